This design comes from an exercise in tuning for small area, a short achievable clock period and few clock cycles per item on the open sky130 flow, not from production work.
Only simulation tests tie the RTL to the original design; equivalence was not proved.
The runs stand in the order in which they began. Some may have run side by side, so a run need not build on the results above it, and the first need not be the original design.
Not every run is shown, and edits may drop behaviour that the tests do not exercise.

## run.sh

```bash
#!/bin/bash
# synth_recipe.tcl (not shown) runs the flow's synth.tcl, then flattens the netlist and writes it again
# the make line also repeats each setting of config.mk as NAME=value (left out here)
make -C /OpenROAD-flow-scripts/flow DESIGN_CONFIG=/design/flow/config.mk WORK_HOME=/design/flow/orfs CLKGATE_MAP_FILE= SYNTH_SCRIPT=/design/flow/synth_recipe.tcl finish
```

## config.mk

```make
export PLATFORM = sky130hd
export DESIGN_NAME = le_lane
export DESIGN_NICKNAME = le_lane
export VERILOG_FILES = /design/flow/design.v
export SDC_FILE = /design/flow/constraint.sdc
export NUM_CORES = 4
export LEC_CHECK = 0
export CAP_MARGIN = 20
export CORE_MARGIN = 2
export CORE_UTILIZATION = 25
export SETUP_SLACK_MARGIN = 0.2
export SLEW_MARGIN = 20
```

## constraint.sdc

```tcl
create_clock -name core_clock -period 18.0 [get_ports {clk}]
set_input_delay 3.6000 -clock core_clock [delete_from_list [all_inputs] [get_ports {clk}]]
set_output_delay 3.6000 -clock core_clock [all_outputs]
set_load 0.01 [all_outputs]
```

## design.v

```verilog
module le_lane (
    input  wire         clk,
    input  wire         rst,         
    input  wire         start,
    output wire         ready,
    output reg          done,
    input  wire [1:0]   typ,         
    input  wire [2:0]   nnotch,      
    input  wire [1:0]   mode,        
    input  wire         xfer_i,      
    input  wire [379:0] notch_c,     
    input  wire [132:0] type_c,      
    input  wire [15:0]  umin,
    input  wire [15:0]  umax,
    input  wire [14:0]  dumax,
    input  wire [15:0]  r,
    input  wire [15:0]  y,
    input  wire [15:0]  v,
    input  wire [15:0]  t,
    input  wire [39:0]  integ_i,
    input  wire [15:0]  uprev_i,
    input  wire [15:0]  xs0_i,       
    input  wire [15:0]  xs1_i,       
    input  wire [255:0] nst_i,       
    output reg  [15:0]  u_o,
    output reg  [39:0]  integ_o,
    output reg  [15:0]  xs0_o,
    output reg  [15:0]  xs1_o,
    output reg  [255:0] nst_o,
    output reg          xfer_o,
    output reg          accsat,
    output reg          rlim,
    output reg          ulim
);
    localparam T_PID2 = 2'd1, T_LEADLAG = 2'd2, T_FILTER = 2'd3;
    localparam M_AUTO = 2'd0, M_MANUAL = 2'd1, M_TRACK = 2'd2, M_FREEZE = 2'd3;
    localparam S_IDLE = 4'd0, S_BQ = 4'd1, S_PW = 4'd2, S_PD = 4'd3,
               S_PI = 4'd4, S_PT = 4'd5, S_LL = 4'd6, S_FIN = 4'd7, S_INT = 4'd8;
    localparam [18:0] C_ONE   = {3'd1, 16'h4000};
    localparam [18:0] C_MINUS = {3'd0, 16'h8000};
    localparam [18:0] C_ZERO  = 19'd0;
    reg [3:0]  st;
    reg        cut;      
    reg        cut_up;   
    reg [2:0]  k;
    reg [1:0]  b;
    reg signed [39:0] acc;
    reg signed [39:0] inew;
    reg [15:0] ych;      
    reg [15:0] wv;
    reg [15:0] dv;
    assign ready = (st == S_IDLE);
    function signed [39:0] sat40(input signed [40:0] x);
        if (x[40] != x[39])
            sat40 = x[40] ? 40'h80_0000_0000 : 40'h7F_FFFF_FFFF;
        else
            sat40 = x[39:0];
    endfunction
    function [15:0] sat16_18(input signed [17:0] x);
        if (x > 18'sd32767)
            sat16_18 = 16'h7FFF;
        else if (x < -18'sd32768)
            sat16_18 = 16'h8000;
        else
            sat16_18 = x[15:0];
    endfunction
    function [15:0] put(input signed [39:0] a);
        reg signed [24:0] q;
        reg signed [25:0] qr;
        reg [14:0] rem;
        begin
            q   = a[39:15];
            rem = a[14:0];
            if (rem > 15'h4000 || (rem == 15'h4000 && q[0]))
                qr = q + 26'sd1;
            else
                qr = q;
            if (qr > 26'sd32767)
                put = 16'h7FFF;
            else if (qr < -26'sd32768)
                put = 16'h8000;
            else
                put = qr[15:0];
        end
    endfunction
    function [18:0] ncoef(input [1:0] bi, input [2:0] ki);
        ncoef = notch_c[19 * (5 * bi + ki) +: 19];
    endfunction
    function [18:0] tcoef(input [2:0] ki);
        tcoef = type_c[19 * ki +: 19];
    endfunction
    function [15:0] nfield(input [1:0] bi, input [1:0] fi);
        nfield = nst_i[64 * bi + 16 * fi +: 16];
    endfunction
    wire        m_auto = (mode == M_AUTO);
    wire        pid    = (typ == T_PID2);
    wire        law    = m_auto && !(pid && xfer_i);    
    wire [15:0] e  = sat16_18($signed({{2{r[15]}}, r}) - $signed({{2{ych[15]}}, ych}));
    wire [15:0] dw = sat16_18($signed({{2{wv[15]}}, wv}) - $signed({{2{xs0_i[15]}}, xs0_i}));
    reg  [18:0] cw;
    reg  [15:0] xop;
    reg         mac_en;
    reg  [1:0]  base_sel;     
    always @(*) begin
        cw       = C_ZERO;
        xop      = 16'd0;
        mac_en   = 1'b0;
        base_sel = 2'd0;
        case (st)
            S_BQ: begin
                if (k <= 3'd4) begin
                    mac_en = 1'b1;
                    cw     = ncoef(b, k);
                    case (k)
                        3'd0:    begin xop = ych; base_sel = 2'd1; end
                        3'd1:    xop = nfield(b, 2'd0);
                        3'd2:    xop = nfield(b, 2'd1);
                        3'd3:    xop = nfield(b, 2'd2);
                        default: xop = nfield(b, 2'd3);
                    endcase
                end
            end
            S_PW: begin
                if (k == 3'd0) begin
                    mac_en = 1'b1; cw = tcoef(3'd3); xop = r; base_sel = 2'd1;
                end else if (k == 3'd1) begin
                    mac_en = 1'b1; cw = C_MINUS; xop = ych;
                end
            end
            S_PD: begin
                if (k == 3'd0) begin
                    mac_en = 1'b1; cw = tcoef(3'd4); xop = xs1_i; base_sel = 2'd1;
                end else if (k == 3'd1) begin
                    mac_en = 1'b1; cw = tcoef(3'd5); xop = dw;
                end
            end
            S_PI: begin
                mac_en = 1'b1; cw = tcoef(3'd2); xop = e; base_sel = 2'd2;
            end
            S_PT: begin
                mac_en = 1'b1;
                case (k)
                    3'd0:    begin cw = tcoef(3'd0); xop = r; base_sel = law ? 2'd0 : 2'd1; end
                    3'd1:    begin cw = tcoef(3'd1); xop = ych; end
                    3'd2:    begin cw = C_ONE;       xop = dv; end
                    default: begin cw = tcoef(3'd6); xop = v; end
                endcase
            end
            S_LL: begin
                mac_en = 1'b1;
                case (k)
                    3'd0:    begin cw = tcoef(3'd0); xop = e; base_sel = 2'd1; end
                    3'd1:    begin cw = tcoef(3'd1); xop = xs0_i; end
                    default: begin cw = tcoef(3'd2); xop = uprev_i; end
                endcase
            end
            default: ;
        endcase
    end
    wire signed [15:0] cval = cw[15:0];
    wire        [2:0]  csh  = cw[18:16];
    wire signed [31:0] prod = cval * $signed(xop);
    wire signed [38:0] sprod = $signed({{7{prod[31]}}, prod}) <<< csh;
    wire signed [39:0] abase = (base_sel == 2'd1) ? 40'sd0 :
                               (base_sel == 2'd2) ? $signed(integ_i) : acc;
    wire signed [40:0] msum = {abase[39], abase} + {{2{sprod[38]}}, sprod};
    wire signed [39:0] macv = sat40(msum);
    wire               msat = (msum != {macv[39], macv});
    wire        rate   = (mode == M_AUTO) || (mode == M_MANUAL);
    wire        limit_on = !(mode == M_FREEZE || (m_auto && pid && xfer_i));
    wire [15:0] put_acc = put(acc);
    reg  [15:0] u0;
    always @(*) begin
        if (m_auto && typ == T_FILTER)
            u0 = ych;
        else if (law)
            u0 = put_acc;
        else if (mode == M_MANUAL || mode == M_TRACK)
            u0 = t;
        else
            u0 = uprev_i;
    end
    wire signed [17:0] u0x  = $signed({{2{u0[15]}}, u0});
    wire signed [17:0] rlo  = $signed({{2{uprev_i[15]}}, uprev_i}) - $signed({3'b000, dumax});
    wire signed [17:0] rhi  = $signed({{2{uprev_i[15]}}, uprev_i}) + $signed({3'b000, dumax});
    wire signed [17:0] umnx = $signed({{2{umin[15]}}, umin});
    wire signed [17:0] umxx = $signed({{2{umax[15]}}, umax});
    reg signed [17:0] xr, xl, xm;
    always @(*) begin
        xr = u0x;
        if (rate && dumax != 15'd0) begin
            if (xr < rlo) xr = rlo;
            if (xr > rhi) xr = rhi;
        end
        xl = xr;
        if (xl < umnx) xl = umnx;
        xm = xl;
        if (xm > umxx) xm = umxx;
    end
    wire [15:0] ul     = limit_on ? xm[15:0] : uprev_i;
    wire        rlim_n = limit_on && (xr != u0x);
    wire        ulim_n = limit_on && (xm != xr);
    wire signed [41:0] ilo = $signed({{11{umin[15]}}, umin, 15'd0});
    wire signed [41:0] ihi = $signed({{11{umax[15]}}, umax, 15'd0});
    wire signed [40:0] di   = {inew[39], inew} - {integ_i[39], integ_i};
    wire               hold = cut && (di != 41'sd0) && (di[40] == !cut_up);
    wire signed [39:0] isel = hold ? $signed(integ_i) : inew;
    wire signed [41:0] ilaw = {{2{isel[39]}}, isel};
    wire signed [41:0] iback = $signed({{11{u_o[15]}}, u_o, 15'd0}) - {{2{acc[39]}}, acc};
    wire signed [41:0] iraw = law ? ilaw : iback;
    wire signed [41:0] iclamp1 = (iraw < ilo) ? ilo : iraw;
    wire signed [41:0] iclamp  = (iclamp1 > ihi) ? ihi : iclamp1;
    reg [3:0] after_chain;
    always @(*) begin
        if (pid)
            after_chain = S_PW;
        else if (typ == T_LEADLAG && m_auto)
            after_chain = S_LL;
        else
            after_chain = S_FIN;
    end
    always @(posedge clk) begin
        if (rst) begin
            st   <= S_IDLE;
            done <= 1'b0;
        end else begin
            done <= 1'b0;
            if (mac_en) begin
                acc <= macv;
                if (msat) accsat <= 1'b1;
            end
            case (st)
                S_IDLE: begin
                    if (start) begin
                        nst_o   <= nst_i;
                        integ_o <= integ_i;
                        xs0_o   <= xs0_i;
                        xs1_o   <= xs1_i;
                        xfer_o  <= xfer_i;
                        accsat  <= 1'b0;
                        rlim    <= 1'b0;
                        ulim    <= 1'b0;
                        ych     <= y;
                        b       <= 2'd0;
                        k       <= 3'd0;
                        st      <= (nnotch != 3'd0) ? S_BQ : after_chain;
                    end
                end
                S_BQ: begin
                    if (k == 3'd5) begin
                        nst_o[64 * b +: 64] <= {nfield(b, 2'd2), put_acc, nfield(b, 2'd0), ych};
                        ych <= put_acc;
                        b   <= b + 2'd1;
                        k   <= 3'd0;
                        if ({1'b0, b} + 3'd1 == nnotch)
                            st <= after_chain;
                    end else begin
                        k <= k + 3'd1;
                    end
                end
                S_PW: begin
                    if (k == 3'd2) begin
                        wv    <= put_acc;
                        xs0_o <= put_acc;
                        k     <= 3'd0;
                        st    <= S_PD;
                    end else begin
                        k <= k + 3'd1;
                    end
                end
                S_PD: begin
                    if (k == 3'd2) begin
                        dv    <= put_acc;
                        xs1_o <= put_acc;
                        k     <= 3'd0;
                        st    <= law ? S_PI : S_PT;
                    end else begin
                        k <= k + 3'd1;
                    end
                end
                S_PI: begin
                    inew <= macv;
                    k    <= 3'd0;
                    st   <= S_PT;
                end
                S_PT: begin
                    if (k == 3'd3) begin
                        k  <= 3'd0;
                        st <= S_FIN;
                    end else begin
                        k <= k + 3'd1;
                    end
                end
                S_LL: begin
                    if (k == 3'd0)
                        xs0_o <= e;
                    if (k == 3'd2) begin
                        k  <= 3'd0;
                        st <= S_FIN;
                    end else begin
                        k <= k + 3'd1;
                    end
                end
                S_FIN: begin
                    u_o    <= ul;
                    rlim   <= rlim_n;
                    ulim   <= ulim_n;
                    cut    <= (ul != u0);
                    cut_up <= (u0x > $signed({{2{ul[15]}}, ul}));
                    if (m_auto)
                        xfer_o <= 1'b0;
                    if (pid) begin
                        st <= S_INT;
                    end else begin
                        done <= 1'b1;
                        st   <= S_IDLE;
                    end
                end
                S_INT: begin
                    integ_o <= iclamp[39:0];
                    done    <= 1'b1;
                    st      <= S_IDLE;
                end
                default: st <= S_IDLE;
            endcase
        end
    end
endmodule
```

==> metrics.md, run 1 <==
| Metric | Value |
|---|---|
| Status | complete, no violations |
| TNS Setup | 0 ps |
| Placed cell count | 10,800 |
| Normalized max-slew margin | between 20% and 30% |
| Routability cong. | roughly 1.1 |
| Reg-to-reg critical path endpoint | cut_up |
| Hold wc startpoint | nst_o[28] |
| CP max FO | 22 |
| Pins Over Slew Limit | 0 |
| Layout area overhead | 40.4% |
| I/O pin total | roughly 1,300 |
| Core Footprint | between 200,000 and 250,000 um2 |
| Global-route wire length before repair | approximately 530 mm |
| Syn Inst Count | between 6,000 and 7,000 |
| Via/cell ratio | ~5.7 |
| Asr flop ratio synth | 0% |
| Crit path capture type | flop |
| Vias in the first global route | about 60,000 |
| Detailed placement HPWL | ~330 mm |
| DRC | 0 |
| Final ANT Viol Nets | 0 |
| Hold Path Class | flop to flop |
| Clock Path Buffers | 3 |
| Final period util | around 95% |
| Final Non-Filler Cells | ~11,000 |
| TritonRoute pass-1 iters | 18 |
| Initial antenna violation count | 98 |
| DR iter-0 viols | between 7,000 and 8,000 |
| Tmin final | between 15,000 and 20,000 ps |
| Gr usage total | 33.6% |
| Initial Utilization | about 25% |
| Predominant post-synthesis flop cell | edfxtp_1 |
| Most common cell after layout, fill and taps aside | clkdlybuf4s50_1 |
| Die Ht | approximately 480 um |
| Slew @ Worst Pin | 1170 ps |
| Die area | ~230,000 um2 |
| RSZ-0062 raised after global routing | true |
| Final hold vios | 0 |
| Pin count of the biggest net entering global routing | 169 |
| Yosys warns | 1 |
| Clock skew | 72.9 ps |
| Setup Viol. Count Final | 0 |
| Cell taking the most area after synthesis | edfxtp_1 |
| Share of layout cells above drive strength 1 | a little over an eighth |
| FF-to-FF path depth | 72 |
| CTS tree | done |
| Worst r2r src | acc[8] |
| Critical path type | input port to flop |
| Worst stage delay on the critical path | 550 ps |
| TritonCTS Buffers | 70 |
| Avg Inst Size Synth | 9.03 um2 |
| Port Buffers | approximately 1,300 |
| DP Area | about 77,000 um2 |
| Die X | 481 um |
| Worst EP required | about 18,000 ps |
| Startpoint types | input port |
| Hold depth | 2 |
| # fillers | 23,500 |
| Crit path DAT | around 18,000 ps |
| Synth unique cells | between 90 and 100 |
| # hold bufs at CTS | 0 |
| Post-synth EDFFs | just under 500 |
| Clk root buf | clkbuf_16 |
| MaxCap Viol Count | 0 |
| Syn Nets | 7,955 |
| Reg-to-reg slack, setup | between 2000 and 2500 ps |
| Slowest stage cell, crit path | fa_1 |
| Nets | around 9,500 |
| Post-layout util | 35.2% |
| Clock sinks | 488 |
| Most frequent cells in the layout | clkdlybuf4s50_1 (1,323), nor2_1 (795), inv_1 (614) |
| CP most frequent cell | fa_1 |
| Synth area leaders | edfxtp_1 (25%), fa_1 (9.5%), ha_1 (8.9%) |
| Via Count | roughly 63,000 |
| Max Clock Freq | just under 60 MHz |
| Hold Crit Endpoint | nst_o[28] |
| Post-Syn Area | 56,900 um2 |
| Sum of routed wire length over all layers | roughly 400 mm |
| Seq/Total Area, Yosys | around a quarter |
| Finished layout cell area | between 70,000 and 80,000 um2 |
| Share of the synthesized area in the top cell type | roughly 25% |
| Worst skew pair latency | roughly 740 ps |
| Htree depth | 3 |
| Remaining global-route overflow | 0 |
| Clock transition at path regs | ~60 ps |
| Wire per inst | between 30 and 40 um |
| Synth Register Bits | between 400 and 500 |
| FP Rows | about 180 |
## cell type report
cell class	instances	area (um2)	area share, %
Antenna cell	63	158	0.197
Clock buffer	82	1800	2.25
Clock inverter	43	551	0.689
Inverter	621	2330	2.92
Multi-Input combinational cell	4808	39100	48.9
Sequential cell	488	14600	18.3
Tap cell	3009	3760	4.71
Timing Repair Buffer	1881	17600	22.0
## registers in the layout, summed over array words and instances (netlist names), 2 cells and up
register  count
xs0_o        16
k             3
xs1_o        16
wv           16
ych          16
inew         40
b             2
dv           16
acc          40
u_o          16
integ_o      40
st            4
nst_o       256
## kinds of logic (layout without fill, tap and decap cells)
family	Yosys count	after routing	synth area share, %
flip-flops	488	488	25.7
AO/OA/AOI/OAI	1599	1599	20.1
buffers and inverters	1006	2627	6.67
XOR/XNOR	177	177	2.73
multiplexers	370	370	10.6
other	0	63	0
adder cells (fa/ha/maj)	674	674	18.4
AND/OR/NAND/NOR	1988	1988	15.9
## metrics by stage
stage | setup slack [ps] | hold WS [ps]
finish | 855 | 618
global route | 141 | 649
CTS | 213 | 620
detailed placement | -750 | 605
global placement | -1030 | 599
floorplan | 871 | 654
## Yosys cell counts, drive strengths merged, types with 22 or more instances
| master | n |
|---|---|
| o21ai | 313 |
| nor3 | 96 |
| a21boi | 44 |
| a22oi | 98 |
| o21bai | 22 |
| nand2 | 532 |
| o221a | 29 |
| inv | 620 |
| a21oi | 257 |
| nand4 | 43 |
| o211ai | 24 |
| a221o | 87 |
| xnor2 | 129 |
| nand3 | 73 |
| a21o | 87 |
| o21a | 60 |
| and2 | 54 |
| or2 | 33 |
| o221ai | 22 |
| and3 | 44 |
| nor4 | 39 |
| ha | 405 |
| clkbuf | 326 |
| mux2 | 59 |
| nor2b | 70 |
| mux2i | 133 |
| a221oi | 234 |
| nand2b | 80 |
| mux4 | 178 |
| a211oi | 69 |
| xor2 | 48 |
| nor3b | 71 |
| buf | 59 |
| a31oi | 39 |
| fa | 269 |
| nor2 | 801 |
| o22ai | 51 |
| edfxtp | 483 |
## critical path: cells and delay by family
kind	cells	cell delay, ps
muxes	2	730
AOI/OAI and AO/OA	28	4970
and+or+nand+nor	9	2020
xor gates and xnor gates	1	150
buffers and inverters	11	1650
adders and majority gates	11	4450
## worst max-delay path by stage
stage                from       end  slack (ps)  cells after the start
2_1_floorplan  uprev_i[0]    cut_up         870                     81
3_3_place_gp   uprev_i[0]    cut_up       -1030                     78
3_5_place_dp     dumax[0]    cut_up        -750                     75
4_1_cts          dumax[0]    cut_up         210                     78
5_1_grt        uprev_i[0]    cut_up         140                     82
6_report             r[0]  inew[38]         860                     62
## repair_timing
action	4_1_cts	5_1_grt
cloned	0	1
resized for setup	6	89
setup buffers	0	9
setup endpoints to repair	1	83
pin swaps	1	21
## routing by layer
layer / global-route usage [%] / wire length [um]
met3: 6.57 / 33700
met1: 41.5 / 156000
met5: 0 / 165
met4: 25.5 / 36800
met2: 51.7 / 176000
Testbench counts, summed over its fixed seeds: cycles 133,152, samples 8,000.
Power of run 1 is not shown: the default activity estimate is doubtful for this run.
==> run 2: too many edits to list; what changed since run 1 <==
design.v: 328 -> 4321 lines; modules unchanged: 0
  le_lane: edited, 328 -> 440 lines
  le_mac5: new, 3881 lines, shown in part
==> module le_lane as of run 2 <==
module le_lane (
    input  wire         clk,
    input  wire         rst,         
    input  wire         start,
    output wire         ready,
    output reg          done,
    input  wire [1:0]   typ,         
    input  wire [2:0]   nnotch,      
    input  wire [1:0]   mode,        
    input  wire         xfer_i,      
    input  wire [379:0] notch_c,     
    input  wire [132:0] type_c,      
    input  wire [15:0]  umin,
    input  wire [15:0]  umax,
    input  wire [14:0]  dumax,
    input  wire [15:0]  r,
    input  wire [15:0]  y,
    input  wire [15:0]  v,
    input  wire [15:0]  t,
    input  wire [39:0]  integ_i,
    input  wire [15:0]  uprev_i,
    input  wire [15:0]  xs0_i,       
    input  wire [15:0]  xs1_i,       
    input  wire [255:0] nst_i,       
    output reg  [15:0]  u_o,
    output reg  [39:0]  integ_o,
    output reg  [15:0]  xs0_o,
    output reg  [15:0]  xs1_o,
    output reg  [255:0] nst_o,
    output reg          xfer_o,
    output reg          accsat,
    output reg          rlim,
    output reg          ulim
);
    localparam T_PID2 = 2'd1, T_LEADLAG = 2'd2, T_FILTER = 2'd3;
    localparam M_AUTO = 2'd0, M_MANUAL = 2'd1, M_TRACK = 2'd2, M_FREEZE = 2'd3;
    localparam O_IDLE = 4'd0,  O_Q   = 4'd1,  O_P1  = 4'd2,  O_P2  = 4'd3,
               O_P3   = 4'd4,  O_P4  = 4'd5,  O_P4A = 4'd6,  O_P4B = 4'd7,
               O_P5   = 4'd8,  O_P5A = 4'd9,  O_P5B = 4'd10, O_P6R = 4'd11,
               O_L1   = 4'd12, O_L2  = 4'd13, O_PC  = 4'd14, O_L0 = 4'd15;
    reg [3:0] op;
    reg [1:0] bi;        
    reg       bk;        
    reg       pend;      
    reg [1:0] pb;        
    reg       cf;        
    reg       pid_r, law_r, llauto_r, ymode_r;
    assign ready = (op == O_IDLE) || (op == O_PC);
    function [22:0] pre(input [18:0] cw);      
        pre = $signed({{7{cw[15]}}, cw[15:0]}) <<< cw[18:16];
    endfunction
    function [23:0] benc(input [15:0] x, input ng);
        integer j;
        reg b2, b1, b0;
        begin
            for (j = 0; j < 8; j = j + 1) begin
                b2 = x[2*j+1];
                b1 = x[2*j];
                b0 = (j == 0) ? 1'b0 : x[2*j-1];
                benc[3*j+2] = (b2 & ~(b1 & b0)) ^ ng;
                benc[3*j+1] = (b2 & ~b1 & ~b0) | (~b2 & b1 & b0);
                benc[3*j]   = b1 ^ b0;
            end
        end
    endfunction
    function [15:0] ssub(input [15:0] a, input [15:0] b);    
        reg [16:0] d;
        begin
            d = {a[15], a} - {b[15], b};
            if (d[16] != d[15])
                ssub = d[16] ? 16'h8000 : 16'h7FFF;
            else
                ssub = d[15:0];
        end
    endfunction
    function [15:0] putr(input [41:0] s);
        reg [26:0] q;
        begin
            q = {s[41:16], s[15] & (s[14:0] != 15'd0)};
            if (q[26:15] == 12'h000 || q[26:15] == 12'hFFF)
                putr = q[15:0];
            else
                putr = q[26] ? 16'h8000 : 16'h7FFF;
        end
    endfunction
    function [39:0] sat40(input [41:0] s);
        if (s[41:39] == 3'b000 || s[41:39] == 3'b111)
            sat40 = s[39:0];
        else
            sat40 = s[41] ? 40'h80_0000_0000 : 40'h7F_FFFF_FFFF;
    endfunction
    function ovf40(input [41:0] s);
        ovf40 = !(s[41:39] == 3'b000 || s[41:39] == 3'b111);
    endfunction
    function [41:0] sx40(input [39:0] a);
        sx40 = {{2{a[39]}}, a};
    endfunction
    function [39:0] iclamp(input [39:0] a, input [15:0] lo, input [15:0] hi);
        reg [25:0] q;
        begin
            q = {a[39], a[39:15]};
            if ($signed(q) < $signed({{10{lo[15]}}, lo}))
                iclamp = {{9{lo[15]}}, lo, 15'd0};
            else if ($signed(q) > $signed({{10{hi[15]}}, hi}) ||
                     (q == {{10{hi[15]}}, hi} && a[14:0] != 15'd0))
                iclamp = {{9{hi[15]}}, hi, 15'd0};
            else
                iclamp = a;
        end
    endfunction
    wire        m_auto   = (mode == M_AUTO);
    wire        pid      = (typ == T_PID2);
    wire        llauto   = (typ == T_LEADLAG) && m_auto;
    wire        law      = pid && m_auto && !xfer_i;      
    wire        limit_on = !(mode == M_FREEZE || (pid && m_auto && xfer_i));
    wire        rate     = (mode == M_AUTO) || (mode == M_MANUAL);
    wire [18:0] K_KPB = type_c[19*0 +: 19];      
    wire [18:0] K_KPN = type_c[19*1 +: 19];      
    wire [18:0] K_KI  = type_c[19*2 +: 19];      
    wire [18:0] K_DC  = type_c[19*3 +: 19];
    wire [18:0] K_AD  = type_c[19*4 +: 19];
    wire [18:0] K_BD  = type_c[19*5 +: 19];
    wire [18:0] K_KFF = type_c[19*6 +: 19];
    wire        fastc = (integ_i[39] == integ_i[38]) &&
                        !(K_KI[18] & K_KI[17]) && !(K_KPB[18] & K_KPB[17]) &&
                        !(K_KPN[18] & K_KPN[17]) && !(K_KFF[18] & K_KFF[17]);
    wire [17:0] umin18 = {{2{umin[15]}}, umin};
    wire [17:0] umax18 = {{2{umax[15]}}, umax};
    wire [17:0] up18   = {{2{uprev_i[15]}}, uprev_i};
    wire        rate_on = limit_on && rate && (dumax != 15'd0);
    wire [17:0] rlo_n  = rate_on ? up18 - {3'b000, dumax} : 18'h20000;
    wire [17:0] rhi_n  = rate_on ? up18 + {3'b000, dumax} : 18'h1FFFF;
    wire        rlo_lt = $signed(rlo_n) < $signed(umin18);
    wire        rlo_gt = $signed(rlo_n) > $signed(umax18);
    wire        rhi_lt = $signed(rhi_n) < $signed(umin18);
    wire        rhi_gt = $signed(rhi_n) > $signed(umax18);
    wire [17:0] clo_n  = !limit_on ? 18'h20000 : rlo_lt ? umin18 : rlo_gt ? umax18 : rlo_n;
    wire [17:0] chi_n  = !limit_on ? 18'h1FFFF : rhi_lt ? umin18 : rhi_gt ? umax18 : rhi_n;
    reg  [17:0] rlo, rhi, clo, chi;      
    reg         rlo_cut, rhi_cut;        
    reg  [15:0] u0bc;                    
    reg  [15:0] uminr, umaxr;
    always @(posedge clk) begin
        rlo <= rlo_n; rhi <= rhi_n; clo <= clo_n; chi <= chi_n;
        rlo_cut <= rlo_lt | rlo_gt;
        rhi_cut <= rhi_lt | rhi_gt;
        u0bc <= (limit_on && mode != M_AUTO) ? t : uprev_i;
        uminr <= umin;
        umaxr <= umax;
    end
    wire [17:0] ubc18 = {{2{u0bc[15]}}, u0bc};
    reg  [15:0] ulbc;
    always @(posedge clk)
        ulbc <= ($signed(ubc18) < $signed(clo)) ? clo[15:0] :
                ($signed(ubc18) > $signed(chi)) ? chi[15:0] : u0bc;
    reg  [22:0] c0, c1, c2;
    reg  [23:0] e0, e1, e2;
    reg         rnd;
    reg         bs_accb, bs_acca, bs_nym, bs_ul;    
    reg         bs_d, bs_dr, d_neg;                 
    reg         wr_accb, wr_acca;                   
    reg  [41:0] accb;
    reg  [41:0] acca;        
    reg  [15:0] ymr;         
    wire [39:0] accas  = sat40(acca);
    wire [15:0] putb   = putr(accb);
    wire [15:0] puta   = putr(acca);
    wire [15:0] ym_op  = pend ? putb : ymr;              
    wire [15:0] ym_cur = ready ? y : ym_op;              
    wire [16:0] d2src  = bs_nym ? {ym_op[15], ym_op} : bs_dr ? {xs1_o[15], xs1_o} :
                         {putb[15], putb};
    wire [16:0] d2     = (bs_nym || bs_d || bs_dr) ? (d2src ^ {17{d_neg}}) : 17'd0;
    wire [41:0] base = ({42{bs_accb}} & accb) |
                       ({42{bs_acca}} & sx40(accas)) |
                       ({42{bs_ul}}   & {{11{ulbc[15]}}, ulbc, 15'd0});
    wire [41:0] ta, tb;
    le_mac5 u_mac (.c0(c0), .e0(e0), .c1(c1), .e1(e1), .c2(c2), .e2(e2),
                   .d2(d2), .base(base), .rnd(rnd), .c15(d_neg),
                   .ta(ta), .tb(tb));
    wire [41:0] s = ta + tb;
    reg  [3:0] nop;
    reg  [1:0] nbi;
    reg        nbk;
    reg  [3:0] first_law;
    always @(*) begin
        if (pid)         first_law = O_P1;
        else if (llauto) first_law = ready ? O_L0 : O_L1;
        else             first_law = O_PC;
    end
    always @(*) begin
        nop = op;
        nbi = bi;
        nbk = bk;
        case (op)
            O_IDLE, O_PC: begin
                nbi = 2'd0;
                nbk = 1'b0;
                if (start)
                    nop = (nnotch != 3'd0) ? O_Q : first_law;
                else
                    nop = O_IDLE;
            end
            O_Q: begin
                if (bk) begin
                    nbk = 1'b0;
                    nbi = bi + 2'd1;
                    if ({1'b0, bi} + 3'd1 == nnotch)
                        nop = first_law;
                end else begin
                    nbk = 1'b1;
                end
            end
            O_P1:  nop = O_P2;
            O_P2:  nop = O_P3;
            O_P3:  nop = (law && !fastc) ? O_P4A : O_P4;
            O_P4:  nop = O_PC;
            O_P4A: nop = O_P4B;
            O_P4B: nop = O_P5A;
            O_P5A: nop = O_P5B;
            O_P5B: nop = O_P6R;
            O_P6R: nop = O_PC;
            O_L1:  nop = O_L2;
            O_L2:  nop = O_PC;
            O_L0:  nop = O_PC;
            default: nop = O_IDLE;
        endcase
    end
    wire [15:0] e_cur  = ssub(r, ym_cur);
    wire [15:0] dw_cur = ssub(putb, xs0_i);
    wire [94:0] ncs = notch_c[95 * nbi +: 95];
    wire [63:0] nss = nst_i[64 * nbi +: 64];
    wire [15:0] xchain = (nbi == 2'd0) ? y : putb;
    reg [18:0] fc0, fc1, fc2;
    reg [15:0] fx0, fx1, fx2;
    reg        fneg, frnd, fb_accb, fb_acca, fb_nym, fb_ul, fb_d, fb_dr, fw_accb, fw_acca;
    always @(*) begin
        fc0 = 19'd0; fx0 = 16'd0;
        fc1 = 19'd0; fx1 = 16'd0;
        fc2 = 19'd0; fx2 = 16'd0;
        fneg = 1'b0; frnd = 1'b0;
        fb_accb = 1'b0; fb_acca = 1'b0; fb_nym = 1'b0; fb_ul = 1'b0; fb_d = 1'b0; fb_dr = 1'b0;
        fw_accb = 1'b0; fw_acca = 1'b0;
        case (nop)
            O_Q: begin
                fw_accb = 1'b1;
                if (!nbk) begin
                    fc0 = ncs[19*1 +: 19]; fx0 = nss[15:0];
                    fc1 = ncs[19*2 +: 19]; fx1 = nss[31:16];
                    fc2 = ncs[19*3 +: 19]; fx2 = nss[47:32];
                end else begin
                    fc0 = ncs[19*0 +: 19]; fx0 = xchain;
                    fc1 = ncs[19*4 +: 19]; fx1 = nss[63:48];
                    fb_accb = 1'b1; frnd = 1'b1;
                end
            end
            O_P1: begin
                fc0 = K_DC; fx0 = r;
                fb_nym = 1'b1; frnd = 1'b1; fw_accb = 1'b1;
            end
            O_P2: begin
                fc0 = law ? K_KI : 19'd0; fx0 = e_cur;
                fb_acca = law; fb_ul = !law; fw_acca = 1'b1;
            end
            O_P3: begin
                fc0 = K_AD; fx0 = xs1_i; fc1 = K_BD; fx1 = dw_cur;
                frnd = 1'b1; fw_accb = 1'b1;
            end
            O_P4: begin
                fc0 = K_KPB; fx0 = r; fc1 = K_KPN; fx1 = ym_cur; fc2 = K_KFF; fx2 = v;
                fneg = !law; frnd = law; fb_acca = 1'b1; fb_d = 1'b1; fw_acca = 1'b1;
            end
            O_P4A: begin fc0 = K_KPB; fx0 = r;      fb_acca = 1'b1; fw_acca = 1'b1; end
            O_P4B: begin fc1 = K_KPN; fx1 = ym_cur; fb_acca = 1'b1; fw_acca = 1'b1; end
            O_P5A: begin fb_dr = 1'b1;              fb_acca = 1'b1; fw_acca = 1'b1; end
            O_P5B: begin fc2 = K_KFF; fx2 = v;      fb_acca = 1'b1; fw_acca = 1'b1; end
            O_P6R: begin frnd = 1'b1;               fb_acca = 1'b1; fw_acca = 1'b1; end
            O_L0: begin
                fc0 = K_KPB; fx0 = e_cur; fc1 = K_KPN; fx1 = xs0_i; fc2 = K_KI; fx2 = uprev_i;
                frnd = 1'b1; fw_accb = 1'b1;
            end
            O_L1: begin
                fc1 = K_KPN; fx1 = xs0_i; fc2 = K_KI; fx2 = uprev_i;
                fw_accb = 1'b1;
            end
            O_L2: begin
                fc0 = K_KPB; fx0 = e_cur;
                fb_accb = 1'b1; frnd = 1'b1; fw_accb = 1'b1;
            end
            default: ;
        endcase
    end
    reg         dpos, dneg;      
    reg         big0, big1, big2;    
    wire [39:0] icl_a = iclamp(accas, uminr, umaxr);
    wire [39:0] icl_i = iclamp(integ_i, umin, umax);
    reg  [39:0] integ_r;         
    reg         accs_r;          
    wire [26:0] qa     = {acca[41:16], acca[15] & (acca[14:0] != 15'd0)};
    wire        la_clo = ($signed(qa) < $signed({{9{clo[17]}}, clo})) && (clo != 18'h38000);
    wire        ga_chi = ($signed(qa) > $signed({{9{chi[17]}}, chi})) && (chi != 18'h07FFF);
    wire [17:0] pa18   = {{2{puta[15]}}, puta};
    wire        la_rlo = $signed(pa18) < $signed(rlo);
    wire        ga_rhi = $signed(pa18) > $signed(rhi);
    wire [15:0] ul_a   = la_clo ? clo[15:0] : ga_chi ? chi[15:0] : puta;
    wire        rlim_a = la_rlo | ga_rhi;
    wire        ulim_a = la_rlo ? rlo_cut : ga_rhi ? rhi_cut : (la_clo | ga_chi);
    wire        hold   = (dpos && ga_chi) || (dneg && la_clo);
    wire [15:0] u0     = ymode_r ? ((pend || llauto_r) ? putb : ymr) : u0bc;
    wire [17:0] u018   = {{2{u0[15]}}, u0};
    wire        lt_rlo = $signed(u018) < $signed(rlo);
    wire        gt_rhi = $signed(u018) > $signed(rhi);
    wire        lt_clo = $signed(u018) < $signed(clo);
    wire        gt_chi = $signed(u018) > $signed(chi);
    wire [15:0] ul_o   = lt_clo ? clo[15:0] : gt_chi ? chi[15:0] : u0;
    wire        rlim_o = lt_rlo | gt_rhi;
    wire        ulim_o = lt_rlo ? rlo_cut : gt_rhi ? rhi_cut : (lt_clo | gt_chi);
    wire        bq_ovf = ($signed(accb) > $signed({3'b001, 24'h000000, 15'h3FFF})) ||
                         ($signed(accb) < $signed({3'b111, 24'h000000, 15'h4000}));
    always @(posedge clk) begin
        if (rst)
            op <= O_IDLE;
        else
            op <= nop;
        bi   <= nbi;
        bk   <= nbk;
        c0   <= pre(fc0);
        c1   <= pre(fc1);
        c2   <= pre(fc2);
        e0   <= benc(fx0, fneg);
        e1   <= benc(fx1, fneg);
        e2   <= benc(fx2, fneg);
        bs_d <= fb_d;
        bs_dr <= fb_dr;
        d_neg <= fb_nym || (fb_d && fneg);    
        rnd  <= frnd;
        bs_accb <= fb_accb; bs_acca <= fb_acca; bs_nym <= fb_nym; bs_ul <= fb_ul;
        wr_accb <= fw_accb; wr_acca <= fw_acca;
        big0 <= (fc0 == {3'd7, 16'h8000}) && (fx0 == 16'h8000);
        big1 <= (fc1 == {3'd7, 16'h8000}) && (fx1 == 16'h8000);
        big2 <= (fc2 == {3'd7, 16'h8000}) && (fx2 == 16'h8000);
        pend <= (op == O_Q) && bk;
        pb   <= bi;
        if (ready) begin
            pid_r    <= pid;
            law_r    <= law;
            llauto_r <= llauto;
            ymode_r  <= !pid && m_auto;
        end
        if (nop == O_P2) begin
            dpos <= (K_KI[15:0] != 16'd0) && (e_cur != 16'd0) && !(K_KI[15] ^ e_cur[15]) &&
                    (integ_i != 40'h7F_FFFF_FFFF);
            dneg <= (K_KI[15:0] != 16'd0) && (e_cur != 16'd0) &&  (K_KI[15] ^ e_cur[15]) &&
                    (integ_i != 40'h80_0000_0000);
        end
        if (wr_accb)
            accb <= s;
        else if (op == O_P4 || op == O_P6R)
            accb <= sx40(icl_i);     
        if (ready)
            acca <= sx40(integ_i);
        else if (wr_acca)
            acca <= s;
        if (op == O_Q) begin
            if (!bk)
                cf <= big0 & big1 & big2;
            else
                cf <= cf & big0;
        end
        xfer_o <= m_auto ? 1'b0 : xfer_i;
        if (ready) begin
            integ_r <= integ_i;
            accs_r  <= 1'b0;
            ymr     <= y;
        end else begin
            if (pend) begin
                ymr <= putb;
                if (cf || bq_ovf) accs_r <= 1'b1;
            end
            if (law_r && (op == O_P2 || op == O_P4A || op == O_P4B ||
                          op == O_P5A || op == O_P5B) && ovf40(s))
                accs_r <= 1'b1;
            if (op == O_P3 && law_r)
                integ_r <= icl_a;                
        end
        if (op == O_P2)
            xs0_o <= putb;
        else if (nop == O_L2 || nop == O_L0)
            xs0_o <= e_cur;
        else if (ready)
            xs0_o <= xs0_i;
        if (op == O_P4 || op == O_P4A)
            xs1_o <= putb;
        else if (ready)
            xs1_o <= xs1_i;
    end
    always @(*) begin
        done    = (op == O_PC);
        u_o     = law_r ? ul_a : ul_o;
        rlim    = law_r ? rlim_a : rlim_o;
        ulim    = law_r ? ulim_a : ulim_o;
        accsat  = accs_r || (pend && (cf || bq_ovf));
        if (!pid_r)
            integ_o = integ_r;
        else if (!law_r)
            integ_o = icl_a;                     
        else if (hold)
            integ_o = accb[39:0];                
        else
            integ_o = integ_r;                   
    end
    reg  [63:0] y1r;             
    reg  [191:0] nsr;            
    genvar gb;
    generate
        for (gb = 0; gb < 4; gb = gb + 1) begin : g_bq
            wire use_b = (nnotch > gb);
            always @(posedge clk) begin
                if (gb == 0)
                    nsr[0 +: 16] <= use_b ? y : nst_i[0 +: 16];
                else
                    nsr[48*gb +: 16] <= use_b ? y1r[16*(gb-1) +: 16] : nst_i[64*gb +: 16];
                nsr[48*gb + 16 +: 16] <= use_b ? nst_i[64*gb +: 16]      : nst_i[64*gb + 16 +: 16];
                nsr[48*gb + 32 +: 16] <= use_b ? nst_i[64*gb + 32 +: 16] : nst_i[64*gb + 48 +: 16];
                if (!use_b)
                    y1r[16*gb +: 16] <= nst_i[64*gb + 32 +: 16];
                else if (pend && pb == gb)
                    y1r[16*gb +: 16] <= putb;
            end
        end
    endgenerate
    integer ob;
    always @(*) begin
        for (ob = 0; ob < 4; ob = ob + 1) begin
            nst_o[64*ob +: 16]      = nsr[48*ob +: 16];
            nst_o[64*ob + 16 +: 16] = nsr[48*ob + 16 +: 16];
            nst_o[64*ob + 32 +: 16] = (pend && {30'd0, pb} == ob) ? putb : y1r[16*ob +: 16];
            nst_o[64*ob + 48 +: 16] = nsr[48*ob + 32 +: 16];
        end
    end
endmodule
==> module le_mac5 as of run 2, first 93 of 3881 lines <==
module le_mac5 (
    input  wire [22:0] c0, c1, c2,
    input  wire [23:0] e0, e1, e2,
    input  wire [16:0] d2,
    input  wire [41:0] base,
    input  wire        rnd, c15,
    output wire [41:0] ta, tb
);
    wire s0_p0_0;
    wire s0_p0_1;
    wire s0_p0_2;
    wire s0_p0_3;
    wire s0_p0_4;
    wire s0_p0_5;
    wire s0_p0_6;
    wire s0_p0_7;
    wire s0_p0_8;
    wire s0_p0_9;
    wire s0_p0_10;
    wire s0_p0_11;
    wire s0_p0_12;
    wire s0_p0_13;
    wire s0_p0_14;
    wire s0_p0_15;
    wire s0_p0_16;
    wire s0_p0_17;
    wire s0_p0_18;
    wire s0_p0_19;
    wire s0_p0_20;
    wire s0_p0_21;
    wire s0_p0_22;
    wire s0_p0_23;
    wire s0_p0_24;
    wire s0_p1_0;
    wire s0_p1_1;
    wire s0_p1_2;
    wire s0_p1_3;
    wire s0_p1_4;
    wire s0_p1_5;
    wire s0_p1_6;
    wire s0_p1_7;
    wire s0_p1_8;
    wire s0_p1_9;
    wire s0_p1_10;
    wire s0_p1_11;
    wire s0_p1_12;
    wire s0_p1_13;
    wire s0_p1_14;
    wire s0_p1_15;
    wire s0_p1_16;
    wire s0_p1_17;
    wire s0_p1_18;
    wire s0_p1_19;
    wire s0_p1_20;
    wire s0_p1_21;
    wire s0_p1_22;
    wire s0_p1_23;
    wire s0_p1_24;
    wire s0_p2_0;
    wire s0_p2_1;
    wire s0_p2_2;
    wire s0_p2_3;
    wire s0_p2_4;
    wire s0_p2_5;
    wire s0_p2_6;
    wire s0_p2_7;
    wire s0_p2_8;
    wire s0_p2_9;
    wire s0_p2_10;
    wire s0_p2_11;
    wire s0_p2_12;
    wire s0_p2_13;
    wire s0_p2_14;
    wire s0_p2_15;
    wire s0_p2_16;
    wire s0_p2_17;
    wire s0_p2_18;
    wire s0_p2_19;
    wire s0_p2_20;
    wire s0_p2_21;
    wire s0_p2_22;
    wire s0_p2_23;
    wire s0_p2_24;
    wire s0_p3_0;
    wire s0_p3_1;
    wire s0_p3_2;
    wire s0_p3_3;
    wire s0_p3_4;
    wire s0_p3_5;
    wire s0_p3_6;
    wire s0_p3_7;
    wire s0_p3_8;
    wire s0_p3_9;
--- a/config.mk
+++ b/config.mk
@@ -7,6 +7,6 @@
 export LEC_CHECK = 0
 export CAP_MARGIN = 20
 export CORE_MARGIN = 2
-export CORE_UTILIZATION = 25
+export CORE_UTILIZATION = 55
 export SETUP_SLACK_MARGIN = 0.2
 export SLEW_MARGIN = 20
==> run 2 against run 1 <==
The flow now stops in global routing (5_1_grt). Area after synthesis rose by 38%. Synthesized cell count grew 51%.
==> metrics.md, run 2 <==
| Metric | Value |
|---|---|
| Cell taking the most area after synthesis | fa_1 |
| Most frequent cell after synthesis | nand2_1 |
| Clk root buf | clkbuf_16 |
| Predominant post-synthesis flop cell | dfxtp_1 |
| FP Rows | 138 (-21%) |
| Seq/Total Area, Yosys | 20.9% (-4.7 points) |
| Share of the synthesized area in the top cell type | 15.5% (-10 points) |
| Pin count of the biggest net entering global routing | 150 |
| Synth unique cells | 99 (+4.2%) |
| Commonest cells post-synth | nand2_1 (1,673), inv_1 (854), fa_1 (606) |
| Synth area leaders | fa_1 (15%), dfxtp_1 (15%), ha_1 (8.4%) |
| First Err | [ERROR GRT-0116] Global routing finished with congestion. Check the congestion regions in the DRC Viewer. |
| # hold bufs at CTS | 0 (unchanged) |
| Pre-CTS WS | 7540 ps (+8290 ps) |
| Asr flop ratio synth | 0% (unchanged) |
| Routability cong. | 1.37 (+29%) |
| Placed cell count | 12,300 (+14%) |
| Syn Nets | 11,700 (+46%) |
| Syn Inst Count | 9,535 (+51%) |
| Synth Register Bits | 739 (+51%) |
| Port Buffers | 1,328 (unchanged) |
| Initial Utilization | 55.4% (+30 points) |
| Avg Inst Size Synth | 8.23 um2 (-8.8%) |
| Post-Syn Area | 78,500 um2 (+38%) |
| Yosys warns | 1 (unchanged) |
| Post-synth EDFFs | 163 (-66%) |
| Status | aborted with a tool error |
| Htree depth | 3 (unchanged) |
| Detailed placement HPWL | 463 mm (+38%) |
| I/O pin total | 1,329 (unchanged) |
| Die Ht | 382 um (-21%) |
| Post-CTS Resized | 0 (-6) |
| Fail Step | global routing (5_1_grt) |
| TritonCTS Buffers | 89 (+27%) |
| Die X | 382 um (-21%) |
| Clock sinks | 739 (+51%) |
| Post-CTS Setup Bufs | 0 (unchanged) |
| Clock Path Buffers | 3 (unchanged) |
run 2: changes by cell type after synthesis, moves of 133 or more:
cell | before | now
nand2_1 | 532 | 1673
dfxtp_1 | 5 | 576
a22oi_1 | 98 | 546
nor2_1 | 801 | 363
fa_1 | 269 | 606
edfxtp_1 | 483 | 163
xnor2_1 | 129 | 394
xor2_1 | 48 | 312
inv_1 | 615 | 854
nand3_1 | 73 | 304
a221oi_1 | 234 | 27
clkbuf_1 | 326 | 527
mux4_2 | 178 | 2
a21oi_1 | 255 | 388
run 2: logic make-up after synthesis:
kind of cell             count (synthesis)  synth area share [%]
AO/OA/AOI/OAI                         2170                  18.9
XOR/XNOR                               706                  7.88
adder cells (fa/ha/maj)               1138                  23.9
buffers and inverters                 1560                  7.66
flip-flops                             739                  20.9
multiplexers                           343                  4.64
AND/OR/NAND/NOR                       2879                  16.0
run 2: through the flow:
stage               area, um2  hold WS (ps)
CTS                     96600           382
detailed placement      93500           376
global placement        93500           381
floorplan               78500           363
run 2: worst max path at each step:
stage | to | start | slack, ps | cells past startpoint
floorplan | u_o[10] | accb[32] | 9820 | 22
global placement | big1 | type_c[131] | 7530 | 13
detailed placement | big1 | integ_i[38] | 7540 | 15
CTS | u_o[15] | accb[41] | 7200 | 21
Testbench counts for the RTL of run 2, summed over its fixed seeds: cycles 48,131, samples 8,000.
==> inputs of run 3 (changes only) <==
--- a/design.v
+++ b/design.v
@@ -36,7 +36,7 @@
     localparam M_AUTO = 2'd0, M_MANUAL = 2'd1, M_TRACK = 2'd2, M_FREEZE = 2'd3;
     localparam O_IDLE = 4'd0,  O_Q   = 4'd1,  O_P1  = 4'd2,  O_P2  = 4'd3,
                O_P3   = 4'd4,  O_P4  = 4'd5,  O_P4A = 4'd6,  O_P4B = 4'd7,
-               O_P5   = 4'd8,  O_P5A = 4'd9,  O_P5B = 4'd10, O_P6R = 4'd11,
+               O_W    = 4'd8,  O_P5A = 4'd9,  O_P5B = 4'd10, O_P6R = 4'd11,
                O_L1   = 4'd12, O_L2  = 4'd13, O_PC  = 4'd14, O_L0 = 4'd15;
     reg [3:0] op;
     reg [1:0] bi;        
@@ -73,10 +73,10 @@
                 ssub = d[15:0];
         end
     endfunction
-    function [15:0] putr(input [41:0] s);
+    function [15:0] putr(input [41:0] s, input z);
         reg [26:0] q;
         begin
-            q = {s[41:16], s[15] & (s[14:0] != 15'd0)};
+            q = {s[41:16], s[15] & !z};
             if (q[26:15] == 12'h000 || q[26:15] == 12'hFFF)
                 putr = q[15:0];
             else
@@ -95,17 +95,17 @@
     function [41:0] sx40(input [39:0] a);
         sx40 = {{2{a[39]}}, a};
     endfunction
-    function [39:0] iclamp(input [39:0] a, input [15:0] lo, input [15:0] hi);
-        reg [25:0] q;
+    function [39:0] iclamp(input [41:0] a, input [15:0] lo, input [15:0] hi);
+        reg [26:0] q;
         begin
-            q = {a[39], a[39:15]};
-            if ($signed(q) < $signed({{10{lo[15]}}, lo}))
+            q = a[41:15];
+            if ($signed(q) < $signed({{11{lo[15]}}, lo}))
                 iclamp = {{9{lo[15]}}, lo, 15'd0};
-            else if ($signed(q) > $signed({{10{hi[15]}}, hi}) ||
-                     (q == {{10{hi[15]}}, hi} && a[14:0] != 15'd0))
+            else if ($signed(q) > $signed({{11{hi[15]}}, hi}) ||
+                     (q == {{11{hi[15]}}, hi} && a[14:0] != 15'd0))
                 iclamp = {{9{hi[15]}}, hi, 15'd0};
             else
-                iclamp = a;
+                iclamp = a[39:0];
         end
     endfunction
     wire        m_auto   = (mode == M_AUTO);
@@ -130,29 +130,40 @@
     wire        rate_on = limit_on && rate && (dumax != 15'd0);
     wire [17:0] rlo_n  = rate_on ? up18 - {3'b000, dumax} : 18'h20000;
     wire [17:0] rhi_n  = rate_on ? up18 + {3'b000, dumax} : 18'h1FFFF;
-    wire        rlo_lt = $signed(rlo_n) < $signed(umin18);
-    wire        rlo_gt = $signed(rlo_n) > $signed(umax18);
-    wire        rhi_lt = $signed(rhi_n) < $signed(umin18);
-    wire        rhi_gt = $signed(rhi_n) > $signed(umax18);
-    wire [17:0] clo_n  = !limit_on ? 18'h20000 : rlo_lt ? umin18 : rlo_gt ? umax18 : rlo_n;
-    wire [17:0] chi_n  = !limit_on ? 18'h1FFFF : rhi_lt ? umin18 : rhi_gt ? umax18 : rhi_n;
-    reg  [17:0] rlo, rhi, clo, chi;      
-    reg         rlo_cut, rhi_cut;        
+    reg  [17:0] rlo, rhi;                
+    reg         lim_r;                   
     reg  [15:0] u0bc;                    
     reg  [15:0] uminr, umaxr;
     always @(posedge clk) begin
-        rlo <= rlo_n; rhi <= rhi_n; clo <= clo_n; chi <= chi_n;
-        rlo_cut <= rlo_lt | rlo_gt;
-        rhi_cut <= rhi_lt | rhi_gt;
-        u0bc <= (limit_on && mode != M_AUTO) ? t : uprev_i;
+        rlo   <= rlo_n;
+        rhi   <= rhi_n;
+        lim_r <= limit_on;
+        u0bc  <= (limit_on && mode != M_AUTO) ? t : uprev_i;
         uminr <= umin;
         umaxr <= umax;
     end
+    wire [17:0] umin18r = {{2{uminr[15]}}, uminr};
+    wire [17:0] umax18r = {{2{umaxr[15]}}, umaxr};
+    wire        rlo_lt = $signed(rlo) < $signed(umin18r);
+    wire        rlo_gt = $signed(rlo) > $signed(umax18r);
+    wire        rhi_lt = $signed(rhi) < $signed(umin18r);
+    wire        rhi_gt = $signed(rhi) > $signed(umax18r);
+    reg  [17:0] clo, chi;                
+    reg         rlo_cut, rhi_cut;        
+    always @(posedge clk) begin
+        clo <= !lim_r ? 18'h20000 : rlo_lt ? umin18r : rlo_gt ? umax18r : rlo;
+        chi <= !lim_r ? 18'h1FFFF : rhi_lt ? umin18r : rhi_gt ? umax18r : rhi;
+        rlo_cut <= rlo_lt | rlo_gt;
+        rhi_cut <= rhi_lt | rhi_gt;
+    end
     wire [17:0] ubc18 = {{2{u0bc[15]}}, u0bc};
+    wire [17:0] ubx1  = ($signed(ubc18) < $signed(rlo)) ? rlo :
+                        ($signed(ubc18) > $signed(rhi)) ? rhi : ubc18;
     reg  [15:0] ulbc;
     always @(posedge clk)
-        ulbc <= ($signed(ubc18) < $signed(clo)) ? clo[15:0] :
-                ($signed(ubc18) > $signed(chi)) ? chi[15:0] : u0bc;
+        ulbc <= !lim_r ? u0bc :
+                ($signed(ubx1) < $signed(umin18r)) ? uminr :
+                ($signed(ubx1) > $signed(umax18r)) ? umaxr : ubx1[15:0];
     reg  [22:0] c0, c1, c2;
     reg  [23:0] e0, e1, e2;
     reg         rnd;
@@ -163,10 +174,11 @@
     reg  [41:0] acca;        
     reg  [15:0] ymr;         
     wire [39:0] accas  = sat40(acca);
-    wire [15:0] putb   = putr(accb);
-    wire [15:0] puta   = putr(acca);
+    reg         tie_a, tie_b;    
+    wire [15:0] putb   = putr(accb, tie_b);
+    wire [15:0] puta   = putr(acca, tie_a);
     wire [15:0] ym_op  = pend ? putb : ymr;              
-    wire [15:0] ym_cur = ready ? y : ym_op;              
+    wire [15:0] ym_cur = ym_op;                          
     wire [16:0] d2src  = bs_nym ? {ym_op[15], ym_op} : bs_dr ? {xs1_o[15], xs1_o} :
                          {putb[15], putb};
     wire [16:0] d2     = (bs_nym || bs_d || bs_dr) ? (d2src ^ {17{d_neg}}) : 17'd0;
@@ -174,7 +186,7 @@
                        ({42{bs_acca}} & sx40(accas)) |
                        ({42{bs_ul}}   & {{11{ulbc[15]}}, ulbc, 15'd0});
     wire [41:0] ta, tb;
-    le_mac5 u_mac (.c0(c0), .e0(e0), .c1(c1), .e1(e1), .c2(c2), .e2(e2),
+    le_mac6 u_mac (.c0(c0), .e0(e0), .c1(c1), .e1(e1), .c2(c2), .e2(e2),
                    .d2(d2), .base(base), .rnd(rnd), .c15(d_neg),
                    .ta(ta), .tb(tb));
     wire [41:0] s = ta + tb;
@@ -184,8 +196,8 @@
     reg  [3:0] first_law;
     always @(*) begin
         if (pid)         first_law = O_P1;
-        else if (llauto) first_law = ready ? O_L0 : O_L1;
-        else             first_law = O_PC;
+        else if (llauto) first_law = O_L1;
+        else             first_law = ready ? O_W : O_PC;    
     end
     always @(*) begin
         nop = op;
@@ -214,6 +226,7 @@
             O_P2:  nop = O_P3;
             O_P3:  nop = (law && !fastc) ? O_P4A : O_P4;
             O_P4:  nop = O_PC;
+            O_W:   nop = O_PC;
             O_P4A: nop = O_P4B;
             O_P4B: nop = O_P5A;
             O_P5A: nop = O_P5B;
@@ -221,12 +234,14 @@
             O_P6R: nop = O_PC;
             O_L1:  nop = O_L2;
             O_L2:  nop = O_PC;
-            O_L0:  nop = O_PC;
             default: nop = O_IDLE;
         endcase
     end
-    wire [15:0] e_cur  = ssub(r, ym_cur);
-    wire [15:0] dw_cur = ssub(putb, xs0_i);
+    reg  [15:0] rr;
+    always @(posedge clk)
+        rr <= r;
+    wire [15:0] e_cur  = ssub(rr, ym_cur);
+    wire [15:0] dw_cur = ssub(putb, xs0_o);
     wire [94:0] ncs = notch_c[95 * nbi +: 95];
     wire [63:0] nss = nst_i[64 * nbi +: 64];
     wire [15:0] xchain = (nbi == 2'd0) ? y : putb;
@@ -274,10 +289,6 @@
             O_P5A: begin fb_dr = 1'b1;              fb_acca = 1'b1; fw_acca = 1'b1; end
             O_P5B: begin fc2 = K_KFF; fx2 = v;      fb_acca = 1'b1; fw_acca = 1'b1; end
             O_P6R: begin frnd = 1'b1;               fb_acca = 1'b1; fw_acca = 1'b1; end
-            O_L0: begin
-                fc0 = K_KPB; fx0 = e_cur; fc1 = K_KPN; fx1 = xs0_i; fc2 = K_KI; fx2 = uprev_i;
-                frnd = 1'b1; fw_accb = 1'b1;
-            end
             O_L1: begin
                 fc1 = K_KPN; fx1 = xs0_i; fc2 = K_KI; fx2 = uprev_i;
                 fw_accb = 1'b1;
@@ -290,30 +301,46 @@
         endcase
     end
     reg         dpos, dneg;      
-    reg         big0, big1, big2;    
-    wire [39:0] icl_a = iclamp(accas, uminr, umaxr);
-    wire [39:0] icl_i = iclamp(integ_i, umin, umax);
+    wire        big0 = (c0 == 23'h400000) && (e0 == 24'hC00000);
+    wire        big1 = (c1 == 23'h400000) && (e1 == 24'hC00000);
+    wire        big2 = (c2 == 23'h400000) && (e2 == 24'hC00000);
+    wire [39:0] icl_a = iclamp(acca, uminr, umaxr);
+    wire [39:0] icl_i = iclamp(sx40(integ_i), umin, umax);
     reg  [39:0] integ_r;         
     reg         accs_r;          
-    wire [26:0] qa     = {acca[41:16], acca[15] & (acca[14:0] != 15'd0)};
-    wire        la_clo = ($signed(qa) < $signed({{9{clo[17]}}, clo})) && (clo != 18'h38000);
-    wire        ga_chi = ($signed(qa) > $signed({{9{chi[17]}}, chi})) && (chi != 18'h07FFF);
-    wire [17:0] pa18   = {{2{puta[15]}}, puta};
-    wire        la_rlo = $signed(pa18) < $signed(rlo);
-    wire        ga_rhi = $signed(pa18) > $signed(rhi);
+    wire        clo_in = (clo != 18'h38000);             
+    wire        chi_in = (chi != 18'h07FFF);             
+    wire        rlo_in = ($signed(rlo) > $signed(18'h38000));
+    wire        rhi_in = ($signed(rhi) < $signed(18'h07FFF));
+    wire [26:0] clo27  = {{9{clo[17]}}, clo};
+    wire [26:0] chi27  = {{9{chi[17]}}, chi};
+    wire [26:0] rlo27  = {{9{rlo[17]}}, rlo};
+    wire [26:0] rhi27  = {{9{rhi[17]}}, rhi};
+    wire [26:0] qa     = {acca[41:16], acca[15] & !tie_a};
+    wire        la_clo = ($signed(qa) < $signed(clo27)) && clo_in;
+    wire        ga_chi = ($signed(qa) > $signed(chi27)) && chi_in;
+    wire        la_rlo = ($signed(qa) < $signed(rlo27)) && rlo_in;
+    wire        ga_rhi = ($signed(qa) > $signed(rhi27)) && rhi_in;
     wire [15:0] ul_a   = la_clo ? clo[15:0] : ga_chi ? chi[15:0] : puta;
     wire        rlim_a = la_rlo | ga_rhi;
     wire        ulim_a = la_rlo ? rlo_cut : ga_rhi ? rhi_cut : (la_clo | ga_chi);
     wire        hold   = (dpos && ga_chi) || (dneg && la_clo);
-    wire [15:0] u0     = ymode_r ? ((pend || llauto_r) ? putb : ymr) : u0bc;
-    wire [17:0] u018   = {{2{u0[15]}}, u0};
-    wire        lt_rlo = $signed(u018) < $signed(rlo);
-    wire        gt_rhi = $signed(u018) > $signed(rhi);
-    wire        lt_clo = $signed(u018) < $signed(clo);
-    wire        gt_chi = $signed(u018) > $signed(chi);
-    wire [15:0] ul_o   = lt_clo ? clo[15:0] : gt_chi ? chi[15:0] : u0;
-    wire        rlim_o = lt_rlo | gt_rhi;
-    wire        ulim_o = lt_rlo ? rlo_cut : gt_rhi ? rhi_cut : (lt_clo | gt_chi);
+    wire [26:0] qb     = {accb[41:16], accb[15] & !tie_b};
+    wire        lb_clo = ($signed(qb) < $signed(clo27)) && clo_in;
+    wire        gb_chi = ($signed(qb) > $signed(chi27)) && chi_in;
+    wire        lb_rlo = ($signed(qb) < $signed(rlo27)) && rlo_in;
+    wire        gb_rhi = ($signed(qb) > $signed(rhi27)) && rhi_in;
+    wire [15:0] ul_b   = lb_clo ? clo[15:0] : gb_chi ? chi[15:0] : putb;
+    wire        rlim_b = lb_rlo | gb_rhi;
+    wire        ulim_b = lb_rlo ? rlo_cut : gb_rhi ? rhi_cut : (lb_clo | gb_chi);
+    wire [17:0] uc18   = {{2{u0bc[15]}}, u0bc};
+    wire        lt_rlo = $signed(uc18) < $signed(rlo);
+    wire        gt_rhi = $signed(uc18) > $signed(rhi);
+    wire        lt_clo = $signed(uc18) < $signed(clo);
+    wire        gt_chi = $signed(uc18) > $signed(chi);
+    wire [15:0] ul_c   = lt_clo ? clo[15:0] : gt_chi ? chi[15:0] : u0bc;
+    wire        rlim_c = lt_rlo | gt_rhi;
+    wire        ulim_c = lt_rlo ? rlo_cut : gt_rhi ? rhi_cut : (lt_clo | gt_chi);
     wire        bq_ovf = ($signed(accb) > $signed({3'b001, 24'h000000, 15'h3FFF})) ||
                          ($signed(accb) < $signed({3'b111, 24'h000000, 15'h4000}));
     always @(posedge clk) begin
@@ -335,9 +362,6 @@
         rnd  <= frnd;
         bs_accb <= fb_accb; bs_acca <= fb_acca; bs_nym <= fb_nym; bs_ul <= fb_ul;
         wr_accb <= fw_accb; wr_acca <= fw_acca;
-        big0 <= (fc0 == {3'd7, 16'h8000}) && (fx0 == 16'h8000);
-        big1 <= (fc1 == {3'd7, 16'h8000}) && (fx1 == 16'h8000);
-        big2 <= (fc2 == {3'd7, 16'h8000}) && (fx2 == 16'h8000);
         pend <= (op == O_Q) && bk;
         pb   <= bi;
         if (ready) begin
@@ -352,14 +376,21 @@
             dneg <= (K_KI[15:0] != 16'd0) && (e_cur != 16'd0) &&  (K_KI[15] ^ e_cur[15]) &&
                     (integ_i != 40'h80_0000_0000);
         end
-        if (wr_accb)
-            accb <= s;
-        else if (op == O_P4 || op == O_P6R)
-            accb <= sx40(icl_i);     
-        if (ready)
-            acca <= sx40(integ_i);
-        else if (wr_acca)
-            acca <= s;
+        if (ready) begin
+            accb  <= {{11{y[15]}}, y, 15'h4000};     
+            tie_b <= 1'b0;
+        end else if (wr_accb) begin
+            accb  <= s;
+            tie_b <= (s[14:0] == 15'd0);
+        end else if (op == O_P4 || op == O_P6R) begin
+            accb  <= sx40(icl_i);     
+        end
+        if (ready) begin
+            acca  <= sx40(integ_i);
+        end else if (wr_acca) begin
+            acca  <= s;
+            tie_a <= (s[14:0] == 15'd0);
+        end
         if (op == O_Q) begin
             if (!bk)
                 cf <= big0 & big1 & big2;
@@ -384,7 +415,7 @@
         end
         if (op == O_P2)
             xs0_o <= putb;
-        else if (nop == O_L2 || nop == O_L0)
+        else if (nop == O_L2)
             xs0_o <= e_cur;
         else if (ready)
             xs0_o <= xs0_i;
@@ -395,16 +426,14 @@
     end
     always @(*) begin
         done    = (op == O_PC);
-        u_o     = law_r ? ul_a : ul_o;
-        rlim    = law_r ? rlim_a : rlim_o;
-        ulim    = law_r ? ulim_a : ulim_o;
+        u_o     = law_r ? ul_a : ymode_r ? ul_b : ul_c;
+        rlim    = law_r ? rlim_a : ymode_r ? rlim_b : rlim_c;
+        ulim    = law_r ? ulim_a : ymode_r ? ulim_b : ulim_c;
         accsat  = accs_r || (pend && (cf || bq_ovf));
-        if (!pid_r)
-            integ_o = integ_r;
-        else if (!law_r)
-            integ_o = icl_a;                     
-        else if (hold)
+        if (law_r && hold)
             integ_o = accb[39:0];                
+        else if (pid_r && !law_r)
+            integ_o = icl_a;                     
         else
             integ_o = integ_r;                   
     end
@@ -438,7 +467,7 @@
         end
     end
 endmodule
-module le_mac5 (
+module le_mac6 (
     input  wire [22:0] c0, c1, c2,
     input  wire [23:0] e0, e1, e2,
     input  wire [16:0] d2,
@@ -2940,44 +2969,44 @@
     assign s2_p7_22 = ((e2[21] & c2[22]) | (e2[22] & c2[21])) ^ e2[23];
     assign s2_p7_23 = ((e2[21] & c2[22]) | (e2[22] & c2[22])) ^ e2[23];
     assign s2_p7_24 = ~(((e2[21] & c2[22]) | (e2[22] & c2[22])) ^ e2[23]);
-    assign us1 = rnd ^ e0[23];
-    assign uc2 = rnd & e0[23];
-    assign us3 = e0[17] ^ e1[17] ^ e2[17];
-    assign uc4 = (e0[17] & e1[17]) | (e0[17] & e2[17]) | (e1[17] & e2[17]);
-    assign us5 = s0_p0_10 ^ s0_p1_8;
-    assign uc6 = s0_p0_10 & s0_p1_8;
-    assign us7 = s0_p0_11 ^ s0_p1_9 ^ s0_p2_7;
-    assign uc8 = (s0_p0_11 & s0_p1_9) | (s0_p0_11 & s0_p2_7) | (s0_p1_9 & s0_p2_7);
-    assign us9 = e0[20] ^ e1[20] ^ e2[20];
-    assign uc10 = (e0[20] & e1[20]) | (e0[20] & e2[20]) | (e1[20] & e2[20]);
-    assign us11 = s0_p0_12 ^ s0_p1_10 ^ s0_p2_8;
-    assign uc12 = (s0_p0_12 & s0_p1_10) | (s0_p0_12 & s0_p2_8) | (s0_p1_10 & s0_p2_8);
-    assign us13 = s0_p3_6 ^ s0_p4_4 ^ s0_p5_2;
-    assign uc14 = (s0_p3_6 & s0_p4_4) | (s0_p3_6 & s0_p5_2) | (s0_p4_4 & s0_p5_2);
-    assign us15 = s0_p6_0 ^ s1_p0_12;
-    assign uc16 = s0_p6_0 & s1_p0_12;
-    assign us17 = s0_p0_13 ^ s0_p1_11 ^ s0_p2_9;
-    assign uc18 = (s0_p0_13 & s0_p1_11) | (s0_p0_13 & s0_p2_9) | (s0_p1_11 & s0_p2_9);
-    assign us19 = s0_p3_7 ^ s0_p4_5 ^ s0_p5_3;
-    assign uc20 = (s0_p3_7 & s0_p4_5) | (s0_p3_7 & s0_p5_3) | (s0_p4_5 & s0_p5_3);
-    assign us21 = s0_p6_1 ^ s1_p0_13 ^ s1_p1_11;
-    assign uc22 = (s0_p6_1 & s1_p0_13) | (s0_p6_1 & s1_p1_11) | (s1_p0_13 & s1_p1_11);
-    assign us23 = s1_p2_9 ^ s1_p3_7;
-    assign uc24 = s1_p2_9 & s1_p3_7;
-    assign us25 = e1[23] ^ e2[23] ^ s0_p0_14;
-    assign uc26 = (e1[23] & e2[23]) | (e1[23] & s0_p0_14) | (e2[23] & s0_p0_14);
-    assign us27 = s0_p1_12 ^ s0_p2_10 ^ s0_p3_8;
-    assign uc28 = (s0_p1_12 & s0_p2_10) | (s0_p1_12 & s0_p3_8) | (s0_p2_10 & s0_p3_8);
-    assign us29 = s0_p4_6 ^ s0_p5_4 ^ s0_p6_2;
-    assign uc30 = (s0_p4_6 & s0_p5_4) | (s0_p4_6 & s0_p6_2) | (s0_p5_4 & s0_p6_2);
-    assign us31 = s0_p7_0 ^ s1_p0_14 ^ s1_p1_12;
-    assign uc32 = (s0_p7_0 & s1_p0_14) | (s0_p7_0 & s1_p1_12) | (s1_p0_14 & s1_p1_12);
-    assign us33 = s1_p2_10 ^ s1_p3_8 ^ s1_p4_6;
-    assign uc34 = (s1_p2_10 & s1_p3_8) | (s1_p2_10 & s1_p4_6) | (s1_p3_8 & s1_p4_6);
-    assign us35 = s1_p5_4 ^ s1_p6_2 ^ s1_p7_0;
-    assign uc36 = (s1_p5_4 & s1_p6_2) | (s1_p5_4 & s1_p7_0) | (s1_p6_2 & s1_p7_0);
-    assign us37 = s2_p0_14 ^ s2_p1_12;
-    assign uc38 = s2_p0_14 & s2_p1_12;
+    assign us1 = e0[17] ^ e1[17] ^ e2[17];
+    assign uc2 = (e0[17] & e1[17]) | (e0[17] & e2[17]) | (e1[17] & e2[17]);
+    assign us3 = s0_p0_10 ^ s0_p1_8;
+    assign uc4 = s0_p0_10 & s0_p1_8;
+    assign us5 = s0_p0_11 ^ s0_p1_9 ^ s0_p2_7;
+    assign uc6 = (s0_p0_11 & s0_p1_9) | (s0_p0_11 & s0_p2_7) | (s0_p1_9 & s0_p2_7);
+    assign us7 = e0[20] ^ e1[20] ^ e2[20];
+    assign uc8 = (e0[20] & e1[20]) | (e0[20] & e2[20]) | (e1[20] & e2[20]);
+    assign us9 = s0_p0_12 ^ s0_p1_10 ^ s0_p2_8;
+    assign uc10 = (s0_p0_12 & s0_p1_10) | (s0_p0_12 & s0_p2_8) | (s0_p1_10 & s0_p2_8);
+    assign us11 = s0_p3_6 ^ s0_p4_4 ^ s0_p5_2;
+    assign uc12 = (s0_p3_6 & s0_p4_4) | (s0_p3_6 & s0_p5_2) | (s0_p4_4 & s0_p5_2);
+    assign us13 = s0_p6_0 ^ s1_p0_12;
+    assign uc14 = s0_p6_0 & s1_p0_12;
+    assign us15 = rnd ^ rnd ^ s0_p0_13;
+    assign uc16 = (rnd & rnd) | (rnd & s0_p0_13) | (rnd & s0_p0_13);
+    assign us17 = s0_p1_11 ^ s0_p2_9 ^ s0_p3_7;
+    assign uc18 = (s0_p1_11 & s0_p2_9) | (s0_p1_11 & s0_p3_7) | (s0_p2_9 & s0_p3_7);
+    assign us19 = s0_p4_5 ^ s0_p5_3 ^ s0_p6_1;
+    assign uc20 = (s0_p4_5 & s0_p5_3) | (s0_p4_5 & s0_p6_1) | (s0_p5_3 & s0_p6_1);
+    assign us21 = s1_p0_13 ^ s1_p1_11 ^ s1_p2_9;
+    assign uc22 = (s1_p0_13 & s1_p1_11) | (s1_p0_13 & s1_p2_9) | (s1_p1_11 & s1_p2_9);
+    assign us23 = s1_p3_7 ^ s1_p4_5;
+    assign uc24 = s1_p3_7 & s1_p4_5;
+    assign us25 = e0[23] ^ e1[23] ^ e2[23];
+    assign uc26 = (e0[23] & e1[23]) | (e0[23] & e2[23]) | (e1[23] & e2[23]);
+    assign us27 = s0_p0_14 ^ s0_p1_12 ^ s0_p2_10;
+    assign uc28 = (s0_p0_14 & s0_p1_12) | (s0_p0_14 & s0_p2_10) | (s0_p1_12 & s0_p2_10);
+    assign us29 = s0_p3_8 ^ s0_p4_6 ^ s0_p5_4;
+    assign uc30 = (s0_p3_8 & s0_p4_6) | (s0_p3_8 & s0_p5_4) | (s0_p4_6 & s0_p5_4);
+    assign us31 = s0_p6_2 ^ s0_p7_0 ^ s1_p0_14;
+    assign uc32 = (s0_p6_2 & s0_p7_0) | (s0_p6_2 & s1_p0_14) | (s0_p7_0 & s1_p0_14);
+    assign us33 = s1_p1_12 ^ s1_p2_10 ^ s1_p3_8;
+    assign uc34 = (s1_p1_12 & s1_p2_10) | (s1_p1_12 & s1_p3_8) | (s1_p2_10 & s1_p3_8);
+    assign us35 = s1_p4_6 ^ s1_p5_4 ^ s1_p6_2;
+    assign uc36 = (s1_p4_6 & s1_p5_4) | (s1_p4_6 & s1_p6_2) | (s1_p5_4 & s1_p6_2);
+    assign us37 = s1_p7_0 ^ s2_p0_14 ^ s2_p1_12;
+    assign uc38 = (s1_p7_0 & s2_p0_14) | (s1_p7_0 & s2_p1_12) | (s2_p0_14 & s2_p1_12);
     assign us39 = c15 ^ s0_p0_15 ^ s0_p1_13;
     assign uc40 = (c15 & s0_p0_15) | (c15 & s0_p1_13) | (s0_p0_15 & s0_p1_13);
     assign us41 = s0_p2_11 ^ s0_p3_9 ^ s0_p4_7;
@@ -2992,8 +3021,8 @@
     assign uc50 = (s1_p6_3 & s1_p7_1) | (s1_p6_3 & s2_p0_15) | (s1_p7_1 & s2_p0_15);
     assign us51 = s2_p1_13 ^ s2_p2_11 ^ s2_p3_9;
     assign uc52 = (s2_p1_13 & s2_p2_11) | (s2_p1_13 & s2_p3_9) | (s2_p2_11 & s2_p3_9);
-    assign us53 = s2_p4_7 ^ s2_p5_5 ^ s2_p6_3;
-    assign uc54 = (s2_p4_7 & s2_p5_5) | (s2_p4_7 & s2_p6_3) | (s2_p5_5 & s2_p6_3);
+    assign us53 = s2_p4_7 ^ s2_p5_5;
+    assign uc54 = s2_p4_7 & s2_p5_5;
     assign us55 = s0_p0_16 ^ s0_p1_14 ^ s0_p2_12;
     assign uc56 = (s0_p0_16 & s0_p1_14) | (s0_p0_16 & s0_p2_12) | (s0_p1_14 & s0_p2_12);
     assign us57 = s0_p3_10 ^ s0_p4_8 ^ s0_p5_6;
@@ -3212,8 +3241,8 @@
     assign uc270 = (s2_p0_11 & s2_p1_9) | (s2_p0_11 & s2_p2_7) | (s2_p1_9 & s2_p2_7);
     assign us271 = s2_p3_5 ^ s2_p4_3 ^ s2_p5_1;
     assign uc272 = (s2_p3_5 & s2_p4_3) | (s2_p3_5 & s2_p5_1) | (s2_p4_3 & s2_p5_1);
-    assign us273 = uc4 ^ uc6;
-    assign uc274 = uc4 & uc6;
+    assign us273 = uc2 ^ uc4;
+    assign uc274 = uc2 & uc4;
     assign us275 = s1_p1_10 ^ s1_p2_8 ^ s1_p3_6;
     assign uc276 = (s1_p1_10 & s1_p2_8) | (s1_p1_10 & s1_p3_6) | (s1_p2_8 & s1_p3_6);
     assign us277 = s1_p4_4 ^ s1_p5_2 ^ s1_p6_0;
@@ -3222,54 +3251,54 @@
     assign uc280 = (s2_p0_12 & s2_p1_10) | (s2_p0_12 & s2_p2_8) | (s2_p1_10 & s2_p2_8);
     assign us281 = s2_p3_6 ^ s2_p4_4 ^ s2_p5_2;
     assign uc282 = (s2_p3_6 & s2_p4_4) | (s2_p3_6 & s2_p5_2) | (s2_p4_4 & s2_p5_2);
-    assign us283 = s2_p6_0 ^ us9 ^ us15;
-    assign uc284 = (s2_p6_0 & us9) | (s2_p6_0 & us15) | (us9 & us15);
-    assign us285 = uc8 ^ base[12] ^ us11;
-    assign uc286 = (uc8 & base[12]) | (uc8 & us11) | (base[12] & us11);
-    assign us287 = s1_p4_5 ^ s1_p5_3 ^ s1_p6_1;
-    assign uc288 = (s1_p4_5 & s1_p5_3) | (s1_p4_5 & s1_p6_1) | (s1_p5_3 & s1_p6_1);
-    assign us289 = s2_p0_13 ^ s2_p1_11 ^ s2_p2_9;
-    assign uc290 = (s2_p0_13 & s2_p1_11) | (s2_p0_13 & s2_p2_9) | (s2_p1_11 & s2_p2_9);
-    assign us291 = s2_p3_7 ^ s2_p4_5 ^ s2_p5_3;
-    assign uc292 = (s2_p3_7 & s2_p4_5) | (s2_p3_7 & s2_p5_3) | (s2_p4_5 & s2_p5_3);
-    assign us293 = s2_p6_1 ^ uc10 ^ uc16;
-    assign uc294 = (s2_p6_1 & uc10) | (s2_p6_1 & uc16) | (uc10 & uc16);
-    assign us295 = us23 ^ uc12 ^ uc14;
-    assign uc296 = (us23 & uc12) | (us23 & uc14) | (uc12 & uc14);
-    assign us297 = base[13] ^ us17 ^ us19;
-    assign uc298 = (base[13] & us17) | (base[13] & us19) | (us17 & us19);
+    assign us283 = s2_p6_0 ^ us7 ^ us13;
+    assign uc284 = (s2_p6_0 & us7) | (s2_p6_0 & us13) | (us7 & us13);
+    assign us285 = uc6 ^ base[12] ^ us9;
+    assign uc286 = (uc6 & base[12]) | (uc6 & us9) | (base[12] & us9);
+    assign us287 = s1_p5_3 ^ s1_p6_1 ^ s2_p0_13;
+    assign uc288 = (s1_p5_3 & s1_p6_1) | (s1_p5_3 & s2_p0_13) | (s1_p6_1 & s2_p0_13);
+    assign us289 = s2_p1_11 ^ s2_p2_9 ^ s2_p3_7;
+    assign uc290 = (s2_p1_11 & s2_p2_9) | (s2_p1_11 & s2_p3_7) | (s2_p2_9 & s2_p3_7);
+    assign us291 = s2_p4_5 ^ s2_p5_3 ^ s2_p6_1;
+    assign uc292 = (s2_p4_5 & s2_p5_3) | (s2_p4_5 & s2_p6_1) | (s2_p5_3 & s2_p6_1);
+    assign us293 = uc8 ^ uc14 ^ us23;
+    assign uc294 = (uc8 & uc14) | (uc8 & us23) | (uc14 & us23);
+    assign us295 = uc10 ^ uc12 ^ base[13];
+    assign uc296 = (uc10 & uc12) | (uc10 & base[13]) | (uc12 & base[13]);
+    assign us297 = us15 ^ us17 ^ us19;
+    assign uc298 = (us15 & us17) | (us15 & us19) | (us17 & us19);
     assign us299 = s2_p2_10 ^ s2_p3_8 ^ s2_p4_6;
     assign uc300 = (s2_p2_10 & s2_p3_8) | (s2_p2_10 & s2_p4_6) | (s2_p3_8 & s2_p4_6);
     assign us301 = s2_p5_4 ^ s2_p6_2 ^ s2_p7_0;
     assign uc302 = (s2_p5_4 & s2_p6_2) | (s2_p5_4 & s2_p7_0) | (s2_p6_2 & s2_p7_0);
-    assign us303 = us1 ^ uc24 ^ us37;
-    assign uc304 = (us1 & uc24) | (us1 & us37) | (uc24 & us37);
+    assign us303 = uc24 ^ us25 ^ uc16;
+    assign uc304 = (uc24 & us25) | (uc24 & uc16) | (us25 & uc16);
     assign us305 = uc18 ^ uc20 ^ uc22;
     assign uc306 = (uc18 & uc20) | (uc18 & uc22) | (uc20 & uc22);
-    assign us307 = base[14] ^ us25 ^ us27;
-    assign uc308 = (base[14] & us25) | (base[14] & us27) | (us25 & us27);
-    assign us309 = us29 ^ us31 ^ us33;
-    assign uc310 = (us29 & us31) | (us29 & us33) | (us31 & us33);
-    assign us311 = s2_p7_1 ^ uc2 ^ uc38;
-    assign uc312 = (s2_p7_1 & uc2) | (s2_p7_1 & uc38) | (uc2 & uc38);
-    assign us313 = uc26 ^ uc28 ^ uc30;
-    assign uc314 = (uc26 & uc28) | (uc26 & uc30) | (uc28 & uc30);
+    assign us307 = base[14] ^ us27 ^ us29;
+    assign uc308 = (base[14] & us27) | (base[14] & us29) | (us27 & us29);
+    assign us309 = us31 ^ us33 ^ us35;
+    assign uc310 = (us31 & us33) | (us31 & us35) | (us33 & us35);
+    assign us311 = s2_p6_3 ^ s2_p7_1 ^ uc26;
+    assign uc312 = (s2_p6_3 & s2_p7_1) | (s2_p6_3 & uc26) | (s2_p7_1 & uc26);
+    assign us313 = us53 ^ uc28 ^ uc30;
+    assign uc314 = (us53 & uc28) | (us53 & uc30) | (uc28 & uc30);
     assign us315 = uc32 ^ uc34 ^ uc36;
     assign uc316 = (uc32 & uc34) | (uc32 & uc36) | (uc34 & uc36);
-    assign us317 = base[15] ^ us39 ^ us41;
-    assign uc318 = (base[15] & us39) | (base[15] & us41) | (us39 & us41);
-    assign us319 = us43 ^ us45 ^ us47;
-    assign uc320 = (us43 & us45) | (us43 & us47) | (us45 & us47);
-    assign us321 = us49 ^ us51 ^ us53;
-    assign uc322 = (us49 & us51) | (us49 & us53) | (us51 & us53);
-    assign us323 = s2_p7_2 ^ us69 ^ uc40;
-    assign uc324 = (s2_p7_2 & us69) | (s2_p7_2 & uc40) | (us69 & uc40);
-    assign us325 = uc42 ^ uc44 ^ uc46;
-    assign uc326 = (uc42 & uc44) | (uc42 & uc46) | (uc44 & uc46);
-    assign us327 = uc48 ^ uc50 ^ uc52;
-    assign uc328 = (uc48 & uc50) | (uc48 & uc52) | (uc50 & uc52);
-    assign us329 = uc54 ^ base[16] ^ us55;
-    assign uc330 = (uc54 & base[16]) | (uc54 & us55) | (base[16] & us55);
+    assign us317 = uc38 ^ base[15] ^ us39;
+    assign uc318 = (uc38 & base[15]) | (uc38 & us39) | (base[15] & us39);
+    assign us319 = us41 ^ us43 ^ us45;
+    assign uc320 = (us41 & us43) | (us41 & us45) | (us43 & us45);
+    assign us321 = us47 ^ us49 ^ us51;
+    assign uc322 = (us47 & us49) | (us47 & us51) | (us49 & us51);
+    assign us323 = s2_p7_2 ^ uc54 ^ us69;
+    assign uc324 = (s2_p7_2 & uc54) | (s2_p7_2 & us69) | (uc54 & us69);
+    assign us325 = uc40 ^ uc42 ^ uc44;
+    assign uc326 = (uc40 & uc42) | (uc40 & uc44) | (uc42 & uc44);
+    assign us327 = uc46 ^ uc48 ^ uc50;
+    assign uc328 = (uc46 & uc48) | (uc46 & uc50) | (uc48 & uc50);
+    assign us329 = uc52 ^ base[16] ^ us55;
+    assign uc330 = (uc52 & base[16]) | (uc52 & us55) | (base[16] & us55);
     assign us331 = us57 ^ us59 ^ us61;
     assign uc332 = (us57 & us59) | (us57 & us61) | (us59 & us61);
     assign us333 = us63 ^ us65 ^ us67;
@@ -3496,10 +3525,10 @@
     assign uc554 = (us251 & uc240) | (us251 & uc242) | (uc240 & uc242);
     assign us555 = base[9] ^ us245 ^ us247;
     assign uc556 = (base[9] & us245) | (base[9] & us247) | (us245 & us247);
-    assign us557 = s2_p5_0 ^ uc252 ^ us3;
-    assign uc558 = (s2_p5_0 & uc252) | (s2_p5_0 & us3) | (uc252 & us3);
-    assign us559 = us5 ^ uc246 ^ uc248;
-    assign uc560 = (us5 & uc246) | (us5 & uc248) | (uc246 & uc248);
+    assign us557 = s2_p5_0 ^ uc252 ^ us1;
+    assign uc558 = (s2_p5_0 & uc252) | (s2_p5_0 & us1) | (uc252 & us1);
+    assign us559 = us3 ^ uc246 ^ uc248;
+    assign uc560 = (us3 & uc246) | (us3 & uc248) | (uc246 & uc248);
     assign us561 = uc250 ^ base[10] ^ us253;
     assign uc562 = (uc250 & base[10]) | (uc250 & us253) | (base[10] & us253);
     assign us563 = us255 ^ us257 ^ us259;
@@ -3510,16 +3539,16 @@
     assign uc568 = (uc260 & uc262) | (uc260 & base[11]) | (uc262 & base[11]);
     assign us569 = us263 ^ us265 ^ us267;
     assign uc570 = (us263 & us265) | (us263 & us267) | (us265 & us267);
-    assign us571 = us269 ^ us271 ^ us7;
-    assign uc572 = (us269 & us271) | (us269 & us7) | (us271 & us7);
+    assign us571 = us269 ^ us271 ^ us5;
+    assign uc572 = (us269 & us271) | (us269 & us5) | (us271 & us5);
     assign us573 = uc264 ^ uc266 ^ uc268;
     assign uc574 = (uc264 & uc266) | (uc264 & uc268) | (uc266 & uc268);
     assign us575 = uc270 ^ uc272 ^ us275;
     assign uc576 = (uc270 & uc272) | (uc270 & us275) | (uc272 & us275);
     assign us577 = us277 ^ us279 ^ us281;
     assign uc578 = (us277 & us279) | (us277 & us281) | (us279 & us281);
-    assign us579 = us13 ^ uc274 ^ us283;
-    assign uc580 = (us13 & uc274) | (us13 & us283) | (uc274 & us283);
+    assign us579 = us11 ^ uc274 ^ us283;
+    assign uc580 = (us11 & uc274) | (us11 & us283) | (uc274 & us283);
     assign us581 = uc276 ^ uc278 ^ uc280;
     assign uc582 = (uc276 & uc278) | (uc276 & uc280) | (uc278 & uc280);
     assign us583 = uc282 ^ us287 ^ us289;
@@ -3530,30 +3559,30 @@
     assign uc588 = (us293 & uc286) | (us293 & us295) | (uc286 & us295);
     assign us589 = uc288 ^ uc290 ^ uc292;
     assign uc590 = (uc288 & uc290) | (uc288 & uc292) | (uc290 & uc292);
-    assign us591 = us299 ^ us301 ^ us35;
-    assign uc592 = (us299 & us301) | (us299 & us35) | (us301 & us35);
-    assign us593 = uc294 ^ us303 ^ uc296;
-    assign uc594 = (uc294 & us303) | (uc294 & uc296) | (us303 & uc296);
-    assign us595 = uc298 ^ us305 ^ us307;
-    assign uc596 = (uc298 & us305) | (uc298 & us307) | (us305 & us307);
-    assign us597 = uc300 ^ uc302 ^ uc304;
-    assign uc598 = (uc300 & uc302) | (uc300 & uc304) | (uc302 & uc304);
-    assign us599 = us311 ^ uc306 ^ uc308;
-    assign uc600 = (us311 & uc306) | (us311 & uc308) | (uc306 & uc308);
+    assign us591 = us299 ^ us301 ^ us37;
+    assign uc592 = (us299 & us301) | (us299 & us37) | (us301 & us37);
+    assign us593 = uc294 ^ uc296 ^ uc298;
+    assign uc594 = (uc294 & uc296) | (uc294 & uc298) | (uc296 & uc298);
+    assign us595 = us303 ^ us305 ^ us307;
+    assign uc596 = (us303 & us305) | (us303 & us307) | (us305 & us307);
+    assign us597 = uc300 ^ uc302 ^ us311;
+    assign uc598 = (uc300 & uc302) | (uc300 & us311) | (uc302 & us311);
+    assign us599 = uc304 ^ uc306 ^ uc308;
+    assign uc600 = (uc304 & uc306) | (uc304 & uc308) | (uc306 & uc308);
     assign us601 = uc310 ^ us313 ^ us315;
     assign uc602 = (uc310 & us313) | (uc310 & us315) | (us313 & us315);
     assign us603 = us317 ^ us319 ^ us321;
     assign uc604 = (us317 & us319) | (us317 & us321) | (us319 & us321);
-    assign us605 = uc312 ^ uc314 ^ uc316;
-    assign uc606 = (uc312 & uc314) | (uc312 & uc316) | (uc314 & uc316);
-    assign us607 = uc318 ^ uc320 ^ uc322;
-    assign uc608 = (uc318 & uc320) | (uc318 & uc322) | (uc320 & uc322);
-    assign us609 = us323 ^ us325 ^ us327;
-    assign uc610 = (us323 & us325) | (us323 & us327) | (us325 & us327);
+    assign us605 = uc312 ^ us323 ^ uc314;
+    assign uc606 = (uc312 & us323) | (uc312 & uc314) | (us323 & uc314);
+    assign us607 = uc316 ^ uc318 ^ uc320;
+    assign uc608 = (uc316 & uc318) | (uc316 & uc320) | (uc318 & uc320);
+    assign us609 = uc322 ^ us325 ^ us327;
+    assign uc610 = (uc322 & us325) | (uc322 & us327) | (us325 & us327);
     assign us611 = us329 ^ us331 ^ us333;
     assign uc612 = (us329 & us331) | (us329 & us333) | (us331 & us333);
-    assign us613 = us335 ^ uc324 ^ uc326;
-    assign uc614 = (us335 & uc324) | (us335 & uc326) | (uc324 & uc326);
+    assign us613 = uc324 ^ us335 ^ uc326;
+    assign uc614 = (uc324 & us335) | (uc324 & uc326) | (us335 & uc326);
     assign us615 = uc328 ^ uc330 ^ uc332;
     assign uc616 = (uc328 & uc330) | (uc328 & uc332) | (uc330 & uc332);
     assign us617 = uc334 ^ us337 ^ us339;
--- a/config.mk
+++ b/config.mk
@@ -7,6 +7,6 @@
 export LEC_CHECK = 0
 export CAP_MARGIN = 20
 export CORE_MARGIN = 2
-export CORE_UTILIZATION = 55
+export CORE_UTILIZATION = 35
 export SETUP_SLACK_MARGIN = 0.2
 export SLEW_MARGIN = 20
==> run 3 against run 2 <==
Area after synthesis rose by 4.0%. Synthesized cell count fell by 4.1%. The run now finishes clean.
==> metrics.md, run 3 <==
| Metric | Value |
|---|---|
| Sum of routed wire length over all layers | between 600 and 700 mm |
| Crit path capture type | output port |
| Synth area leaders | dfxtp_1 (15%), fa_1 (15%), ha_1 (10%) |
| Post-CTS Setup Bufs | 0 (unchanged) |
| Max Clock Freq | 97.9 MHz |
| Final WS setup | between 7000 and 8000 ps |
| Post-synth EDFFs | 148 (-9.2%) |
| Critical path type | flop to output port |
| Yosys warns | 1 (unchanged) |
| Initial antenna violation count | about 260 |
| DR iter-0 viols | around 15,000 |
| Multi-input logic area | 59,600 um2 |
| CP Launch Point | chi[17] |
| I/O pin total | 1,329 (unchanged) |
| Remaining global-route overflow | 0 |
| Share of the synthesized area in the top cell type | 14.9% (-0.60 points) |
| Worst skew pair latency | 830 ps |
| Via/cell ratio | between 6 and 7 |
| Startpoint types | flop |
| TNS Setup | 0 ps |
| Final hold vios | 0 |
| Nets | ~12,000 |
| Die X | 487 um (+28%) |
| Synth unique cells | 106 (+7.1%) |
| Seq/Total Area, Yosys | 20.3% (-0.62 points) |
| Detailed placement HPWL | 511 mm (+10%) |
| Share of layout cells above drive strength 1 | a little under a tenth |
| Placed cell count | 13,100 (+6.8%) |
| Worst r2r src | accb[33] |
| Register area | 16,600 um2 |
| Layout area overhead | 25.9% |
| Die Ht | 487 um (+28%) |
| # hold bufs at CTS | 0 (unchanged) |
| Htree depth | 3 (unchanged) |
| Port Buffers | 1,328 (unchanged) |
| FP Rows | 177 (+28%) |
| Most frequent cells in the layout | clkdlybuf4s50_1 (1,327), nand2_1 (1,133), inv_1 (827) |
| Tmin final | slightly above 10,000 ps |
| Cell taking the most area after synthesis | dfxtp_1 |
| Slew @ Worst Pin | 1290 ps |
| Global-route wire length before repair | a little over 800 mm |
| Largest register FFs | roughly 190 |
| Clock skew | about 83 ps |
| Most frequent cell after synthesis | nand2_1 |
| Die area | between 200,000 and 250,000 um2 |
| Setup Viol. Count Final | 0 |
| Final Non-Filler Cells | 13,500 |
| Reg-to-reg critical path endpoint | accb[33] |
| Post-Syn Area | 81,600 um2 (+4.0%) |
| TritonCTS Buffers | 99 (+11%) |
| Final period util | a little under three fifths |
| RSZ-0062 raised after global routing | false |
| Clk root buf | clkbuf_16 |
| Pins Over Slew Limit | 0 |
| Wire per inst | 46.3 um |
| Clock Path Buffers | 3 (unchanged) |
| Avg Inst Size Synth | 8.93 um2 (+8.4%) |
| Synth Register Bits | 754 (+2.0%) |
| TritonRoute pass-1 iters | 9 |
| Status | complete, no violations |
| CP max FO | 51 |
| CTS tree | done |
| Final ANT Viol Nets | 0 |
| Pin count of the biggest net entering global routing | approximately 130 |
| Largest reg by FF count | nsr |
| Routability cong. | 1.20 (-13%) |
| Crit path to | integ_o[19] |
| FF-to-FF path depth | 27 |
| # fillers | 23,000 |
| Syn Inst Count | 9,145 (-4.1%) |
| Largest regs | nsr x192, y1r x64 |
| Normalized max-slew margin | between 10% and 20% |
| Reg-to-reg slack, setup | just under 9000 ps |
| Most common cell after layout, fill and taps aside | clkdlybuf4s50_1 |
| Gr usage total | between 50% and 60% |
| Syn Nets | 11,400 (-2.3%) |
| Clock sinks | 754 (+2.0%) |
| Asr flop ratio synth | 0% (unchanged) |
| Vias in the first global route | roughly 83,000 |
| Clock transition at path regs | roughly 70 ps |
| Hold Path Class | flop to flop |
| Post-CTS Resized | 0 (unchanged) |
| Initial Utilization | 35.1% (-20 points) |
| Commonest cells post-synth | nand2_1 (1,136), inv_1 (828), ha_1 (657) |
| MaxCap Viol Count | 0 |
| Fin Hold WS | approximately 420 ps |
| DRC | 0 |
| Crit path DAT | 6610 ps |
| Via Count | ~90,000 |
| Pre-CTS WS | 8750 ps (+1200 ps) |
| Worst EP required | 14,400 ps |
| Core Footprint | ~230,000 um2 |
| Predominant post-synthesis flop cell | dfxtp_1 |
-- run 3: through the flow --
stage	area [um2]	util (%)
final	103000	44.3
after global routing	103000	44.2
after CTS	102000	44.1
after detailed placement	98700	42.5
after global placement	98600	42.5
after floorplan	81600	-
-- run 3: metal layers --
layer / part of all wire (%) / vias up / track usage [%] / routed length [um]
li1: - / 34500 / - / -
met1: 37 / 44200 / 61.0 / 229000
met5: 0.24 / - / 3.35 / 1510
met4: 8.2 / 98 / 33.5 / 51500
met3: 16 / 2002 / 28.1 / 102000
met2: 39 / 7998 / 68.8 / 242000
-- run 3: worst max-delay path, cell delays in order, from the launching register on --
cell and delay [ps]:
dfxtp_1 310, inv_1 620, ha_1 380, a21o_1 160
a21o_1 170, a21o_1 170, a21oi_1 150, o21ai_0 130
nand3b_1 200, o21ai_2 800, nand3_1 260, o21ai_4 100
buf_4 530, nor2_2 320, buf_4 340, a221o_1 380
clkdlybuf4s50_1 720
-- run 3: worst min path at each step --
stage | from | to | slack [ps] | depth (start not counted)
after global placement | y1r[24] | nsr[104] | 430 | 2
final | bi[1] | pb[1] | 420 | 0
after floorplan | bi[1] | pb[1] | 370 | 0
after CTS | y1r[23] | nsr[103] | 440 | 2
after detailed placement | y1r[23] | nsr[103] | 430 | 2
after global routing | bi[1] | pb[1] | 450 | 0
-- run 3: cell type report --
type	count	area share (%)
antenna	179	0.436
clock buffer	121	2.59
clock inverter	64	0.965
inverter	836	3.06
multi-input combinational	6888	57.9
sequential	754	16.2
tap	3043	3.70
timing repair buffer	1627	15.1
-- run 3: logic make-up after synthesis --
group	after synthesis	share of synthesized area [%]
flops	754	20.3
simple gates	2149	11.7
compound gates	2169	18.4
fa+ha+maj	1263	24.9
xor+xnor	708	7.60
buf+inv	1503	7.12
mux	599	9.96
Testbench counts for the RTL of run 3, summed over its fixed seeds: cycles 49,367, samples 8,000.
Power of run 3 is not shown: default switching activity piles up to over one toggle a cycle in this logic, so the estimate is an artifact.
==> inputs of run 4 (changes only) <==
--- a/design.v
+++ b/design.v
@@ -308,28 +308,27 @@
     wire [39:0] icl_i = iclamp(sx40(integ_i), umin, umax);
     reg  [39:0] integ_r;         
     reg         accs_r;          
-    wire        clo_in = (clo != 18'h38000);             
-    wire        chi_in = (chi != 18'h07FFF);             
+    reg         ovf_r;           
+    wire        clo_in = ($signed(clo) > $signed(18'h38000));
+    wire        chi_in = ($signed(chi) < $signed(18'h07FFF));
     wire        rlo_in = ($signed(rlo) > $signed(18'h38000));
     wire        rhi_in = ($signed(rhi) < $signed(18'h07FFF));
-    wire [26:0] clo27  = {{9{clo[17]}}, clo};
-    wire [26:0] chi27  = {{9{chi[17]}}, chi};
-    wire [26:0] rlo27  = {{9{rlo[17]}}, rlo};
-    wire [26:0] rhi27  = {{9{rhi[17]}}, rhi};
     wire [26:0] qa     = {acca[41:16], acca[15] & !tie_a};
-    wire        la_clo = ($signed(qa) < $signed(clo27)) && clo_in;
-    wire        ga_chi = ($signed(qa) > $signed(chi27)) && chi_in;
-    wire        la_rlo = ($signed(qa) < $signed(rlo27)) && rlo_in;
-    wire        ga_rhi = ($signed(qa) > $signed(rhi27)) && rhi_in;
+    wire        fa     = (qa[26:17] == 10'h000) || (qa[26:17] == 10'h3FF);
+    wire        la_clo = (fa ? ($signed(qa[17:0]) < $signed(clo)) :  qa[26]) && clo_in;
+    wire        ga_chi = (fa ? ($signed(qa[17:0]) > $signed(chi)) : !qa[26]) && chi_in;
+    wire        la_rlo = (fa ? ($signed(qa[17:0]) < $signed(rlo)) :  qa[26]) && rlo_in;
+    wire        ga_rhi = (fa ? ($signed(qa[17:0]) > $signed(rhi)) : !qa[26]) && rhi_in;
     wire [15:0] ul_a   = la_clo ? clo[15:0] : ga_chi ? chi[15:0] : puta;
     wire        rlim_a = la_rlo | ga_rhi;
     wire        ulim_a = la_rlo ? rlo_cut : ga_rhi ? rhi_cut : (la_clo | ga_chi);
     wire        hold   = (dpos && ga_chi) || (dneg && la_clo);
     wire [26:0] qb     = {accb[41:16], accb[15] & !tie_b};
-    wire        lb_clo = ($signed(qb) < $signed(clo27)) && clo_in;
-    wire        gb_chi = ($signed(qb) > $signed(chi27)) && chi_in;
-    wire        lb_rlo = ($signed(qb) < $signed(rlo27)) && rlo_in;
-    wire        gb_rhi = ($signed(qb) > $signed(rhi27)) && rhi_in;
+    wire        fb     = (qb[26:17] == 10'h000) || (qb[26:17] == 10'h3FF);
+    wire        lb_clo = (fb ? ($signed(qb[17:0]) < $signed(clo)) :  qb[26]) && clo_in;
+    wire        gb_chi = (fb ? ($signed(qb[17:0]) > $signed(chi)) : !qb[26]) && chi_in;
+    wire        lb_rlo = (fb ? ($signed(qb[17:0]) < $signed(rlo)) :  qb[26]) && rlo_in;
+    wire        gb_rhi = (fb ? ($signed(qb[17:0]) > $signed(rhi)) : !qb[26]) && rhi_in;
     wire [15:0] ul_b   = lb_clo ? clo[15:0] : gb_chi ? chi[15:0] : putb;
     wire        rlim_b = lb_rlo | gb_rhi;
     wire        ulim_b = lb_rlo ? rlo_cut : gb_rhi ? rhi_cut : (lb_clo | gb_chi);
@@ -398,6 +397,8 @@
                 cf <= cf & big0;
         end
         xfer_o <= m_auto ? 1'b0 : xfer_i;
+        ovf_r <= !ready && law_r && (op == O_P2 || op == O_P4A || op == O_P4B ||
+                                     op == O_P5A || op == O_P5B) && ovf40(s);
         if (ready) begin
             integ_r <= integ_i;
             accs_r  <= 1'b0;
@@ -407,8 +408,7 @@
                 ymr <= putb;
                 if (cf || bq_ovf) accs_r <= 1'b1;
             end
-            if (law_r && (op == O_P2 || op == O_P4A || op == O_P4B ||
-                          op == O_P5A || op == O_P5B) && ovf40(s))
+            if (ovf_r)
                 accs_r <= 1'b1;
             if (op == O_P3 && law_r)
                 integ_r <= icl_a;                
@@ -429,7 +429,7 @@
         u_o     = law_r ? ul_a : ymode_r ? ul_b : ul_c;
         rlim    = law_r ? rlim_a : ymode_r ? rlim_b : rlim_c;
         ulim    = law_r ? ulim_a : ymode_r ? ulim_b : ulim_c;
-        accsat  = accs_r || (pend && (cf || bq_ovf));
+        accsat  = accs_r || ovf_r || (pend && (cf || bq_ovf));
         if (law_r && hold)
             integ_o = accb[39:0];                
         else if (pid_r && !law_r)
==> run 4 against run 3 <==
Still clean on timing, DRC and antenna. Sequential share of layout area is 0.23 points higher. Final area is 1.2% lower. Area after synthesis is 1.2% lower. Global-route usage is 3.2 points higher. Count of clock-buffer cells in the layout is 4 lower. Non-clock buffer count is 7 lower. Synthesized cell count is 0.17% higher. Register-to-register slack worse by 1300 ps. Clock skew is 57 ps higher. Critical path type is now flop to flop. Critical endpoint is now accb[36]. Highest routed layer unchanged.
==> metrics.md, run 4 <==
| Metric | Value |
|---|---|
| # hold bufs at CTS | 0 (unchanged) |
| Routability cong. | 1.12 (-6.6%) |
| Most common cell after layout, fill and taps aside | clkdlybuf4s50_1 |
| Avg Inst Size Synth | 8.80 um2 (-1.4%) |
| TritonCTS Buffers | 98 (-1.0%) |
| Reg-to-reg slack, setup | 7530 ps (-1320 ps) |
| Reg-to-reg critical path endpoint | accb[36] |
| Die X | 484 um (-0.61%) |
| Commonest cells post-synth | nand2_1 (1,112), inv_1 (825), dfxtp_1 (607) |
| Synth Register Bits | 755 (+0.13%) |
| Setup Viol. Count Final | 0 (unchanged) |
| Post-synth EDFFs | 148 (unchanged) |
| Normalized max-slew margin | 9.81% (-3.6 points) |
| Pins Over Slew Limit | 0 (unchanged) |
| Most frequent cells in the layout | clkdlybuf4s50_1 (1,327), nand2_1 (1,109), inv_1 (825) |
| Startpoint types | flop |
| Core Footprint | 229,000 um2 (-1.2%) |
| TNS Setup | 0 ps (unchanged) |
| Worst EP required | 18,570 ps (+4170 ps) |
| Status | complete, no violations |
| Port Buffers | 1,328 (unchanged) |
| FP Rows | 176 (-0.56%) |
| Largest reg by FF count | nsr |
| Worst r2r src | accb[38] |
| Synth area leaders | dfxtp_1 (15%), fa_1 (15%), ha_1 (9.1%) |
| Register area | 16,700 um2 (+0.17%) |
| Clock sinks | 755 (+0.13%) |
| TritonRoute pass-1 iters | 11 (+2) |
| Final period util | 58.1% (+1.4 points) |
| Via/cell ratio | 6.73 (+2.3%) |
| Hold Path Class | flop to flop |
| Synth unique cells | 101 (-4.7%) |
| Hold depth | 0 (unchanged) |
| Most frequent cell after synthesis | nand2_1 |
| Final hold vios | 0 (unchanged) |
| Global-route wire length before repair | 841 mm (+4.5%) |
| Initial Utilization | 35.1% (about the same) |
| MaxCap Viol Count | 0 (unchanged) |
| Die Ht | 484 um (-0.61%) |
| FF-to-FF path depth | 26 (-3.7%) |
| Cell taking the most area after synthesis | dfxtp_1 |
| Gr usage total | 54.0% (+3.2 points) |
| Clock skew | 140 ps (+56.5 ps) |
| CTS tree | done |
| Nets | 12,400 (-0.68%) |
| Wire per inst | 48.8 um (+5.3%) |
| Initial antenna violation count | 246 (-3.5%) |
| Tmin final | 10,470 ps (+256 ps) |
| Syn Inst Count | 9,161 (+0.17%) |
| DRC | 0 (unchanged) |
| Largest regs | nsr x192, y1r x64 |
| Remaining global-route overflow | 0 (unchanged) |
| Share of the synthesized area in the top cell type | 15.1% (+0.21 points) |
| DR iter-0 viols | 16,200 (+7.9%) |
| Share of layout cells above drive strength 1 | 9.12% (-0.31 points) |
| Final ANT Viol Nets | 0 (unchanged) |
| Clock Path Buffers | 3 (unchanged) |
| Pin count of the biggest net entering global routing | 124 (-5.3%) |
| RSZ-0062 raised after global routing | false |
| Predominant post-synthesis flop cell | dfxtp_1 |
| Vias in the first global route | 83,300 (+0.78%) |
| Critical path type | flop to flop |
| Yosys warns | 1 (unchanged) |
| Syn Nets | 11,300 (-0.49%) |
| Hold wc startpoint | bi[1] |
| Seq/Total Area, Yosys | 20.6% (+0.28 points) |
| Clk root buf | clkbuf_16 |
| Worst skew pair latency | 830 ps (about the same) |
| Multi-input logic area | 58,500 um2 (-1.9%) |
| Post-CTS Setup Bufs | 0 (unchanged) |
| Post-Syn Area | 80,600 um2 (-1.2%) |
| Htree depth | 3 (unchanged) |
| Via Count | 90,900 (+2.3%) |
| Crit path DAT | 11,030 ps (+4420 ps) |
| Clock transition at path regs | 70 ps (about the same) |
| Hold Crit Endpoint | pb[1] |
| Asr flop ratio synth | 0% (unchanged) |
| Sum of routed wire length over all layers | 659 mm (+5.3%) |
| # fillers | 22,600 (-1.7%) |
| Slew @ Worst Pin | 1340 ps (+51.1 ps) |
| Detailed placement HPWL | 536 mm (+5.1%) |
| I/O pin total | 1,329 (unchanged) |
| Crit path capture type | flop |
| Post-CTS Resized | 0 (unchanged) |
| Largest register FFs | 192 (unchanged) |
| CP max FO | 16 (-69%) |
| Max Clock Freq | 95.5 MHz (-2.4%) |
| Layout area overhead | 25.9% (about the same) |
| Die area | 234,000 um2 (-1.2%) |
-- run 4: cell count changes after synthesis, moves of 24 or more --
cell / change
a21o_1: -43
a21oi_1: +41
a221o_1: +31
a221oi_1: +25
clkbuf_1: +34
ha_1: -71
mux2i_1: -84
nand2_1: -24
nor2b_1: +46
o21ai_0: +32
o22ai_1: +29
-- run 4: critical path, cell delays in order, from the launching register on --
cell and delay, ps:
edfxtp_1 510, nor4_1 520, nand4_1 610, and2_1 540, o21ai_0 430, clkinv_1 550
a21oi_1 520, nand2_1 90, o21ai_0 140, xnor2_1 190, nand2_1 470, fa_1 680
fa_1 530, inv_1 60, fa_1 480, fa_1 500, ha_1 370, o211ai_1 230
nor2_1 80, or3_1 340, a32o_1 290, nor3_1 850, o31ai_1 360, a21boi_0 450
o21ai_0 140, a21oi_1 200, o21a_1 150
-- run 4: cell type report --
| type | count | area share (%) |
|---|---|---|
| tap | 3026 | 3.73 |
| sequential | 755 | 16.4 |
| timing repair buffer | 1620 | 15.3 |
| antenna | 209 | 0.515 |
| clock inverter | 67 | 0.812 |
| inverter | 832 | 3.09 |
| clock buffer | 117 | 2.63 |
| multi-input combinational | 6886 | 57.6 |
-- run 4: cell families after synthesis --
| kind of cell | synth area share, % |
|---|---|
| AO/OA/AOI/OAI | 19.5 |
| adder cells (fa/ha/maj) | 24.2 |
| multiplexers | 8.45 |
| buffers and inverters | 7.27 |
| XOR/XNOR | 7.66 |
| flip-flops | 20.6 |
| AND/OR/NAND/NOR | 12.3 |
-- run 4: metrics by stage --
stage / hold slack, ps / util [%] / cell area [um2] / cells / setup slack (ps)
after floorplan: 384 / - / 80600 / 9161 / 10730
after global placement: 429 / 42.5 / 97500 / 13100 / 8050
after detailed placement: 439 / 42.5 / 97500 / 13100 / 7950
after CTS: 420 / 44.0 / 101000 / 13300 / 7930
after global routing: 443 / 44.1 / 101000 / 13400 / 7400
final: 419 / 44.3 / 102000 / 13500 / 7530
-- run 4: worst max-delay path by stage --
stage          startpoint  endpoint  slack (ps)  depth (start not counted)
6_report         accb[38]  accb[36]        7530                         26
4_1_cts          accb[38]  accb[36]        7930                         26
3_3_place_gp     accb[38]  accb[36]        8050                         26
3_5_place_dp     accb[38]  accb[36]        7950                         26
5_1_grt          accb[38]  accb[36]        7400                         26
2_1_floorplan       e0[8]  accb[38]       10730                         23
-- run 4: layer usage --
layer | wire [um] | up-vias | GRT usage (%) | part of all wire [%]
met2 | 247000 | 8757 | 70.2 | 37
li1 | - | 34600 | - | -
met4 | 58700 | 100 | 39.7 | 8.9
met1 | 243000 | 45400 | 66.2 | 37
met3 | 108000 | 2046 | 29.2 | 16
met5 | 1610 | - | 2.22 | 0.24
Testbench counts for the RTL of run 4, summed over its fixed seeds: cycles 49,367, samples 8,000.
Power of run 4 is left out for the same reason.

## separate check: timing with driven ports
In the flow no input, the clock included, has a driving cell. The finished layouts below were timed again as built, in two steps.
Step 1 (the two cells are an assumption about what drives the block):
set clk [get_ports {clk}]
set_driving_cell -lib_cell sky130_fd_sc_hd__clkbuf_16 $clk
set_driving_cell -lib_cell sky130_fd_sc_hd__buf_2 [delete_from_list [all_inputs] $clk]
Step 2 also shifts input and output timing later by t, the mid clock arrival at the registers, as if the neighbouring blocks saw the same clock.
Three values: ideal, step 1, step 2; two values: the first two.
run	t, ns	setup WS [ns]	cell pins on the clock port's net
run 1	0.812	0.855 / 0.921 / 0.108	1
run 3	0.890	7.790 / 7.685 / 8.315	1
run 4	0.838	7.534 / 7.534 / 7.534	1
After both steps setup and hold are still met in every run listed. The setup slack of run 1, which loses most, moves by +0.066 ns with the drivers and by -0.747 ns with both steps.
